This design comes from an exercise in tuning for small area and a short achievable clock period on the open sky130 flow, not from production work.
The RTL was checked by simulation tests, not by an equivalence proof against the original design.
Order is by start time. A run may have started before the one above it ended, and the first run may already hold edits.
Not every run is shown, and edits may drop behaviour that the tests do not exercise.

==> flow/design.v <==
module thm_corr_lane (
    input  wire [15:0] raw,
    input  wire [15:0] ffc,        
    input  wire [15:0] offset,     
    input  wire [15:0] gain,       
    input  wire [15:0] drift,      
    input  wire [15:0] t_array,    
    input  wire [15:0] t_cal,      
    input  wire [15:0] pedestal,   
    output wire [15:0] z
);
    wire signed [16:0] dt = $signed({t_array[15], t_array}) - $signed({t_cal[15], t_cal});
    wire signed [32:0] dprod = $signed(drift) * dt;
    wire        [32:0] dmag  = dprod[32] ? -dprod : dprod;
    wire        [20:0] dq    = (dmag + 33'd2048) >> 12;
    wire signed [21:0] dterm = dprod[32] ? -$signed({1'b0, dq}) : $signed({1'b0, dq});
    wire signed [21:0] diff = $signed({6'd0, raw})
                            - $signed({{6{offset[15]}}, offset})
                            - $signed({{6{ffc[15]}}, ffc})
                            - dterm;
    wire signed [38:0] gprod = diff * $signed({1'b0, gain});
    wire        [38:0] gmag  = gprod[38] ? -gprod : gprod;
    wire        [23:0] gq    = (gmag + 39'd16384) >> 15;
    wire signed [24:0] zr    = gprod[38] ? -$signed({1'b0, gq}) : $signed({1'b0, gq});
    wire signed [24:0] zp = zr + $signed({9'd0, pedestal});
    assign z = zp[24]          ? 16'h0000 :
               (|zp[23:16])    ? 16'hFFFF :
                                 zp[15:0];
endmodule
module thm_corr (
    input  wire        clk,
    input  wire        rst,         
    input  wire        in_valid,
    input  wire [15:0] in_raw,      
    input  wire [15:0] in_ffc,      
    input  wire        in_ffc_bad,
    input  wire [15:0] in_off_a,    
    input  wire [15:0] in_gain_a,
    input  wire [15:0] in_drift_a,
    input  wire        in_bad_a,
    input  wire [15:0] in_off_b,    
    input  wire [15:0] in_gain_b,
    input  wire [15:0] in_drift_b,
    input  wire        in_bad_b,
    input  wire [15:0] in_t_array,  
    input  wire [15:0] in_t_cal_a,
    input  wire [15:0] in_t_cal_b,
    input  wire [15:0] in_ped_a,
    input  wire [15:0] in_ped_b,
    input  wire [3:0]  in_fade_k,   
    output reg         out_valid,
    output reg  [15:0] out_z,       
    output reg  [15:0] out_z_a,     
    output reg  [15:0] out_z_b,     
    output reg         out_bad_a,   
    output reg         out_bad_b    
);
    reg        s_valid;
    reg [15:0] s_raw, s_ffc, s_off_a, s_gain_a, s_drift_a, s_off_b, s_gain_b, s_drift_b;
    reg [15:0] s_t_array, s_t_cal_a, s_t_cal_b, s_ped_a, s_ped_b;
    reg        s_bad_a, s_bad_b;
    reg [3:0]  s_k;
    always @(posedge clk) begin
        if (rst) s_valid <= 1'b0;
        else     s_valid <= in_valid;
        s_raw     <= in_raw;
        s_ffc     <= in_ffc;
        s_off_a   <= in_off_a;
        s_gain_a  <= in_gain_a;
        s_drift_a <= in_drift_a;
        s_off_b   <= in_off_b;
        s_gain_b  <= in_gain_b;
        s_drift_b <= in_drift_b;
        s_t_array <= in_t_array;
        s_t_cal_a <= in_t_cal_a;
        s_t_cal_b <= in_t_cal_b;
        s_ped_a   <= in_ped_a;
        s_ped_b   <= in_ped_b;
        s_bad_a   <= in_bad_a | in_ffc_bad;
        s_bad_b   <= in_bad_b | in_ffc_bad;
        s_k       <= (in_fade_k > 4'd8) ? 4'd8 : in_fade_k;
    end
    wire [15:0] z_a, z_b;
    thm_corr_lane u_lane_a (
        .raw(s_raw), .ffc(s_ffc), .offset(s_off_a), .gain(s_gain_a), .drift(s_drift_a),
        .t_array(s_t_array), .t_cal(s_t_cal_a), .pedestal(s_ped_a), .z(z_a)
    );
    thm_corr_lane u_lane_b (
        .raw(s_raw), .ffc(s_ffc), .offset(s_off_b), .gain(s_gain_b), .drift(s_drift_b),
        .t_array(s_t_array), .t_cal(s_t_cal_b), .pedestal(s_ped_b), .z(z_b)
    );
    wire [3:0]  k_a   = 4'd8 - s_k;
    wire [19:0] blend = k_a * z_a + s_k * z_b + 20'd4;
    wire [15:0] z_f   = blend[18:3];
    always @(posedge clk) begin
        if (rst) out_valid <= 1'b0;
        else     out_valid <= s_valid;
        out_z     <= z_f;
        out_z_a   <= z_a;
        out_z_b   <= z_b;
        out_bad_a <= s_bad_a;
        out_bad_b <= s_bad_b;
    end
endmodule
==> flow/run.sh <==
#!/bin/bash
# synth_recipe.tcl (not shown) runs the flow's synth.tcl, then flattens the netlist and writes it again
# the make line also repeats each setting of config.mk as NAME=value (left out here)
make -C /OpenROAD-flow-scripts/flow DESIGN_CONFIG=/design/flow/config.mk WORK_HOME=/design/flow/orfs CLKGATE_MAP_FILE= SYNTH_SCRIPT=/design/flow/synth_recipe.tcl finish
==> flow/config.mk <==
export PLATFORM = sky130hd
export DESIGN_NAME = thm_corr
export DESIGN_NICKNAME = thm_corr
export VERILOG_FILES = /design/flow/design.v
export SDC_FILE = /design/flow/constraint.sdc
export NUM_CORES = 4
export LEC_CHECK = 0
export CAP_MARGIN = 20
export CORE_MARGIN = 2
export CORE_UTILIZATION = 40
export SLEW_MARGIN = 20
==> flow/constraint.sdc <==
create_clock -name core_clock -period 35.0 [get_ports {clk}]
set_input_delay 7.0000 -clock core_clock [delete_from_list [all_inputs] [get_ports {clk}]]
set_output_delay 7.0000 -clock core_clock [all_outputs]
set_load 0.01 [all_outputs]
==> results of run 1 <==
-- final timing paths --
path / slack [ns] / start / endpoint / cells past startpoint
worst max-delay path: 2.30 / s_t_cal_b[1]$_DFF_P_ / out_z[15]$_DFF_P_ / 144
worst min-delay path: 0.32 / s_bad_a$_DFF_P_ / out_bad_a$_DFF_P_ / 0
worst max register to register: 2.30 / s_t_cal_b[1]$_DFF_P_ / out_z[15]$_DFF_P_ / 144
worst min register to register: 0.32 / s_bad_a$_DFF_P_ / out_bad_a$_DFF_P_ / 0
-- layout by cell type (no fill, tap or decap), types with 33 or more instances in the layout --
cell type	n
a211oi_1	46
a21o_1	125
a21oi_1	244
a31oi_1	43
and2_1	591
and3_1	50
buf_4	104
clkbuf_16	39
clkdlybuf4s50_1	268
dfxtp_1	264
fa_1	1372
ha_1	545
inv_1	1714
mux2i_1	58
nand2_1	922
nand2b_1	88
nand3_1	152
nand4_1	79
nor2_1	353
nor2b_1	125
nor3_1	132
nor4_1	38
o211ai_1	56
o21a_1	79
o21ai_0	180
o21bai_1	43
o31ai_1	34
or2_2	33
or3_1	39
xnor2_1	303
xor2_1	135
-- flip-flops by register name, summed over array words and instances, names as in the netlist, 16 cells and up --
register / flops
s_ped_a: 16
s_ffc: 16
s_t_array: 16
s_gain_a: 16
s_ped_b: 16
s_gain_b: 16
s_drift_a: 16
out_z: 16
s_off_a: 16
s_off_b: 16
out_z_b: 16
out_z_a: 16
s_t_cal_a: 16
s_t_cal_b: 16
s_drift_b: 16
s_raw: 16
-- per-layer routing --
layer | vias up | GRT usage [%] | part of all wire [%]
met5 | - | 0 | 0
met4 | 0 | 10.43 | 5.2
met3 | 359 | 2.297 | 4.5
met2 | 1412 | 38.81 | 49
met1 | 30258 | 27.69 | 41
li1 | 27677 | - | -
-- cells by family after synthesis --
family                     after synthesis  synth area share, %
xor gates and xnor gates               464                5.513
adders and majority gates             1923                46.13
buffers and inverters                 2039                10.31
and+or+nand+nor                       2729                18.52
muxes                                   73                1.006
AOI/OAI and AO/OA                     1201                11.38
DFF                                    266                7.149
-- layout make-up --
cell class | instances | area share, %
multi-input combinational | 6391 | 75.82
inverter | 1715 | 7.887
sequential | 266 | 6.527
timing repair buffer | 375 | 4.306
tap | 2480 | 3.802
clock buffer | 41 | 1.217
clock inverter | 24 | 0.4032
antenna | 11 | 0.03373
-- what timing repair did --
item | CTS | global route
endpoints found under the hold margin | 0 | 0
setup endpoints to repair | 0 | 11
gates resized for setup | 0 | 32
setup buffers | 0 | 8
-- worst register-to-register path: cells and delay by family, from the launching register on --
family / cells / cell delay, ns
compound gates: 61 / 11.92
fa+ha+maj: 24 / 11.09
simple gates: 31 / 5.09
buf+inv: 15 / 1.82
xor+xnor: 11 / 1.69
mux: 2 / 0.65
flops: 1 / 0.35
-- per-stage QoR --
| step | TNS (ns) | hold slack [ns] | utilization [%] | cell area (sq um) | cells |
|---|---|---|---|---|---|
| floorplan | 0 | 0.3096 | - | 74490 | 8695 |
| global placement | 0 | 0.3096 | 43.18 | 79990 | 11218 |
| detailed placement | 0 | 0.3121 | 43.18 | 79990 | 11218 |
| CTS | 0 | 0.3251 | 43.90 | 81310 | 11283 |
| global route | -0.03771 | 0.3426 | 44.06 | 81610 | 11301 |
| finish | 0 | 0.3243 | 44.06 | 81620 | 11303 |
==> impl_metrics.tcl, run 1 <==
set metrics [dict create \
    wl_per_cell_um 18.30 \
    path_clk_slew_ns 0.06 \
    synth.distinct_cells 112 \
    gp_congestion 0.8895 \
    cts_num_sinks 266 \
    cts-hold-fix-buffers 0 \
    dp_hpwl_um 169800 \
    via_per_inst 5.282 \
    maxSlewViolCount 0 \
    yosys_warnings 1 \
    crit_arrival_ns 33.26 \
    start_util_pct 40.21 \
    relSlewSlack_pct 8.004 \
    drv_cap 0 \
    dieHeight_um 435.5 \
    antenna_found_initial 13 \
    syn-num-nets 10832 \
    fin_nets 10923 \
    worstPathRequired_ns 35.56 \
    yosys.area.top_type "fa_1" \
    synth_top_area_share_pct 36.90 \
    ant_nets 0 \
    endpoint_kind "register" \
    insertion_delay_ns 0.64 \
    port_buffers 268 \
    die_area_sq_um 189700 \
    ctsLongestPathBuffers 3 \
    netlist_top_cells_area "fa_1 (37%), ha_1 (9.2%), inv_1 (8.6%)" \
    grt_pass1_wl_um 341800 \
    worst_slew_pin_slew_ns 1.370 \
    cts-htree-levels 2 \
    slowest_delay_ns 0.74 \
    synth.avg_cell_area_sq_um 8.567 \
    synthesis.area_sq_um 74490 \
    tritoncts "done" \
    ios 269 \
    timing_hold_violations_final 0 \
    synth-main-ff-cell "dfxtp_1" \
    syn_inst 8695 \
    finalSetupViolCount 0 \
    status "finished clean" \
    postSynth.asyncResetShare_pct 0 \
    area_growth_pct 9.576 \
    cts_buffers 37 \
    grt_util_all_layers_pct 22.30 \
    crit_path_top_delay_cell "fa_2" \
    worst_setup_path_start_kind "register" \
    seq_area_sq_um 5328 \
    fin_crit_ns 32.70 \
    ys_seq_area_share_pct 7.149 \
    synth_edf_count 0 \
    grt_overflow_total 0 \
    synthMostInstantiatedCell "inv_1" \
    layout-drive-gt1-share_pct 3.904 \
    path_common_cell "a21o_1" \
    ys_ff_latch 266 \
    fmax_mhz 30.58 \
    cp_num_buf_inv 15 \
    post-route-period-util_pct 93.44 \
    hold_class "reg2reg" \
    num_vias 59706 \
    grt_max_degree 55 \
    grt_pass1_vias 64084 \
    dp_slack_ns 1.013 \
    fillers 18260 \
    synthTopCellsByCount "inv_1 (1,714), fa_1 (1,373), nand2_1 (923)" \
    multi_input_area_sq_um 61890 \
    rows 158 \
    skew_ns 0.01347 \
    totalWireLength_um 206800 \
    worstPathMaxFanout 36 \
    drc 0 \
    root_buffer "clkbuf_16" \
    drt_iter0_drc 3428 \
    core-area_sq_um 185200 \
    crit_type "reg2reg" \
    die_x_um 435.5 \
    crit_family "compound AO/OA/AOI/OAI gates" \
    setup_ws_ns 2.297 \
    drt-pass1-iter-count 7 \
]
Power of run 1 is not shown: default switching activity piles up to over one toggle a cycle in this logic, so the estimate is an artifact.
--- run 2: outline of the changes from run 1 ---
flow/design.v: 104 -> 1337 lines; modules unchanged: 0
  thm_corr_lane: edited, 29 -> 1235 lines, shown in part
  thm_corr: edited, 75 -> 102 lines
==> module thm_corr_lane, changes in run 2, first 38 of 1257 lines <==
@@ -1,6 +1,6 @@
 module thm_corr_lane (
+    input  wire        clk,
     input  wire [15:0] raw,
-    input  wire [15:0] ffc,        
-    input  wire [15:0] offset,     
-    input  wire [15:0] gain,       
+    input  wire [15:0] ffc_n,      
+    input  wire [15:0] offset_n,   
     input  wire [15:0] drift,      
@@ -8,22 +8,1228 @@
     input  wire [15:0] t_cal,      
+    input  wire [15:0] gain,       
     input  wire [15:0] pedestal,   
-    output wire [15:0] z
+    output reg  [15:0] z           
 );
-    wire signed [16:0] dt = $signed({t_array[15], t_array}) - $signed({t_cal[15], t_cal});
-    wire signed [32:0] dprod = $signed(drift) * dt;
-    wire        [32:0] dmag  = dprod[32] ? -dprod : dprod;
-    wire        [20:0] dq    = (dmag + 33'd2048) >> 12;
-    wire signed [21:0] dterm = dprod[32] ? -$signed({1'b0, dq}) : $signed({1'b0, dq});
-    wire signed [21:0] diff = $signed({6'd0, raw})
-                            - $signed({{6{offset[15]}}, offset})
-                            - $signed({{6{ffc[15]}}, ffc})
-                            - dterm;
-    wire signed [38:0] gprod = diff * $signed({1'b0, gain});
-    wire        [38:0] gmag  = gprod[38] ? -gprod : gprod;
-    wire        [23:0] gq    = (gmag + 39'd16384) >> 15;
-    wire signed [24:0] zr    = gprod[38] ? -$signed({1'b0, gq}) : $signed({1'b0, gq});
-    wire signed [24:0] zp = zr + $signed({9'd0, pedestal});
-    assign z = zp[24]          ? 16'h0000 :
-               (|zp[23:16])    ? 16'hFFFF :
-                                 zp[15:0];
+    wire [16:0] ndt  = {t_cal[15], t_cal} - {t_array[15], t_array};    
+    wire        dneg = ~(drift[15] ^ ndt[16]);
+    wire m_s0 = (drift[0] & ndt[0]) ^ dneg ^ 1'b1;
+    wire m_c0 = ((drift[0] & ndt[0]) & (dneg | 1'b1)) | (dneg & 1'b1);
==> module thm_corr as of run 2 <==
module thm_corr (
    input  wire        clk,
    input  wire        rst,         
    input  wire        in_valid,
    input  wire [15:0] in_raw,      
    input  wire [15:0] in_ffc,      
    input  wire        in_ffc_bad,
    input  wire [15:0] in_off_a,    
    input  wire [15:0] in_gain_a,
    input  wire [15:0] in_drift_a,
    input  wire        in_bad_a,
    input  wire [15:0] in_off_b,    
    input  wire [15:0] in_gain_b,
    input  wire [15:0] in_drift_b,
    input  wire        in_bad_b,
    input  wire [15:0] in_t_array,  
    input  wire [15:0] in_t_cal_a,
    input  wire [15:0] in_t_cal_b,
    input  wire [15:0] in_ped_a,
    input  wire [15:0] in_ped_b,
    input  wire [3:0]  in_fade_k,   
    output reg         out_valid,
    output reg  [15:0] out_z,       
    output reg  [15:0] out_z_a,     
    output reg  [15:0] out_z_b,     
    output reg         out_bad_a,   
    output reg         out_bad_b    
);
    reg        s1_valid;
    reg [15:0] s1_raw, s1_ffc_n, s1_off_a_n, s1_gain_a, s1_drift_a, s1_off_b_n, s1_gain_b, s1_drift_b;
    reg [15:0] s1_t_array, s1_t_cal_a, s1_t_cal_b, s1_ped_a, s1_ped_b;
    reg        s1_bad_a, s1_bad_b;
    reg [3:0]  s1_k;
    always @(posedge clk) begin
        if (rst) s1_valid <= 1'b0;
        else     s1_valid <= in_valid;
        s1_raw     <= in_raw;
        s1_ffc_n   <= {in_ffc[15], ~in_ffc[14:0]};
        s1_off_a_n <= {in_off_a[15], ~in_off_a[14:0]};
        s1_gain_a  <= in_gain_a;
        s1_drift_a <= in_drift_a;
        s1_off_b_n <= {in_off_b[15], ~in_off_b[14:0]};
        s1_gain_b  <= in_gain_b;
        s1_drift_b <= in_drift_b;
        s1_t_array <= in_t_array;
        s1_t_cal_a <= in_t_cal_a;
        s1_t_cal_b <= in_t_cal_b;
        s1_ped_a   <= in_ped_a;
        s1_ped_b   <= in_ped_b;
        s1_bad_a   <= in_bad_a | in_ffc_bad;
        s1_bad_b   <= in_bad_b | in_ffc_bad;
        s1_k       <= (in_fade_k > 4'd8) ? 4'd8 : in_fade_k;
    end
    reg        s2_valid, s3_valid;
    reg [15:0] s2_gain_a, s2_gain_b, s2_ped_a, s2_ped_b;
    reg        s2_bad_a, s2_bad_b, s3_bad_a, s3_bad_b;
    reg [3:0]  s2_k, s3_k;
    always @(posedge clk) begin
        if (rst) begin
            s2_valid <= 1'b0;
            s3_valid <= 1'b0;
        end else begin
            s2_valid <= s1_valid;
            s3_valid <= s2_valid;
        end
        s2_gain_a <= s1_gain_a;
        s2_gain_b <= s1_gain_b;
        s2_ped_a  <= s1_ped_a;
        s2_ped_b  <= s1_ped_b;
        s2_bad_a  <= s1_bad_a;
        s2_bad_b  <= s1_bad_b;
        s2_k      <= s1_k;
        s3_bad_a  <= s2_bad_a;
        s3_bad_b  <= s2_bad_b;
        s3_k      <= s2_k;
    end
    wire [15:0] z_a, z_b;
    thm_corr_lane u_lane_a (
        .clk(clk),
        .raw(s1_raw), .ffc_n(s1_ffc_n), .offset_n(s1_off_a_n), .drift(s1_drift_a),
        .t_array(s1_t_array), .t_cal(s1_t_cal_a),
        .gain(s2_gain_a), .pedestal(s2_ped_a), .z(z_a)
    );
    thm_corr_lane u_lane_b (
        .clk(clk),
        .raw(s1_raw), .ffc_n(s1_ffc_n), .offset_n(s1_off_b_n), .drift(s1_drift_b),
        .t_array(s1_t_array), .t_cal(s1_t_cal_b),
        .gain(s2_gain_b), .pedestal(s2_ped_b), .z(z_b)
    );
    wire signed [16:0] zd    = $signed({1'b0, z_b}) - $signed({1'b0, z_a});
    wire signed [20:0] blend = $signed({1'b0, s3_k[2:0]}) * zd + 21'sd4;
    wire        [15:0] z_f   = s3_k[3] ? z_b : z_a + blend[18:3];
    always @(posedge clk) begin
        if (rst) out_valid <= 1'b0;
        else     out_valid <= s3_valid;
        out_z     <= z_f;
        out_z_a   <= z_a;
        out_z_b   <= z_b;
        out_bad_a <= s3_bad_a;
        out_bad_b <= s3_bad_b;
    end
endmodule
removed: flow/run.sh
==> flow/flow/run.sh (new file) <==
#!/bin/bash
# The standard layout, with Yosys's quick ABC pass inside "synth" turned
# off (synth -noabc), so that extract_fa sees the full-adder trees of the RTL
# as written. Everything else is standard.sh unchanged.
set -euo pipefail
export SYNTH_ARGS="-noabc"
bash standard.sh > standard.log 2>&1
==> flow/standard.sh (new file) <==
#!/bin/bash
# synth_recipe.tcl (not shown) runs the flow's synth.tcl, then flattens the netlist and writes it again
# the make line also repeats each setting of config.mk as NAME=value (left out here)
make -C /OpenROAD-flow-scripts/flow DESIGN_CONFIG=/design/flow/config.mk WORK_HOME=/design/flow/orfs CLKGATE_MAP_FILE= SYNTH_SCRIPT=/design/flow/synth_recipe.tcl "${@:-finish}"
==> run 2 against run 1 <==
Utilization is 1.2 points higher; cell count fell by 45%; still clean on timing, DRC and antenna; first-iteration DRC count shrank 39%; flip-flop and latch count increased by 154; final area decreased by 31%; setup slack better by 23 ns; maximum frequency grew to 3.4 times the previous value; non-clock buffer count shrank 26; register-to-register slack better by 23 ns; hold slack got worse by 0.0024 ns; critical path depth decreased by 120.
==> impl_metrics.tcl, run 2 <==
set metrics [dict create \
    ctsLongestPathBuffers 3 \
    via_per_inst 5.239 \
    fmax_mhz 103.8 \
    core-area_sq_um 123500 \
    hold_class "reg2reg" \
    reg2reg_depth 24 \
    crit_type "reg2reg" \
    start_util_pct 40.25 \
    status "finished clean" \
    grt_pass1_vias 36077 \
    min_delay_path_depth 0 \
    path_clk_slew_ns 0.06 \
    drv_cap 0 \
    slowest_delay_ns 0.81 \
    drt-pass1-iter-count 5 \
    timing_hold_violations_final 0 \
    ios 269 \
    cp_cell_sequence "and2_1, fa_1, fa_1, fa_1, fa_1, fa_1, fa_1, fa_1, fa_1, fa_1, fa_1, fa_1, fa_1, fa_1, ha_1, or4b_1, or3_1, o21ai_2, nand3_1, a21boi_1, o21a_1, o21bai_1, a31oi_2, o21a_1" \
    die_x_um 356.5 \
    syn-num-nets 6023 \
    skew_ns 0.02437 \
    drt_iter0_drc 2092 \
    stdcell_count 6234 \
    totalWireLength_um 142100 \
    insertion_delay_ns 0.64 \
    tritoncts "done" \
    post-route-period-util_pct 27.52 \
    layout-drive-gt1-share_pct 4.613 \
    cts_num_sinks 420 \
    port_buffers 268 \
    grt_max_degree 37 \
    ant_nets 0 \
    yosys.area.top_type "fa_1" \
    fin_crit_ns 9.630 \
    synth.distinct_cells 72 \
    ctsResizeCount 0 \
    cts_setup_buffers 0 \
    rrSetupSlack_ns 25.37 \
    postSynth.asyncResetShare_pct 0 \
    tns_ns 0 \
    synth_edf_count 0 \
    r2r-end "u_lane_a.z[4]$_SDFF_PP0_" \
    cts-htree-levels 2 \
    ys_ff_latch 420 \
    synthesis.area_sq_um 49700 \
    netlist_top_cells_area "fa_1 (47%), dfxtp_1 (17%), and2_1 (13%)" \
    crit_arrival_ns 10.19 \
    synthTopCellsByCount "fa_1 (1,170), and2_1 (1,056), dfxtp_1 (420)" \
    holdPathEnd "s2_k[3]$_DFF_P_" \
    finalSetupViolCount 0 \
    fin_nets 6172 \
    ys_seq_area_share_pct 16.92 \
    mostFrequentLayoutCells "fa_1 (1,170), and2_1 (1,056), dfxtp_1 (420), clkdlybuf4s50_1 (268), ha_1 (225)" \
    antenna_found_initial 4 \
    area_growth_pct 12.51 \
    dieHeight_um 356.5 \
    die_area_sq_um 127100 \
    rows 129 \
    placed_cells 6145 \
    worst_slew_pin_slew_ns 1.095 \
    largestRegisters "u_lane_a.diff (21), u_lane_b.diff (21)" \
    grt_pass1_wl_um 220000 \
    synthMostInstantiatedCell "fa_1" \
    path_common_cell "fa_1" \
    rsz0062_at_grt "false" \
    synth_top_area_share_pct 47.13 \
    gp_congestion 0.8770 \
    r2r_start "s2_gain_a[2]$_DFF_P_" \
    worstPathRequired_ns 35.56 \
    worst_setup_path_start_kind "register" \
    wl_per_cell_um 22.80 \
    grt_overflow_total 0 \
    crit_path_top_delay_cell "dfxtp_1" \
    yosys_warnings 2 \
    final_common_cell "fa_1" \
    drc 0 \
    grt_util_all_layers_pct 22.98 \
    cts-hold-fix-buffers 0 \
    synth-main-ff-cell "dfxtp_1" \
    dp_hpwl_um 108700 \
    hold-worst-slack_ns 0.3219 \
    num_vias 32662 \
    cts_buffers 49 \
    maxSlewViolCount 0 \
    synth.avg_cell_area_sq_um 11.27 \
    relSlewSlack_pct 26.62 \
    worstHoldStart "s1_k[3]$_SDFF_PN1_" \
    syn_inst 4410 \
    endpoint_kind "register" \
    worstPathMaxFanout 21 \
    root_buffer "clkbuf_16" \
]
run 2: cell count changes after synthesis, sizes merged, moves of 112 or more:
cell | before | now
inv | 1714 | 179
nand2 | 924 | 107
and2 | 592 | 1056
ha | 546 | 225
xnor2 | 314 | 84
nor2 | 366 | 137
fa | 1373 | 1170
dfxtp | 266 | 420
a21oi | 246 | 98
o21ai | 200 | 73
nand3 | 152 | 40
run 2: critical path: cells and delay by family, from the launching register on:
| family | cells | cell delay, ns |
|---|---|---|
| AOI/OAI and AO/OA | 6 | 1.65 |
| adders and majority gates | 14 | 5.82 |
| DFF | 1 | 0.81 |
| and+or+nand+nor | 4 | 1.25 |
run 2: worst max-delay path by stage:
stage,start,end,slack [ns],cells after the start
final,s2_gain_a[2]$_DFF_P_,u_lane_a.z[4]$_SDFF_PP0_,25.37,24
after global routing,s2_gain_a[3]$_DFF_P_,u_lane_a.z[6]$_SDFF_PP0_,24.83,24
after CTS,s2_gain_b[2]$_DFF_P_,u_lane_b.z[14]$_SDFF_PP0_,25.19,24
after detailed placement,s2_gain_b[2]$_DFF_P_,u_lane_b.z[14]$_SDFF_PP0_,25.23,24
after global placement,s2_gain_b[3]$_DFF_P_,u_lane_b.z[14]$_SDFF_PP0_,25.39,24
after floorplan,u_lane_b.diff[2]$_DFF_P_,u_lane_b.z[0]$_SDFF_PP0_,26.19,26
run 2: area by class of cell:
type / count / area [sq um]
Sequential cell: 420 / 8408
Inverter: 181 / 679.4
Fill cell: 11450 / 67560
Antenna cell: 1 / 2.502
Clock inverter: 24 / 289.0
Tap cell: 1637 / 2048
Clock buffer: 64 / 1385
Timing Repair Buffer: 349 / 3291
Multi-Input combinational cell: 3558 / 39810
run 2: per-layer routing:
metal	GRT usage, %	up-vias	share of wire [%]
met1	32.08	16993	44
li1	-	14251	-
met4	5.848	4	2.6
met3	5.483	183	8.1
met5	0	-	0.016
met2	35.99	1231	45
run 2: logic make-up after synthesis:
kind of cell / Yosys count / synth area share, %
xor+xnor: 124 / 2.185
flops: 420 / 16.92
compound gates: 406 / 5.499
fa+ha+maj: 1395 / 52.79
buf+inv: 432 / 3.280
simple gates: 1627 / 19.19
mux: 6 / 0.1284
run 2: metrics by stage:
step / setup slack (ns) / utilization [%] / instance area [sq um]
floorplan: 26.19 / - / 49700
global placement: 25.39 / 43.91 / 54220
detailed placement: 25.23 / 43.91 / 54220
CTS: 25.19 / 45.27 / 55890
global route: 24.83 / 45.28 / 55910
finish: 25.37 / 45.28 / 55910
Power of run 2 is left out for the same reason.
--- run 3: outline of the changes from run 2 ---
flow/design.v: 1337 -> 1276 lines; modules unchanged: 1
  thm_corr_lane: edited, 1235 -> 1174 lines, shown in part
==> module thm_corr_lane, changes in run 3, first 24 of 2357 lines <==
@@ -14,578 +14,528 @@
     wire        dneg = ~(drift[15] ^ ndt[16]);
-    wire m_s0 = (drift[0] & ndt[0]) ^ dneg ^ 1'b1;
-    wire m_c0 = ((drift[0] & ndt[0]) & (dneg | 1'b1)) | (dneg & 1'b1);
-    wire m_s1 = (drift[0] & ndt[1]) ^ (drift[1] & ndt[0]) ^ 1'b1;
-    wire m_c1 = ((drift[0] & ndt[1]) & ((drift[1] & ndt[0]) | 1'b1)) | ((drift[1] & ndt[0]) & 1'b1);
-    wire m_s2 = (drift[0] & ndt[2]) ^ (drift[1] & ndt[1]) ^ (drift[2] & ndt[0]);
-    wire m_c2 = ((drift[0] & ndt[2]) & ((drift[1] & ndt[1]) | (drift[2] & ndt[0]))) | ((drift[1] & ndt[1]) & (drift[2] & ndt[0]));
+    wire mb_one0 = drift[0] ^ 1'b0;
+    wire mb_two0 = (drift[1] & ~drift[0] & ~1'b0) | (~drift[1] & drift[0] & 1'b0);
+    wire mb_neg0 = drift[1] & ~(drift[0] & 1'b0);
+    wire [17:-1] mb_x0 = {ndt[16], ndt[16], ndt[15], ndt[14], ndt[13], ndt[12], ndt[11], ndt[10], ndt[9], ndt[8], ndt[7], ndt[6], ndt[5], ndt[4], ndt[3], ndt[2], ndt[1], ndt[0], 1'b0} ^ {19{mb_neg0}};
+    wire mb_p0_0 = (mb_one0 & mb_x0[0]) | (mb_two0 & mb_x0[-1]);
+    wire mb_p0_1 = (mb_one0 & mb_x0[1]) | (mb_two0 & mb_x0[0]);
+    wire mb_p0_2 = (mb_one0 & mb_x0[2]) | (mb_two0 & mb_x0[1]);
+    wire mb_p0_3 = (mb_one0 & mb_x0[3]) | (mb_two0 & mb_x0[2]);
+    wire mb_p0_4 = (mb_one0 & mb_x0[4]) | (mb_two0 & mb_x0[3]);
+    wire mb_p0_5 = (mb_one0 & mb_x0[5]) | (mb_two0 & mb_x0[4]);
+    wire mb_p0_6 = (mb_one0 & mb_x0[6]) | (mb_two0 & mb_x0[5]);
+    wire mb_p0_7 = (mb_one0 & mb_x0[7]) | (mb_two0 & mb_x0[6]);
+    wire mb_p0_8 = (mb_one0 & mb_x0[8]) | (mb_two0 & mb_x0[7]);
+    wire mb_p0_9 = (mb_one0 & mb_x0[9]) | (mb_two0 & mb_x0[8]);
+    wire mb_p0_10 = (mb_one0 & mb_x0[10]) | (mb_two0 & mb_x0[9]);
+    wire mb_p0_11 = (mb_one0 & mb_x0[11]) | (mb_two0 & mb_x0[10]);
--- a/flow/config.mk
+++ b/flow/config.mk
@@ -7,2 +7,3 @@
 export LEC_CHECK = 0
+export ABC_AREA = 1
 export CAP_MARGIN = 20
==> run 3 against run 2 <==
Highest routed layer is now met4; maximum frequency fell by 1.2%; clock skew shrank 0.0073 ns; cell count grew 17%; sequential share of layout area is 0.98 points higher; setup slack worse by 0.12 ns; hold slack lost 0.0041 ns; die area down 6.0%; via count increased by 19%; flip-flop and latch count did not move; synthesized area fell by 6.1%; wire length grew 4.5%; non-clock buffer count shrank 43.
==> impl_metrics.tcl, run 3 <==
set metrics [dict create \
    postSynth.asyncResetShare_pct 0 \
    syn_inst 5568 \
    gp_congestion 0.9588 \
    yosys_warnings 2 \
    ys_ff_latch 420 \
    drc 0 \
    die_area_sq_um 119500 \
    grt_overflow_total 0 \
    ys_seq_area_share_pct 18.01 \
    crit_type "reg2reg" \
    largestRegisters "u_lane_a.diff (21), u_lane_b.diff (21)" \
    dieHeight_um 345.7 \
    worstPathMaxFanout 40 \
    wl_per_cell_um 20.40 \
    fillers 11401 \
    num_vias 38910 \
    cts_num_sinks 420 \
    drv_cap 0 \
    multi_input_area_sq_um 34640 \
    ctsLongestPathBuffers 3 \
    endpoint_kind "register" \
    path_common_cell "fa_1" \
    drt_iter0_drc 3536 \
    tritoncts "done" \
    grt_max_degree 41 \
    slowest_delay_ns 0.71 \
    synth.avg_cell_area_sq_um 8.385 \
    worst_slew_pin_slew_ns 1.111 \
    cts-htree-levels 2 \
    drt-pass1-iter-count 7 \
    grt_util_all_layers_pct 24.76 \
    hold_class "reg2reg" \
    path_clk_slew_ns 0.06 \
    dp_hpwl_um 123200 \
    worst_setup_path_start_kind "register" \
    maxSlewViolCount 0 \
    syn-num-nets 6729 \
    rows 125 \
    cts-hold-fix-buffers 0 \
    fmax_mhz 102.6 \
    area_growth_pct 12.41 \
    via_per_inst 5.345 \
    rsz0062_at_grt "false" \
    core-area_sq_um 116000 \
    start_util_pct 40.23 \
    ant_nets 0 \
    crit_family "adder cells" \
    yosys.area.top_type "fa_1" \
    post-route-period-util_pct 27.85 \
    cts_buffers 49 \
    synthTopCellsByCount "nand2_1 (968), inv_1 (711), fa_1 (676)" \
    crit_start "s2_gain_b[1]$_DFF_P_" \
    synthesis.area_sq_um 46690 \
    grt_pass1_vias 38951 \
    root_buffer "clkbuf_16" \
    crit_arrival_ns 10.23 \
    synth_top_area_share_pct 28.98 \
    status "finished clean" \
    cp_num_buf_inv 2 \
    synth.distinct_cells 57 \
    cts_setup_buffers 0 \
    port_buffers 268 \
    grt_pass1_wl_um 230000 \
    synth_edf_count 0 \
    layout-drive-gt1-share_pct 4.347 \
    fin_nets 6871 \
    skew_ns 0.01708 \
    fin_crit_ns 9.746 \
    finalSetupViolCount 0 \
    antenna_found_initial 3 \
    relSlewSlack_pct 25.68 \
    final_common_cell "nand2_1" \
    tns_ns 0 \
    timing_hold_violations_final 0 \
    r2r_start "s2_gain_b[1]$_DFF_P_" \
    worstHoldStart "s2_k[1]$_DFF_P_" \
    netlist_top_cells_area "fa_1 (29%), dfxtp_1 (18%), nand2_1 (7.8%)" \
    synthMostInstantiatedCell "nand2_1" \
    ios 269 \
    worstPathRequired_ns 35.48 \
    die_x_um 345.7 \
    crit_path_top_delay_cell "inv_1" \
    synth-main-ff-cell "dfxtp_1" \
    totalWireLength_um 148500 \
    ctsResizeCount 0 \
    mostFrequentLayoutCells "nand2_1 (968), inv_1 (711), fa_1 (676), nand3_1 (499), dfxtp_1 (420)" \
    insertion_delay_ns 0.65 \
    seq_area_sq_um 8408 \
]
-- run 3: changes by cell type in the layout (fill, tap and decap cells not counted), moves of 386 or more --
| cell | delta |
|---|---|
| and2_1 | -1053 |
| nand2_1 | +861 |
| inv_1 | +532 |
| fa_1 | -494 |
| nand3_1 | +459 |
| o22ai_1 | +386 |
-- run 3: cell type report --
cell class                      count  share of cell area, %
Tap cell                         1524                  3.633
Antenna cell                        5                0.02384
Inverter                          742                  5.307
Clock inverter                     27                 0.6913
Multi-Input combinational cell   4191                  66.01
Timing Repair Buffer              306                  5.655
Clock buffer                       65                  2.665
Sequential cell                   420                  16.02
-- run 3: per-layer routing --
metal / global-route usage (%) / vias up / share of wire (%)
li1: - / 18369 / -
met4: 7.121 / 0 / 3.0
met3: 4.056 / 241 / 7.5
met5: 0 / - / 0
met1: 34.72 / 18707 / 45
met2: 39.35 / 1593 / 45
-- run 3: worst reg2reg max path: cells and delay by family (launching register included) --
kind | cells | cell delay, ns
adder cells (fa/ha/maj) | 14 | 6.05
flip-flops | 1 | 0.39
buffers and inverters | 2 | 0.78
AND/OR/NAND/NOR | 13 | 2.00
AO/OA/AOI/OAI | 2 | 0.40
-- run 3: stage by stage --
stage	area (sq um)	util, %	hold slack (ns)	setup WS, ns	instances
finish	52490	45.23	0.3178	25.25	7280
global placement	50710	43.70	0.3100	25.47	7183
floorplan	46690	-	0.3096	26.60	5568
detailed placement	50710	43.70	0.3121	25.28	7183
CTS	52470	45.22	0.3257	25.24	7275
global route	52470	45.22	0.3288	24.49	7275
-- run 3: logic make-up after synthesis --
group,synth area share [%]
compound gates,9.998
simple gates,18.02
xor+xnor,9.964
flops,18.01
buf+inv,7.868
fa+ha+maj,36.14
-- run 3: worst paths after layout --
| check | end | slack [ns] | cells past startpoint |
|---|---|---|---|
| worst min-delay path | s3_k[1]$_DFF_P_ | 0.32 | 0 |
| worst min register to register | s3_k[1]$_DFF_P_ | 0.32 | 0 |
| worst max register to register | u_lane_b.z[15]$_SDFF_PP0_ | 25.25 | 31 |
| worst max-delay path | u_lane_b.z[15]$_SDFF_PP0_ | 25.25 | 31 |
Power of run 3 is left out for the same reason.
==> run 4: too many edits to list; what changed since run 3 <==
flow/design.v: 1276 -> 1374 lines; modules unchanged: 1
  thm_corr_lane: edited, 1174 -> 1272 lines, shown in part
==> module thm_corr_lane, changes in run 4, first 28 of 2346 lines <==
@@ -13,3 +13,4 @@
     wire [16:0] ndt  = {t_cal[15], t_cal} - {t_array[15], t_array};    
-    wire        dneg = ~(drift[15] ^ ndt[16]);
+    wire        dpos = drift[15] ^ ndt[16];
+    wire        dneg = ~dpos;    
     wire mb_one0 = drift[0] ^ 1'b0;
@@ -17,21 +18,25 @@
     wire mb_neg0 = drift[1] & ~(drift[0] & 1'b0);
-    wire [17:-1] mb_x0 = {ndt[16], ndt[16], ndt[15], ndt[14], ndt[13], ndt[12], ndt[11], ndt[10], ndt[9], ndt[8], ndt[7], ndt[6], ndt[5], ndt[4], ndt[3], ndt[2], ndt[1], ndt[0], 1'b0} ^ {19{mb_neg0}};
-    wire mb_p0_0 = (mb_one0 & mb_x0[0]) | (mb_two0 & mb_x0[-1]);
-    wire mb_p0_1 = (mb_one0 & mb_x0[1]) | (mb_two0 & mb_x0[0]);
-    wire mb_p0_2 = (mb_one0 & mb_x0[2]) | (mb_two0 & mb_x0[1]);
-    wire mb_p0_3 = (mb_one0 & mb_x0[3]) | (mb_two0 & mb_x0[2]);
-    wire mb_p0_4 = (mb_one0 & mb_x0[4]) | (mb_two0 & mb_x0[3]);
-    wire mb_p0_5 = (mb_one0 & mb_x0[5]) | (mb_two0 & mb_x0[4]);
-    wire mb_p0_6 = (mb_one0 & mb_x0[6]) | (mb_two0 & mb_x0[5]);
-    wire mb_p0_7 = (mb_one0 & mb_x0[7]) | (mb_two0 & mb_x0[6]);
-    wire mb_p0_8 = (mb_one0 & mb_x0[8]) | (mb_two0 & mb_x0[7]);
-    wire mb_p0_9 = (mb_one0 & mb_x0[9]) | (mb_two0 & mb_x0[8]);
-    wire mb_p0_10 = (mb_one0 & mb_x0[10]) | (mb_two0 & mb_x0[9]);
-    wire mb_p0_11 = (mb_one0 & mb_x0[11]) | (mb_two0 & mb_x0[10]);
-    wire mb_p0_12 = (mb_one0 & mb_x0[12]) | (mb_two0 & mb_x0[11]);
-    wire mb_p0_13 = (mb_one0 & mb_x0[13]) | (mb_two0 & mb_x0[12]);
-    wire mb_p0_14 = (mb_one0 & mb_x0[14]) | (mb_two0 & mb_x0[13]);
-    wire mb_p0_15 = (mb_one0 & mb_x0[15]) | (mb_two0 & mb_x0[14]);
-    wire mb_p0_16 = (mb_one0 & mb_x0[16]) | (mb_two0 & mb_x0[15]);
-    wire mb_p0_17 = ~((mb_one0 & mb_x0[17]) | (mb_two0 & mb_x0[16]));
+    wire mb_pos0 = ~drift[1] | (drift[0] & 1'b0);
--- a/flow/config.mk
+++ b/flow/config.mk
@@ -7,3 +7,2 @@
 export LEC_CHECK = 0
-export ABC_AREA = 1
 export CAP_MARGIN = 20
==> run 4 against run 3 <==
Critical path depth fell by 30; setup slack improved by 1.2 ns; sequential share of layout area barely moved; critical path type is now reg2out; critical endpoint is now out_z_b[10].
==> impl_metrics.tcl, run 4 <==
set metrics [dict create \
    status "finished clean" \
    grt_overflow_total 0 \
    synthesis.area_sq_um 46290 \
    tns_ns 0 \
    placed_area_sq_um 50530 \
    final_common_cell "fa_1" \
    area_growth_pct 13.04 \
    rows 124 \
    largestRegisters "u_lane_a.diff (21), u_lane_b.diff (21)" \
    netlist_top_cells_area "fa_1 (28%), dfxtp_1 (18%), xnor2_1 (12%)" \
    start_util_pct 40.43 \
    grt_max_degree 32 \
    insertion_delay_ns 0.65 \
    ios 269 \
    synth_top_area_share_pct 28.19 \
    multi_input_area_sq_um 35790 \
    mostFrequentLayoutCells "fa_1 (652), xnor2_1 (604), dfxtp_1 (420), ha_1 (398), inv_1 (315)" \
    yosys_warnings 2 \
    crit_arrival_ns 1.52 \
    synth-main-ff-cell "dfxtp_1" \
    die_area_sq_um 118500 \
    fillers 10791 \
    endpoint_kind "primary output" \
    ant_nets 0 \
    crit_type "reg2out" \
    synthMostInstantiatedCell "fa_1" \
    slowest_delay_ns 0.53 \
    dieHeight_um 344.2 \
    cts-htree-levels 2 \
    ys_seq_area_share_pct 18.16 \
    cp_cell_sequence "clkdlybuf4s50_1" \
    yosys.area.top_type "fa_1" \
    port_buffers 268 \
    drv_cap 0 \
    hold_class "reg2reg" \
    tritoncts "done" \
    synth.distinct_cells 95 \
    path_clk_slew_ns 0.07 \
    busiest_layer "met2" \
    synth_edf_count 0 \
    via_per_inst 5.502 \
    post-route-period-util_pct 24.33 \
    rsz0062_at_grt "false" \
    synth.avg_cell_area_sq_um 10.32 \
    drt-pass1-iter-count 5 \
    totalWireLength_um 135000 \
    dp_slack_ns 26.69 \
    ctsResizeCount 0 \
    finalSetupViolCount 0 \
    core-area_sq_um 114500 \
    timing_hold_violations_final 0 \
    grt_util_all_layers_pct 22.75 \
    layout-drive-gt1-share_pct 5.292 \
    postSynth.asyncResetShare_pct 0 \
    grtUsageMet3_pct 3.582 \
    setup_ws_ns 26.48 \
    drt_iter0_drc 2271 \
    cts_setup_buffers 0 \
    relSlewSlack_pct 25.82 \
    crit_path_top_delay_cell "clkdlybuf4s50_1" \
    worstPathRequired_ns 28.00 \
    num_vias 33995 \
    final_cell_area_sq_um 52330 \
    root_buffer "clkbuf_16" \
    synthTopCellsByCount "fa_1 (652), xnor2_1 (613), dfxtp_1 (420)" \
    die_x_um 344.2 \
    fin_crit_ns 8.516 \
    crit_family "buffers and inverters" \
    cts_num_sinks 420 \
    wl_per_cell_um 21.84 \
    seq_area_sq_um 8408 \
    skew_ns 0.07362 \
    dp_hpwl_um 110700 \
    grt_use_met2_pct 37.23 \
    ctsLongestPathBuffers 3 \
    fin_nets 5894 \
    drc 0 \
    grt_pass1_vias 35314 \
    worst_setup_path_start_kind "register" \
    worstPathMaxFanout 1 \
    gp_congestion 0.9304 \
    grt_pass1_wl_um 208100 \
    cts-hold-fix-buffers 0 \
    syn_inst 4486 \
    hold-worst-slack_ns 0.3216 \
    maxSlewViolCount 0 \
    worst_slew_pin_slew_ns 1.107 \
    cp_num_buf_inv 1 \
    cts_buffers 49 \
    ys_ff_latch 420 \
    diodes 0 \
    met1_usage_pct 31.28 \
    fmax_mhz 117.4 \
    syn-num-nets 5754 \
    antenna_found_initial 1 \
]
run 4: stage by stage:
step / instances / utilization [%]
after floorplan: 4486 / -
after global placement: 6087 / 44.13
after detailed placement: 6087 / 44.13
after CTS: 6179 / 45.70
after global routing: 6179 / 45.70
final: 6179 / 45.70
run 4: routing by layer:
| layer | part of all wire (%) | wire [um] |
|---|---|---|
| met1 | 45 | 61080 |
| met5 | 0 | 0 |
| met4 | 2.6 | 3565 |
| met3 | 6.4 | 8577 |
| met2 | 46 | 61740 |
run 4: logic make-up (layout without fill, tap and decap cells):
family                   count (synthesis)  in the layout  share of synthesized area, %
adder cells (fa/ha/maj)               1050           1050                         38.95
buffers and inverters                  580            761                         4.754
flip-flops                             420            420                         18.16
AO/OA/AOI/OAI                         1123           1123                         17.10
XOR/XNOR                               667            667                         12.82
AND/OR/NAND/NOR                        578            578                         6.697
multiplexers                            68             68                         1.519
run 4: final timing paths:
check | from | endpoint | slack (ns) | depth (start not counted)
worst max register to register | s2_gain_a[1]$_DFF_P_ | u_lane_a.z[6]$_SDFF_PP0_ | 26.67 | 21
worst min-delay path | s1_gain_a[7]$_DFF_P_ | s2_gain_a[7]$_DFF_P_ | 0.32 | 0
worst min register to register | s1_gain_a[7]$_DFF_P_ | s2_gain_a[7]$_DFF_P_ | 0.32 | 0
worst max-delay path | out_z_b[10]$_DFF_P_ | out_z_b[10] | 26.48 | 1
run 4: cell type report:
| class | instances | area share, % |
|---|---|---|
| clock inverters | 37 | 0.9229 |
| well taps | 1512 | 3.615 |
| inverters | 332 | 2.381 |
| clock buffers | 55 | 2.506 |
| repair buffers | 337 | 6.116 |
| flip-flops and latches | 420 | 16.07 |
| multi-input cells | 3486 | 68.39 |
Power of run 4 is left out for the same reason.
==> run 5: changes to the inputs <==
==> flow/flow/run.sh (replaced) <==
#!/bin/bash
# The standard layout (standard.sh) with two changes:
#  - Yosys's quick ABC pass inside "synth" is turned off (synth -noabc), so
#    that extract_fa sees the full-adder trees of the RTL as written;
#  - the port buffers are sky130_fd_sc_hd__buf_1 (every port still gets one).
# make's full output goes to standard.log; each ORFS step logs under orfs/logs.
set -euo pipefail
export SYNTH_ARGS="-noabc"
export BUFFER_PORTS_ARGS="-buffer_cell sky130_fd_sc_hd__buf_1"
bash standard.sh > standard.log 2>&1
==> run 5 against run 4 <==
Maximum frequency rose by 4.0%; via count barely moved; first-iteration DRC count rose by 4.1%; critical path depth rose by 20; largest cell class unchanged.
==> impl_metrics.tcl, run 5 <==
set metrics [dict create \
    status "finished clean" \
    finalSetupViolCount 0 \
    hold_class "reg2reg" \
    rrSetupSlack_ns 26.81 \
    ant_nets 0 \
    final_common_cell "fa_1" \
    worst_setup_path_start_kind "register" \
    via_per_inst 5.506 \
    synthesis.area_sq_um 46290 \
    fmax_mhz 122.1 \
    grt_max_degree 32 \
    ctsLongestPathBuffers 3 \
    cts_num_sinks 420 \
    grt_pass1_wl_um 204800 \
    drv_cap 0 \
    crit_path_top_delay_cell "dfxtp_1" \
    endpoint_kind "register" \
    dieHeight_um 344.2 \
    ys_seq_area_share_pct 18.16 \
    ys_ff_latch 420 \
    grt_pass1_vias 34572 \
    postSynth.asyncResetShare_pct 0 \
    drc 0 \
    drt-pass1-iter-count 7 \
    grt_overflow_total 0 \
    synthTopCellsByCount "fa_1 (652), xnor2_1 (613), dfxtp_1 (420)" \
    largestRegisters "u_lane_a.diff (21), u_lane_b.diff (21)" \
    hold-worst-slack_ns 0.3243 \
    root_buffer "clkbuf_16" \
    drt_iter0_drc 2363 \
    core-area_sq_um 114500 \
    tns_ns 0 \
    crit_arrival_ns 8.65 \
    mostFrequentLayoutCells "fa_1 (652), xnor2_1 (605), dfxtp_1 (420), ha_1 (398), inv_1 (314)" \
    grt_util_all_layers_pct 22.51 \
    seq_area_sq_um 8408 \
    area_growth_pct 9.262 \
    wl_per_cell_um 21.74 \
    tritoncts "done" \
    fillers 10987 \
    antenna_found_initial 4 \
    netlist_top_cells_area "fa_1 (28%), dfxtp_1 (18%), xnor2_1 (12%)" \
    ctsResizeCount 0 \
    layout-drive-gt1-share_pct 5.089 \
    placed_area_sq_um 48790 \
    rsz0062_at_grt "false" \
    yosys_warnings 2 \
    syn-num-nets 5754 \
    cp_cell_sequence "ha_1, nand2b_1, inv_1, xnor2_1, o22ai_1, fa_1, fa_1, fa_1, fa_1, fa_1, ha_1, nand4_1, nor3_1, a211o_1, a221o_2, a31oi_4, o21bai_2, o31a_1, mux2i_2, nor4_4, a21oi_1" \
    synthMostInstantiatedCell "fa_1" \
    synth.avg_cell_area_sq_um 10.32 \
    die_x_um 344.2 \
    synth_edf_count 0 \
    crit_type "reg2reg" \
    yosys.area.top_type "fa_1" \
    start_util_pct 40.43 \
    multi_input_area_sq_um 35780 \
    synth.distinct_cells 95 \
    cts-htree-levels 2 \
    cts_setup_buffers 0 \
    crit_family "adder cells" \
    cts-hold-fix-buffers 0 \
    insertion_delay_ns 0.64 \
    worstPathRequired_ns 35.46 \
    path_clk_slew_ns 0.06 \
    syn_inst 4486 \
    path_common_cell "fa_1" \
    fin_crit_ns 8.193 \
    maxSlewViolCount 0 \
    gp_congestion 0.9329 \
    dp_hpwl_um 109600 \
    rows 124 \
    worstPathMaxFanout 26 \
    die_area_sq_um 118500 \
    ios 269 \
    synth_top_area_share_pct 28.19 \
    synth-main-ff-cell "dfxtp_1" \
    cts_buffers 47 \
    timing_hold_violations_final 0 \
    cp_num_buf_inv 1 \
    num_vias 33969 \
    final_cell_area_sq_um 50580 \
    port_buffers 268 \
    fin_nets 5886 \
    worst_slew_pin_slew_ns 1.128 \
    totalWireLength_um 134100 \
    skew_ns 0.02665 \
    slowest_delay_ns 0.89 \
    post-route-period-util_pct 23.41 \
    relSlewSlack_pct 24.45 \
]
-- run 5: cell count changes in the layout (fill, tap and decap cells not counted), moves of 3 or more --
cell             previous run  this run
buf_4                      69        63
clkinv_8                    1         4
buf_1                       0       268
clkbuf_8                    2         6
inv_6                      11         4
clkdlybuf4s50_1           268         0
clkbuf_16                  51        47
-- run 5: final cells by class --
cell class | count | area share (%)
timing repair buffer | 331 | 2.924
sequential | 420 | 16.62
clock buffer | 56 | 2.511
antenna | 1 | 0.004947
inverter | 332 | 2.464
tap | 1512 | 3.740
multi-input combinational | 3486 | 70.73
clock inverter | 32 | 1.007
-- run 5: logic make-up after synthesis --
family	count (synthesis)	share of synthesized area, %
flops	420	18.16
mux	68	1.519
xor+xnor	667	12.82
buf+inv	580	4.754
fa+ha+maj	1050	38.95
simple gates	578	6.697
compound gates	1123	17.10
-- run 5: through the flow --
step | utilization (%) | cells | setup slack (ns)
2_1_floorplan | - | 4486 | 27.58
3_3_place_gp | 42.62 | 6081 | 26.93
3_5_place_dp | 42.62 | 6081 | 26.81
4_1_cts | 44.17 | 6169 | 26.80
5_1_grt | 44.17 | 6169 | 26.25
6_report | 44.18 | 6170 | 26.81
-- run 5: routing by layer --
layer	wire [um]	vias to the layer above	share of wire, %	track usage, %
li1	-	15834	-	-
met1	59650	16659	44	30.76
met2	59990	1279	45	35.80
met3	10250	195	7.6	4.663
met4	4204	2	3.1	6.911
met5	10	-	0.0075	0
-- run 5: path summary, 6_finish.rpt --
| path | end | startpoint | depth (start not counted) |
|---|---|---|---|
| worst max-delay path | u_lane_a.z[7]$_SDFF_PP0_ | s2_gain_a[1]$_DFF_P_ | 21 |
| worst min-delay path | s3_bad_b$_DFF_P_ | s2_bad_b$_DFF_P_ | 0 |
| worst max register to register | u_lane_a.z[7]$_SDFF_PP0_ | s2_gain_a[1]$_DFF_P_ | 21 |
| worst min register to register | s3_bad_b$_DFF_P_ | s2_bad_b$_DFF_P_ | 0 |
-- run 5: worst register-to-register path, cell delays in order (launching register included) --
cell and delay (ns):
dfxtp_1 0.89, ha_1 0.27, nand2b_1 0.23, inv_1 0.48
xnor2_1 0.38, o22ai_1 0.15, fa_1 0.52, fa_1 0.52
fa_1 0.55, fa_1 0.53, fa_1 0.49, ha_1 0.37
nand4_1 0.14, nor3_1 0.07, a211o_1 0.28, a221o_2 0.47
a31oi_4 0.21, o21bai_2 0.10, o31a_1 0.31, mux2i_2 0.19
nor4_4 0.70, a21oi_1 0.17
Power of run 5 is left out for the same reason.
==> run 6: changes to the inputs <==
--- a/flow/design.v
+++ b/flow/design.v
@@ -10,3 +10,5 @@
     input  wire [15:0] pedestal,   
-    output reg  [15:0] z           
+    output reg  [15:0] zr,
+    output reg         zu,         
+    output reg         zo          
 );
@@ -1267,6 +1269,114 @@
     wire [36:0] t = g_ra + g_rb;
-    always @(posedge clk)
-        z <= t[36]        ? 16'h0000 :
-             (|t[35:31])  ? 16'hFFFF :
-                            t[30:15];
+    always @(posedge clk) begin
+        zr <= t[30:15];
+        zu <= t[36];
+        zo <= ~t[36] & (|t[35:31]);
+    end
+endmodule
+module thm_corr_fade (
+    input  wire [15:0] za,
+    input  wire [15:0] zb,
+    input  wire [3:0]  k,
+    output wire [15:0] z
+);
+    wire [15:0] r0 = k[3]          ? zb : za;
+    wire [15:0] r1 = (k[0] | k[3]) ? zb : za;
+    wire [15:0] r2 = (k[1] | k[3]) ? zb : za;
+    wire [15:0] r3 = (k[2] | k[3]) ? zb : za;
+    wire f_s0 = r0[2] ^ r1[2];
+    wire f_c0 = r0[2] & r1[2];
+    wire f_s1 = r0[3] ^ r1[3];
+    wire f_c1 = r0[3] & r1[3];
+    wire f_s2 = r0[4] ^ r1[4];
+    wire f_c2 = r0[4] & r1[4];
+    wire f_s3 = r0[5] ^ r1[5];
+    wire f_c3 = r0[5] & r1[5];
+    wire f_s4 = r0[6] ^ r1[6];
+    wire f_c4 = r0[6] & r1[6];
+    wire f_s5 = r0[7] ^ r1[7];
+    wire f_c5 = r0[7] & r1[7];
+    wire f_s6 = r0[8] ^ r1[8];
+    wire f_c6 = r0[8] & r1[8];
+    wire f_s7 = r0[9] ^ r1[9];
+    wire f_c7 = r0[9] & r1[9];
+    wire f_s8 = r0[10] ^ r1[10];
+    wire f_c8 = r0[10] & r1[10];
+    wire f_s9 = r0[11] ^ r1[11];
+    wire f_c9 = r0[11] & r1[11];
+    wire f_s10 = r0[12] ^ r1[12];
+    wire f_c10 = r0[12] & r1[12];
+    wire f_s11 = r0[13] ^ r1[13];
+    wire f_c11 = r0[13] & r1[13];
+    wire f_s12 = r0[14] ^ r1[14];
+    wire f_c12 = r0[14] & r1[14];
+    wire f_s13 = r0[15] ^ r1[15];
+    wire f_c13 = r0[15] & r1[15];
+    wire f_s14 = r2[1] ^ r3[0];
+    wire f_c14 = r2[1] & r3[0];
+    wire f_s15 = r2[2] ^ r3[1] ^ f_s1;
+    wire f_c15 = (r2[2] & (r3[1] | f_s1)) | (r3[1] & f_s1);
+    wire f_s16 = r2[3] ^ r3[2] ^ f_s2;
+    wire f_c16 = (r2[3] & (r3[2] | f_s2)) | (r3[2] & f_s2);
+    wire f_s17 = r2[4] ^ r3[3] ^ f_s3;
+    wire f_c17 = (r2[4] & (r3[3] | f_s3)) | (r3[3] & f_s3);
+    wire f_s18 = r2[5] ^ r3[4] ^ f_s4;
+    wire f_c18 = (r2[5] & (r3[4] | f_s4)) | (r3[4] & f_s4);
+    wire f_s19 = r2[6] ^ r3[5] ^ f_s5;
+    wire f_c19 = (r2[6] & (r3[5] | f_s5)) | (r3[5] & f_s5);
+    wire f_s20 = r2[7] ^ r3[6] ^ f_s6;
+    wire f_c20 = (r2[7] & (r3[6] | f_s6)) | (r3[6] & f_s6);
+    wire f_s21 = r2[8] ^ r3[7] ^ f_s7;
+    wire f_c21 = (r2[8] & (r3[7] | f_s7)) | (r3[7] & f_s7);
+    wire f_s22 = r2[9] ^ r3[8] ^ f_s8;
+    wire f_c22 = (r2[9] & (r3[8] | f_s8)) | (r3[8] & f_s8);
+    wire f_s23 = r2[10] ^ r3[9] ^ f_s9;
+    wire f_c23 = (r2[10] & (r3[9] | f_s9)) | (r3[9] & f_s9);
+    wire f_s24 = r2[11] ^ r3[10] ^ f_s10;
+    wire f_c24 = (r2[11] & (r3[10] | f_s10)) | (r3[10] & f_s10);
+    wire f_s25 = r2[12] ^ r3[11] ^ f_s11;
+    wire f_c25 = (r2[12] & (r3[11] | f_s11)) | (r3[11] & f_s11);
+    wire f_s26 = r2[13] ^ r3[12] ^ f_s12;
+    wire f_c26 = (r2[13] & (r3[12] | f_s12)) | (r3[12] & f_s12);
+    wire f_s27 = r2[14] ^ r3[13] ^ f_s13;
+    wire f_c27 = (r2[14] & (r3[13] | f_s13)) | (r3[13] & f_s13);
+    wire f_s28 = r2[15] ^ r3[14];
+    wire f_c28 = r2[15] & r3[14];
+    wire f_s29 = r0[1] ^ r1[1];
+    wire f_c29 = r0[1] & r1[1];
+    wire f_s30 = f_s14 ^ f_s0 ^ 1'b1;
+    wire f_c30 = (f_s14 & (f_s0 | 1'b1)) | (f_s0 & 1'b1);
+    wire f_s31 = f_c0 ^ f_c14 ^ f_s15;
+    wire f_c31 = (f_c0 & (f_c14 | f_s15)) | (f_c14 & f_s15);
+    wire f_s32 = f_c1 ^ f_s16 ^ f_c15;
+    wire f_c32 = (f_c1 & (f_s16 | f_c15)) | (f_s16 & f_c15);
+    wire f_s33 = f_c2 ^ f_s17 ^ f_c16;
+    wire f_c33 = (f_c2 & (f_s17 | f_c16)) | (f_s17 & f_c16);
+    wire f_s34 = f_c3 ^ f_s18 ^ f_c17;
+    wire f_c34 = (f_c3 & (f_s18 | f_c17)) | (f_s18 & f_c17);
+    wire f_s35 = f_c4 ^ f_s19 ^ f_c18;
+    wire f_c35 = (f_c4 & (f_s19 | f_c18)) | (f_s19 & f_c18);
+    wire f_s36 = f_c5 ^ f_s20 ^ f_c19;
+    wire f_c36 = (f_c5 & (f_s20 | f_c19)) | (f_s20 & f_c19);
+    wire f_s37 = f_c6 ^ f_s21 ^ f_c20;
+    wire f_c37 = (f_c6 & (f_s21 | f_c20)) | (f_s21 & f_c20);
+    wire f_s38 = f_c7 ^ f_s22 ^ f_c21;
+    wire f_c38 = (f_c7 & (f_s22 | f_c21)) | (f_s22 & f_c21);
+    wire f_s39 = f_c8 ^ f_s23 ^ f_c22;
+    wire f_c39 = (f_c8 & (f_s23 | f_c22)) | (f_s23 & f_c22);
+    wire f_s40 = f_c9 ^ f_s24 ^ f_c23;
+    wire f_c40 = (f_c9 & (f_s24 | f_c23)) | (f_s24 & f_c23);
+    wire f_s41 = f_c10 ^ f_s25 ^ f_c24;
+    wire f_c41 = (f_c10 & (f_s25 | f_c24)) | (f_s25 & f_c24);
+    wire f_s42 = f_c11 ^ f_s26 ^ f_c25;
+    wire f_c42 = (f_c11 & (f_s26 | f_c25)) | (f_s26 & f_c25);
+    wire f_s43 = f_c12 ^ f_s27 ^ f_c26;
+    wire f_c43 = (f_c12 & (f_s27 | f_c26)) | (f_s27 & f_c26);
+    wire f_s44 = f_s28 ^ f_c13 ^ f_c27;
+    wire f_c44 = (f_s28 & (f_c13 | f_c27)) | (f_c13 & f_c27);
+    wire f_s45 = r3[15] ^ f_c28;
+    wire f_c45 = r3[15] & f_c28;
+    wire [18:0] f_ra = {f_c45, f_s45, f_s44, f_s43, f_s42, f_s41, f_s40, f_s39, f_s38, f_s37, f_s36, f_s35, f_s34, f_s33, f_s32, f_s31, f_c29, r2[0], r0[0]};
+    wire [18:0] f_rb = {1'b0, f_c44, f_c43, f_c42, f_c41, f_c40, f_c39, f_c38, f_c37, f_c36, f_c35, f_c34, f_c33, f_c32, f_c31, f_c30, f_s30, f_s29, r1[0]};
+    wire [18:0] s = f_ra + f_rb;
+    assign z = s[18:3];
 endmodule
@@ -1348,3 +1458,4 @@
     end
-    wire [15:0] z_a, z_b;
+    wire [15:0] zr_a, zr_b;
+    wire        zu_a, zo_a, zu_b, zo_b;
     thm_corr_lane u_lane_a (
@@ -1353,3 +1464,3 @@
         .t_array(s1_t_array), .t_cal(s1_t_cal_a),
-        .gain(s2_gain_a), .pedestal(s2_ped_a), .z(z_a)
+        .gain(s2_gain_a), .pedestal(s2_ped_a), .zr(zr_a), .zu(zu_a), .zo(zo_a)
     );
@@ -1359,7 +1470,8 @@
         .t_array(s1_t_array), .t_cal(s1_t_cal_b),
-        .gain(s2_gain_b), .pedestal(s2_ped_b), .z(z_b)
+        .gain(s2_gain_b), .pedestal(s2_ped_b), .zr(zr_b), .zu(zu_b), .zo(zo_b)
     );
-    wire signed [16:0] zd    = $signed({1'b0, z_b}) - $signed({1'b0, z_a});
-    wire signed [20:0] blend = $signed({1'b0, s3_k[2:0]}) * zd + 21'sd4;
-    wire        [15:0] z_f   = s3_k[3] ? z_b : z_a + blend[18:3];
+    wire [15:0] z_a = zu_a ? 16'h0000 : zo_a ? 16'hFFFF : zr_a;
+    wire [15:0] z_b = zu_b ? 16'h0000 : zo_b ? 16'hFFFF : zr_b;
+    wire [15:0] z_f;
+    thm_corr_fade u_fade (.za(z_a), .zb(z_b), .k(s3_k), .z(z_f));
     always @(posedge clk) begin
==> run 6 against run 5 <==
Largest cell class unchanged; critical path depth is 11 higher; clock-buffer cell count up 5; first-iteration DRC count is 12% higher; die area shrank 2.5%; final area fell by 2.3%; sequential share of layout area rose by 0.55 points; flip-flop and latch count up 4; utilization shrank 0.13 points.
==> impl_metrics.tcl, run 6 <==
set metrics [dict create \
    dp_hpwl_um 107000 \
    crit_type "reg2reg" \
    synthTopCellsByCount "fa_1 (661), xnor2_1 (597), dfxtp_1 (424)" \
    r2r-end "u_lane_b.diff[17]$_DFF_P_" \
    grt_pass1_vias 34318 \
    fin_nets 5808 \
    ios 269 \
    num_vias 33463 \
    grt_use_met2_pct 34.70 \
    ctsResizeCount 0 \
    grt_util_all_layers_pct 22.67 \
    final_common_cell "fa_1" \
    wl_per_cell_um 21.49 \
    maxSlewViolCount 0 \
    rsz0062_at_grt "false" \
    mostFrequentLayoutCells "fa_1 (661), xnor2_1 (594), dfxtp_1 (424), ha_1 (355), inv_1 (296)" \
    busiest_layer "met2" \
    dieHeight_um 339.9 \
    postSynth.asyncResetShare_pct 0 \
    met1_usage_pct 32.72 \
    core-area_sq_um 112200 \
    syn_inst 4434 \
    post-route-period-util_pct 24.93 \
    worst_slew_pin_slew_ns 1.092 \
    synthMostInstantiatedCell "fa_1" \
    r2r_start "s1_t_array[1]$_DFF_P_" \
    gp_congestion 0.9515 \
    ys_seq_area_share_pct 18.81 \
    die_x_um 339.9 \
    grtUsageMet3_pct 4.077 \
    area_growth_pct 9.511 \
    hold_class "reg2reg" \
    largestRegisters "u_lane_a.diff (21), u_lane_b.diff (21)" \
    endpoint_kind "register" \
    syn-num-nets 5668 \
    drt_iter0_drc 2647 \
    skew_ns 0.03898 \
    synth-main-ff-cell "dfxtp_1" \
    relSlewSlack_pct 26.98 \
    cts-htree-levels 2 \
    ys_ff_latch 424 \
    cts_num_sinks 424 \
    tns_ns 0 \
    grt_max_degree 48 \
    grt_overflow_total 0 \
    via_per_inst 5.473 \
    fmax_mhz 114.6 \
    status "finished clean" \
    path_clk_slew_ns 0.06 \
    crit_arrival_ns 9.30 \
    drv_cap 0 \
    cts_buffers 49 \
    yosys.area.top_type "fa_1" \
    finalSetupViolCount 0 \
    ant_nets 0 \
    netlist_top_cells_area "fa_1 (29%), dfxtp_1 (19%), xnor2_1 (12%)" \
    synthesis.area_sq_um 45120 \
    cts-hold-fix-buffers 0 \
    min_delay_path_depth 0 \
    crit_path_top_delay_cell "xor2_2" \
    synth.avg_cell_area_sq_um 10.18 \
    grt_pass1_wl_um 204100 \
    timing_hold_violations_final 0 \
    antenna_found_initial 6 \
    drt-pass1-iter-count 5 \
    synth.distinct_cells 75 \
    synth_top_area_share_pct 29.33 \
    rrSetupSlack_ns 26.28 \
    path_common_cell "a21o_1" \
    worstHoldStart "s1_ped_a[6]$_DFF_P_" \
    holdPathEnd "s2_ped_a[6]$_DFF_P_" \
    drc 0 \
    yosys_warnings 2 \
    root_buffer "clkbuf_16" \
    tritoncts "done" \
    worstPathMaxFanout 9 \
    insertion_delay_ns 0.66 \
    worst_setup_path_start_kind "register" \
    fin_crit_ns 8.725 \
    cts_setup_buffers 0 \
    slowest_delay_ns 0.59 \
    port_buffers 268 \
    synth_edf_count 0 \
    worstPathRequired_ns 35.58 \
    totalWireLength_um 131400 \
    die_area_sq_um 115500 \
    layout-drive-gt1-share_pct 5.293 \
    start_util_pct 40.22 \
    ctsLongestPathBuffers 3 \
    reg2reg_depth 32 \
    rows 123 \
]
[run 6: cell type report]
type | count | area, sq um
diodes | 4 | 10.01
inverters | 312 | 1171
flip-flops and latches | 424 | 8488
well taps | 1500 | 1877
repair buffers | 348 | 1627
fillers | 10750 | 62780
multi-input cells | 3439 | 34540
clock inverters | 26 | 394.1
clock buffers | 61 | 1311
[run 6: worst max-delay path, delay by kind of cell (launching register included)]
kind,cells,cell delay [ns]
adders and majority gates,7,3.21
AOI/OAI and AO/OA,16,3.18
and+or+nand+nor,6,0.99
xor gates and xnor gates,2,0.78
DFF,1,0.42
buffers and inverters,1,0.09
[run 6: how the worst max path moves through the flow]
stage / startpoint / to / cells past startpoint
finish: s1_t_array[1]$_DFF_P_ / u_lane_b.diff[17]$_DFF_P_ / 32
global route: s1_t_array[1]$_DFF_P_ / u_lane_b.diff[17]$_DFF_P_ / 32
CTS: s1_t_array[1]$_DFF_P_ / u_lane_b.diff[17]$_DFF_P_ / 32
detailed placement: s1_t_array[1]$_DFF_P_ / u_lane_b.diff[17]$_DFF_P_ / 32
global placement: s1_t_array[1]$_DFF_P_ / u_lane_b.diff[17]$_DFF_P_ / 32
floorplan: s1_t_array[1]$_DFF_P_ / u_lane_b.diff[17]$_DFF_P_ / 32
[run 6: through the flow]
stage	setup slack (ns)	instance area, sq um	utilization [%]	instances	hold slack, ns
finish	26.28	49410	44.05	6114	0.3161
detailed placement	25.96	47660	42.48	6022	0.3121
CTS	25.90	49370	44.00	6109	0.3121
global placement	26.14	47660	42.48	6022	0.3096
floorplan	26.94	45120	-	4434	0.3096
global route	25.75	49400	44.04	6110	0.3177
[run 6: cells by family after synthesis]
group,after synthesis,share of synthesized area (%)
XOR/XNOR,636,12.45
adder cells (fa/ha/maj),1016,39.17
AND/OR/NAND/NOR,674,7.473
buffers and inverters,571,4.755
flip-flops,424,18.81
multiplexers,57,1.342
AO/OA/AOI/OAI,1056,16.00
[run 6: layer usage]
metal  share of wire (%)  routed length, um
met1                  47              61110
met2                  43              56590
met3                 7.5               9892
met4                 2.8               3727
met5               0.034                 45
Power of run 6 is left out for the same reason.
==> run 7: changes to the inputs <==
--- a/flow/design.v
+++ b/flow/design.v
@@ -6,4 +6,6 @@
     input  wire [15:0] drift,      
-    input  wire [15:0] t_array,    
-    input  wire [15:0] t_cal,      
+    input  wire [8:0]  ndt_lo,
+    input  wire        ndt_b,
+    input  wire [6:0]  t_cal_hi,
+    input  wire [6:0]  t_array_hi,
     input  wire [15:0] gain,       
@@ -14,3 +16,4 @@
 );
-    wire [16:0] ndt  = {t_cal[15], t_cal} - {t_array[15], t_array};    
+    wire [7:0]  ndt_hi = {t_cal_hi[6], t_cal_hi} - {t_array_hi[6], t_array_hi} - {7'd0, ndt_b};
+    wire [16:0] ndt  = {ndt_hi, ndt_lo};    
     wire        dpos = drift[15] ^ ndt[16];
@@ -1412,3 +1415,6 @@
     reg [15:0] s1_raw, s1_ffc_n, s1_off_a_n, s1_gain_a, s1_drift_a, s1_off_b_n, s1_gain_b, s1_drift_b;
-    reg [15:0] s1_t_array, s1_t_cal_a, s1_t_cal_b, s1_ped_a, s1_ped_b;
+    reg [15:0] s1_ped_a, s1_ped_b;
+    reg [8:0]  s1_ndt_lo_a, s1_ndt_lo_b;
+    reg        s1_ndt_b_a, s1_ndt_b_b;
+    reg [6:0]  s1_t_array_hi, s1_t_cal_hi_a, s1_t_cal_hi_b;
     reg        s1_bad_a, s1_bad_b;
@@ -1426,5 +1432,7 @@
         s1_drift_b <= in_drift_b;
-        s1_t_array <= in_t_array;
-        s1_t_cal_a <= in_t_cal_a;
-        s1_t_cal_b <= in_t_cal_b;
+        {s1_ndt_b_a, s1_ndt_lo_a} <= {1'b0, in_t_cal_a[8:0]} - {1'b0, in_t_array[8:0]};
+        {s1_ndt_b_b, s1_ndt_lo_b} <= {1'b0, in_t_cal_b[8:0]} - {1'b0, in_t_array[8:0]};
+        s1_t_array_hi <= in_t_array[15:9];
+        s1_t_cal_hi_a <= in_t_cal_a[15:9];
+        s1_t_cal_hi_b <= in_t_cal_b[15:9];
         s1_ped_a   <= in_ped_a;
@@ -1463,3 +1471,3 @@
         .raw(s1_raw), .ffc_n(s1_ffc_n), .offset_n(s1_off_a_n), .drift(s1_drift_a),
-        .t_array(s1_t_array), .t_cal(s1_t_cal_a),
+        .ndt_lo(s1_ndt_lo_a), .ndt_b(s1_ndt_b_a), .t_cal_hi(s1_t_cal_hi_a), .t_array_hi(s1_t_array_hi),
         .gain(s2_gain_a), .pedestal(s2_ped_a), .zr(zr_a), .zu(zu_a), .zo(zo_a)
@@ -1469,3 +1477,3 @@
         .raw(s1_raw), .ffc_n(s1_ffc_n), .offset_n(s1_off_b_n), .drift(s1_drift_b),
-        .t_array(s1_t_array), .t_cal(s1_t_cal_b),
+        .ndt_lo(s1_ndt_lo_b), .ndt_b(s1_ndt_b_b), .t_cal_hi(s1_t_cal_hi_b), .t_array_hi(s1_t_array_hi),
         .gain(s2_gain_b), .pedestal(s2_ped_b), .zr(zr_b), .zu(zu_b), .zo(zo_b)
==> run 7 against run 6 <==
Die area decreased by 1.1%; utilization decreased by 0.12 points; synthesized area decreased by 1.1%; setup slack improved by 0.24 ns; via count decreased by 1.8%; non-clock buffer count decreased by 25.
==> impl_metrics.tcl, run 7 <==
set metrics [dict create \
    maxSlewViolCount 0 \
    largestRegisters "u_lane_a.diff (21), u_lane_b.diff (21)" \
    fin_nets 5808 \
    ctsLongestPathBuffers 3 \
    grt_overflow_total 0 \
    totalWireLength_um 126600 \
    setup_ws_ns 26.52 \
    drt_iter0_drc 2511 \
    ys_ff_latch 417 \
    cts_buffers 48 \
    synth_edf_count 0 \
    die_x_um 338.0 \
    grt_pass1_vias 33656 \
    synth.distinct_cells 78 \
    syn-num-nets 5695 \
    grt_pass1_wl_um 196000 \
    grt_max_degree 48 \
    start_util_pct 40.33 \
    worst_setup_path_start_kind "input pin" \
    endpoint_kind "register" \
    ys_seq_area_share_pct 18.70 \
    tritoncts "done" \
    path_clk_slew_ns 0.06 \
    drt-pass1-iter-count 6 \
    die_area_sq_um 114300 \
    skew_ns 0.04825 \
    syn_inst 4445 \
    fmax_mhz 117.9 \
    synth-main-ff-cell "dfxtp_1" \
    grt_util_all_layers_pct 22.35 \
    cts_setup_buffers 0 \
    ant_nets 0 \
    dp_slack_ns 25.84 \
    worst_slew_pin_slew_ns 1.079 \
    synth.avg_cell_area_sq_um 10.04 \
    rows 122 \
    post-route-period-util_pct 24.24 \
    tns_ns 0 \
    antenna_found_initial 8 \
    worstPathMaxFanout 3 \
    drc 0 \
    area_growth_pct 8.915 \
    dieHeight_um 338.0 \
    synthesis.area_sq_um 44630 \
    ios 269 \
    finalSetupViolCount 0 \
    worstPathRequired_ns 35.59 \
    yosys.area.top_type "fa_1" \
    cts_num_sinks 417 \
    layout-drive-gt1-share_pct 4.286 \
    crit_arrival_ns 9.07 \
    via_per_inst 5.401 \
    rsz0062_at_grt "false" \
    synth_top_area_share_pct 29.83 \
    status "finished clean" \
    hold_class "reg2reg" \
    synthMostInstantiatedCell "fa_1" \
    cts-hold-fix-buffers 0 \
    timing_hold_violations_final 0 \
    netlist_top_cells_area "fa_1 (30%), dfxtp_1 (19%), xnor2_1 (12%)" \
    insertion_delay_ns 0.66 \
    mostFrequentLayoutCells "fa_1 (665), xnor2_1 (591), dfxtp_1 (417), o22ai_1 (413), ha_1 (367)" \
    cts-htree-levels 2 \
    gp_congestion 0.9388 \
    core-area_sq_um 110700 \
    wl_per_cell_um 20.80 \
    yosys_warnings 2 \
    num_vias 32863 \
    dp_hpwl_um 103100 \
    ctsResizeCount 0 \
    relSlewSlack_pct 28.01 \
    fillers 10641 \
    postSynth.asyncResetShare_pct 0 \
    synthTopCellsByCount "fa_1 (665), xnor2_1 (592), dfxtp_1 (417)" \
    final_common_cell "fa_1" \
    fin_crit_ns 8.483 \
    port_buffers 268 \
    drv_cap 0 \
    root_buffer "clkbuf_16" \
    crit_type "in2reg" \
]
[run 7: cell types whose count changed after synthesis, sizes merged, moves of 10 or more]
cell | previous run | this run
a22o | 249 | 102
o22ai | 281 | 413
inv | 296 | 324
o21ai | 201 | 224
a21o | 71 | 50
a21oi | 118 | 98
ha | 355 | 367
mux2 | 28 | 18
[run 7: logic make-up after synthesis]
group,after synthesis,share of synthesized area (%)
flops,417,18.70
compound gates,1009,14.59
fa+ha+maj,1032,40.12
buf+inv,607,5.122
mux,44,1.046
xor+xnor,635,12.46
simple gates,701,7.956
[run 7: critical path, cell delays in order]
cell      delay (ns)
buf_1           0.21
inv_1           0.10
ha_1            0.29
nor2b_1         0.12
o21ai_0         0.16
nand2b_1        0.11
a21o_1          0.19
a21o_1          0.19
a21o_1          0.18
a21o_1          0.19
a21o_1          0.18
a21oi_1         0.14
[run 7: worst paths after layout]
kind,depth (start not counted),slack (ns),from,to
max,12,26.52,in_t_array[1],s1_ndt_b_b$_DFF_P_
max reg2reg,31,27.12,s1_t_array_hi[0]$_DFF_P_,u_lane_b.diff[20]$_DFF_P_
min,0,0.30,s1_k[1]$_SDFF_PN0_,s2_k[1]$_DFF_P_
min reg2reg,0,0.30,s1_k[1]$_SDFF_PN0_,s2_k[1]$_DFF_P_
[run 7: area by class of cell]
cell class / instances / area (sq um) / area share (%)
Multi-Input combinational cell: 3421 / 34020 / 69.98
Timing Repair Buffer: 323 / 1419 / 2.919
Sequential cell: 417 / 8348 / 17.17
Tap cell: 1488 / 1862 / 3.830
Antenna cell: 1 / 2.502 / 0.005148
Clock inverter: 28 / 332.8 / 0.6847
Inverter: 347 / 1303 / 2.679
Clock buffer: 60 / 1326 / 2.728
[run 7: routing by layer]
layer / routed length (um) / up-vias / GRT usage, %
li1: - / 15370 / -
met5: 57 / - / 0
met1: 55830 / 16032 / 30.70
met4: 4230 / 10 / 7.121
met2: 56680 / 1235 / 35.43
met3: 9791 / 216 / 4.359
[run 7: per-stage QoR]
step | instance area [sq um] | cells | utilization (%) | hold WS (ns)
final | 48610 | 6085 | 43.92 | 0.2986
after global routing | 48610 | 6084 | 43.92 | 0.3119
after detailed placement | 46950 | 5996 | 42.42 | 0.3121
after CTS | 48610 | 6084 | 43.92 | 0.3100
after global placement | 46950 | 5996 | 42.42 | 0.3115
after floorplan | 44630 | 4445 | - | 0.3096
Power of run 7 is left out for the same reason.
==> run 8: changes to the inputs <==
--- a/flow/config.mk
+++ b/flow/config.mk
@@ -9,3 +9,4 @@
 export CORE_MARGIN = 2
-export CORE_UTILIZATION = 40
+export CORE_UTILIZATION = 65
+export PLACE_DENSITY = 0.75
 export SLEW_MARGIN = 20
==> run 8 against run 7 <==
Wire length down 5.3%; critical path depth is the same; first-iteration DRC count grew 13%; final area is 1.7% lower; setup slack got worse by 0.083 ns; largest cell class unchanged; synthesized cell count stayed put; clock skew fell by 0.0015 ns.
==> impl_metrics.tcl, run 8 <==
set metrics [dict create \
    grt_max_degree 48 \
    cts_setup_buffers 0 \
    dieHeight_um 266.0 \
    ys_ff_latch 417 \
    slowest_delay_ns 0.30 \
    drt_iter0_drc 2844 \
    wl_per_cell_um 21.87 \
    hold-worst-slack_ns 0.2938 \
    synthMostInstantiatedCell "fa_1" \
    worst_setup_path_start_kind "input pin" \
    grt_util_all_layers_pct 34.38 \
    synth-main-ff-cell "dfxtp_1" \
    ctsResizeCount 0 \
    setup_ws_ns 26.43 \
    start_util_pct 65.30 \
    largestRegisters "u_lane_a.diff (21), u_lane_b.diff (21)" \
    crit_arrival_ns 9.10 \
    cts-htree-levels 2 \
    r2r_start "s1_t_array_hi[0]$_DFF_P_" \
    cts_buffers 46 \
    busiest_layer "met2" \
    crit_path_top_delay_cell "ha_1" \
    crit_type "in2reg" \
    skew_ns 0.04674 \
    synth_edf_count 0 \
    totalWireLength_um 119900 \
    rsz0062_at_grt "false" \
    syn_inst 4445 \
    yosys_warnings 2 \
    grtUsageMet3_pct 6.442 \
    port_buffers 268 \
    reg2reg_depth 29 \
    num_vias 33586 \
    gp_congestion 0.9562 \
    ant_nets 0 \
    endpoint_kind "register" \
    worstPathRequired_ns 35.54 \
    worst_slew_pin_slew_ns 1.099 \
    die_area_sq_um 70780 \
    postSynth.asyncResetShare_pct 0 \
    relSlewSlack_pct 26.63 \
    root_buffer "clkbuf_16" \
    path_clk_slew_ns 0.06 \
    dp_hpwl_um 96550 \
    synth.avg_cell_area_sq_um 10.04 \
    netlist_top_cells_area "fa_1 (30%), dfxtp_1 (19%), xnor2_1 (12%)" \
    layout-drive-gt1-share_pct 4.284 \
    grt_overflow_total 0 \
    dp_slack_ns 25.82 \
    fin_crit_ns 8.566 \
    die_x_um 266.0 \
    ctsLongestPathBuffers 3 \
    grt_pass1_vias 34605 \
    synthesis.area_sq_um 44630 \
    crit_start "in_t_array[1]" \
    mostFrequentLayoutCells "fa_1 (665), xnor2_1 (592), dfxtp_1 (417), o22ai_1 (413), ha_1 (367)" \
    post-route-period-util_pct 24.47 \
    cts_num_sinks 417 \
    synth_top_area_share_pct 29.83 \
    yosys.area.top_type "fa_1" \
    drc 0 \
    fillers 5334 \
    met1_usage_pct 44.83 \
    insertion_delay_ns 0.62 \
    syn-num-nets 5695 \
    maxSlewViolCount 0 \
    grt_use_met2_pct 57.44 \
    status "finished clean" \
    ios 269 \
    synth.distinct_cells 78 \
    fmax_mhz 116.7 \
    grt_pass1_wl_um 189100 \
    drt-pass1-iter-count 8 \
    ys_seq_area_share_pct 18.70 \
    synthTopCellsByCount "fa_1 (665), xnor2_1 (592), dfxtp_1 (417)" \
    via_per_inst 6.128 \
    area_growth_pct 7.062 \
    finalSetupViolCount 0 \
    drv_cap 0 \
    tritoncts "done" \
    worstPathMaxFanout 3 \
    final_common_cell "fa_1" \
    fin_nets 5810 \
    cts-hold-fix-buffers 0 \
    path_common_cell "a21o_1" \
    rrSetupSlack_ns 27.14 \
    antenna_found_initial 3 \
    crit_end "s1_ndt_b_b$_DFF_P_" \
    cp_cell_sequence "buf_1, inv_1, ha_1, nor2b_1, o21ai_0, nand2b_1, a21o_1, a21o_1, a21o_1, a21o_1, a21o_1, a21oi_1" \
    hold_class "reg2reg" \
    tns_ns 0 \
    core-area_sq_um 68350 \
    r2r-end "u_lane_b.diff[20]$_DFF_P_" \
    rows 96 \
    timing_hold_violations_final 0 \
]
[run 8: critical path, delay by kind of cell]
kind	cells	cell delay, ns
adders and majority gates	1	0.30
buffers and inverters	2	0.36
and+or+nand+nor	2	0.23
AOI/OAI and AO/OA	7	1.22
[run 8: cell families (layout without fill, tap and decap cells)]
family,Yosys count,count (layout),synth area share [%]
DFF,417,417,18.70
muxes,44,44,1.046
and+or+nand+nor,701,701,7.956
buffers and inverters,607,760,5.122
AOI/OAI and AO/OA,1009,1009,14.59
adders and majority gates,1032,1032,40.12
xor gates and xnor gates,635,635,12.46
other,0,1,0
[run 8: layer usage]
metal | routed length [um] | vias to the layer above
met2 | 56400 | 1641
li1 | - | 15370
met5 | 23 | -
met3 | 10620 | 280
met1 | 48200 | 16291
met4 | 4609 | 4
[run 8: worst min path at each step]
stage	slack, ns	to	from	cells after the start
final	0.29	s2_gain_a[9]$_DFF_P_	s1_gain_a[9]$_DFF_P_	0
after global routing	0.31	s2_gain_a[10]$_DFF_P_	s1_gain_a[10]$_DFF_P_	0
after global placement	0.31	s2_ped_a[7]$_DFF_P_	s1_ped_a[7]$_DFF_P_	0
after detailed placement	0.31	s2_ped_b[3]$_DFF_P_	s1_ped_b[3]$_DFF_P_	0
after CTS	0.29	s2_gain_a[9]$_DFF_P_	s1_gain_a[9]$_DFF_P_	0
after floorplan	0.31	out_bad_a$_DFF_P_	s3_bad_a$_DFF_P_	0
[run 8: layout make-up]
cell class	count	area, sq um	area share (%)
antenna	1	2.502	0.005237
tap	882	1104	2.310
clock inverter	30	310.3	0.6494
multi-input combinational	3421	34010	71.17
sequential	417	8348	17.47
timing repair buffer	327	1449	3.032
clock buffer	56	1260	2.637
inverter	347	1303	2.726
[run 8: through the flow]
stage	instance area, sq um	utilization [%]	cells
finish	47780	69.91	5481
global route	47780	69.91	5481
CTS	47780	69.91	5480
detailed placement	46210	67.61	5394
global placement	46210	67.61	5394
floorplan	44630	-	4445
Power of run 8 is left out for the same reason.
==> run 9: changes to the inputs <==
--- a/flow/config.mk
+++ b/flow/config.mk
@@ -9,4 +9,6 @@
 export CORE_MARGIN = 2
-export CORE_UTILIZATION = 65
-export PLACE_DENSITY = 0.75
+export CORE_UTILIZATION = 40
+export CTS_BUF_LIST = sky130_fd_sc_hd__clkbuf_8
+export CTS_CLUSTER_DIAMETER = 50
+export CTS_CLUSTER_SIZE = 20
 export SLEW_MARGIN = 20
==> run 9 against run 8 <==
Wire length increased by 5.1%; die area increased by 61%; sequential share of layout area decreased by 0.12 points; final area increased by 0.69%; critical path type unchanged; largest cell class unchanged.
==> impl_metrics.tcl, run 9 <==
set metrics [dict create \
    post-route-period-util_pct 24.03 \
    insertion_delay_ns 0.75 \
    grt_util_all_layers_pct 22.26 \
    start_util_pct 40.33 \
    worst_slew_pin_slew_ns 1.092 \
    synth.distinct_cells 78 \
    dieHeight_um 338.0 \
    ys_seq_area_share_pct 18.70 \
    relSlewSlack_pct 27.14 \
    grt_max_degree 48 \
    crit_type "in2reg" \
    status "finished clean" \
    port_buffers 268 \
    root_buffer "clkbuf_8" \
    crit_arrival_ns 9.06 \
    synth.avg_cell_area_sq_um 10.04 \
    dp_slack_ns 25.84 \
    fin_nets 5806 \
    cts-hold-fix-buffers 0 \
    worstHoldStart "s1_k[1]$_SDFF_PN0_" \
    rows 122 \
    drt-pass1-iter-count 5 \
    antenna_found_initial 9 \
    tritoncts "done" \
    dp_hpwl_um 103100 \
    cts_num_sinks 417 \
    rrSetupSlack_ns 27.11 \
    ctsResizeCount 0 \
    cts-htree-levels 2 \
    setup_ws_ns 26.59 \
    postSynth.asyncResetShare_pct 0 \
    ctsLongestPathBuffers 3 \
    totalWireLength_um 126000 \
    wl_per_cell_um 20.71 \
    hold_class "reg2reg" \
    synth_top_area_share_pct 29.83 \
    num_vias 32908 \
    skew_ns 0.04423 \
    via_per_inst 5.410 \
    ios 269 \
    cts_buffers 46 \
    endpoint_kind "register" \
    drc 0 \
    worstPathMaxFanout 3 \
    grt_overflow_total 0 \
    final_common_cell "fa_1" \
    r2r-end "u_lane_b.diff[20]$_DFF_P_" \
    ys_ff_latch 417 \
    drt_iter0_drc 2441 \
    tns_ns 0 \
    syn-num-nets 5695 \
    grt_pass1_wl_um 195200 \
    yosys_warnings 2 \
    r2r_start "s1_t_array_hi[0]$_DFF_P_" \
    drv_cap 0 \
    finalSetupViolCount 0 \
    min_delay_path_depth 0 \
    mostFrequentLayoutCells "fa_1 (665), xnor2_1 (591), dfxtp_1 (417), o22ai_1 (413), ha_1 (367)" \
    synth_edf_count 0 \
    path_clk_slew_ns 0.09 \
    die_x_um 338.0 \
    timing_hold_violations_final 0 \
    grt_pass1_vias 33608 \
    placed_cells 5996 \
    fin_crit_ns 8.411 \
    synthMostInstantiatedCell "fa_1" \
    syn_inst 4445 \
    gp_congestion 0.9388 \
    largestRegisters "u_lane_a.diff (21), u_lane_b.diff (21)" \
    cts_setup_buffers 0 \
    die_area_sq_um 114300 \
    yosys.area.top_type "fa_1" \
    area_growth_pct 7.805 \
    fmax_mhz 118.9 \
    synthesis.area_sq_um 44630 \
    core-area_sq_um 110700 \
    ant_nets 0 \
    reg2reg_depth 31 \
    worstPathRequired_ns 35.65 \
    stdcell_count 6083 \
    maxSlewViolCount 0 \
    synth-main-ff-cell "dfxtp_1" \
    rsz0062_at_grt "false" \
    holdPathEnd "s2_k[1]$_DFF_P_" \
    layout-drive-gt1-share_pct 4.267 \
    synthTopCellsByCount "fa_1 (665), xnor2_1 (592), dfxtp_1 (417)" \
    worst_setup_path_start_kind "input pin" \
    netlist_top_cells_area "fa_1 (30%), dfxtp_1 (19%), xnor2_1 (12%)" \
]
[run 9: cell count changes in the layout (fill, tap and decap cells not counted), moves of 6 or more]
cell       delta
clkbuf_16    -47
clkbuf_8     +46
clkinv_8     +12
inv_12        +7
inv_6         -6
[run 9: routing by layer]
metal  track usage (%)  part of all wire, %  vias up  wire length, um
met2             35.37                   45     1219            56660
li1                  -                    -    15357                -
met1             30.48                   44    16114            55160
met5                 0                0.045        -               57
met4             7.187                  3.3       10             4139
met3             4.313                  7.9      208             9993
[run 9: logic make-up (layout without fill, tap and decap cells)]
logic type,after synthesis,count (layout),synth area share (%)
DFF,417,417,18.70
adders and majority gates,1032,1032,40.12
and+or+nand+nor,701,701,7.956
AOI/OAI and AO/OA,1009,1009,14.59
muxes,44,44,1.046
xor gates and xnor gates,635,635,12.46
other,0,2,0
buffers and inverters,607,755,5.122
[run 9: how the worst max path moves through the flow]
stage	cells past startpoint	slack [ns]	end	startpoint
after CTS	12	26.65	s1_ndt_b_b$_DFF_P_	in_t_array[1]
after global routing	31	26.48	u_lane_b.diff[20]$_DFF_P_	s1_t_array_hi[0]$_DFF_P_
after global placement	12	25.87	s1_ndt_b_b$_DFF_P_	in_t_array[1]
after floorplan	11	26.31	s1_ndt_b_b$_DFF_P_	in_t_array[1]
after detailed placement	12	25.84	s1_ndt_b_b$_DFF_P_	in_t_array[1]
final	12	26.59	s1_ndt_b_b$_DFF_P_	in_t_array[1]
[run 9: cell type report]
| class | count | area [sq um] |
|---|---|---|
| Multi-Input combinational cell | 3421 | 34020 |
| Tap cell | 1488 | 1862 |
| Clock inverter | 34 | 459.2 |
| Antenna cell | 2 | 5.005 |
| Timing Repair Buffer | 323 | 1419 |
| Inverter | 347 | 1303 |
| Sequential cell | 417 | 8348 |
| Clock buffer | 51 | 701.9 |
| Fill cell | 10699 | 62550 |
[run 9: worst max-delay path, cell delays in order]
cell and delay [ns]:
buf_1 0.21, inv_1 0.10, ha_1 0.29, nor2b_1 0.12, o21ai_0 0.16, nand2b_1 0.11
a21o_1 0.19, a21o_1 0.19, a21o_1 0.18, a21o_1 0.19, a21o_1 0.17, a21oi_1 0.14
[run 9: through the flow]
| step | hold slack, ns | util, % | cell area, sq um |
|---|---|---|---|
| final | 0.3304 | 43.48 | 48110 |
| after detailed placement | 0.3121 | 42.42 | 46950 |
| after global placement | 0.3115 | 42.42 | 46950 |
| after global routing | 0.3371 | 43.47 | 48110 |
| after CTS | 0.3334 | 43.47 | 48110 |
| after floorplan | 0.3096 | - | 44630 |
Power of run 9 is left out for the same reason.
==> run 10: changes to the inputs <==
--- a/flow/config.mk
+++ b/flow/config.mk
@@ -10,5 +10,4 @@
 export CORE_UTILIZATION = 40
-export CTS_BUF_LIST = sky130_fd_sc_hd__clkbuf_8
-export CTS_CLUSTER_DIAMETER = 50
-export CTS_CLUSTER_SIZE = 20
 export SLEW_MARGIN = 20
+export SYNTH_HIERARCHICAL = 1
+export SYNTH_MINIMUM_KEEP_SIZE = 0
==> run 10 against run 9 <==
Wire length grew 2.9%; utilization grew 0.24 points; setup slack gained 0.32 ns; sequential share of layout area shrank 0.63 points; clock-buffer cell count grew 13; cell count grew 2.3%; synthesized cell count grew 3.1%; maximum frequency grew 3.9%; global-route usage shrank 0.18 points; register-to-register slack gained 0.19 ns; flip-flop and latch count is the same; critical path depth shrank 11; critical endpoint is now out_z_a[8].
==> impl_metrics.tcl, run 10 <==
set metrics [dict create \
    root_buffer "clkbuf_16" \
    insertion_delay_ns 0.63 \
    netlist_top_cells_area "fa_1 (29%), dfxtp_1 (18%), xnor2_1 (11%)" \
    min_delay_path_depth 0 \
    dp_hpwl_um 107700 \
    skew_ns 0.02732 \
    gp_congestion 0.9302 \
    ctsLongestPathBuffers 3 \
    finalSetupViolCount 0 \
    diodes 0 \
    worst_setup_path_start_kind "register" \
    ant_nets 0 \
    hold_class "reg2reg" \
    fin_nets 5928 \
    grt_use_met2_pct 35.67 \
    drt_iter0_drc 2507 \
    relSlewSlack_pct 28.12 \
    cp_num_buf_inv 1 \
    largestRegisters "u_lane_a.diff (21), u_lane_b.diff (21)" \
    cts_setup_buffers 0 \
    maxSlewViolCount 0 \
    yosys_warnings 8 \
    crit_type "reg2out" \
    cts-htree-levels 2 \
    ctsResizeCount 0 \
    rows 124 \
    crit_path_top_delay_cell "dfxtp_1" \
    cts_buffers 49 \
    worst_slew_pin_slew_ns 1.077 \
    path_clk_slew_ns 0.07 \
    mostFrequentLayoutCells "fa_1 (665), xnor2_1 (587), dfxtp_1 (417), o22ai_1 (415), ha_1 (370)" \
    ios 269 \
    slowest_delay_ns 0.32 \
    postSynth.asyncResetShare_pct 0 \
    placed_cells 6136 \
    grt_pass1_wl_um 202700 \
    status "finished clean" \
    start_util_pct 40.23 \
    cts_num_sinks 417 \
    synth_top_area_share_pct 28.98 \
    fillers 11112 \
    reg2reg_depth 30 \
    met1_usage_pct 30.48 \
    synth-main-ff-cell "dfxtp_1" \
    grtUsageMet3_pct 3.674 \
    crit_arrival_ns 1.09 \
    wl_per_cell_um 20.83 \
    syn-num-nets 5834 \
    crit_family "flip-flops" \
    dieHeight_um 342.9 \
    synthesis.area_sq_um 45930 \
    grt_pass1_vias 35217 \
    synthMostInstantiatedCell "fa_1" \
    synth.distinct_cells 83 \
    die_x_um 342.9 \
    endpoint_kind "primary output" \
    worstPathRequired_ns 28.00 \
    ys_seq_area_share_pct 18.17 \
    via_per_inst 5.480 \
    post-route-period-util_pct 23.12 \
    num_vias 34109 \
    grt_max_degree 48 \
    synth_edf_count 0 \
    area_growth_pct 8.668 \
    fmax_mhz 123.6 \
    cts-hold-fix-buffers 0 \
    cp.depth 1 \
    timing_hold_violations_final 0 \
    busiest_layer "met2" \
    fin_crit_ns 8.091 \
    rsz0062_at_grt "false" \
    port_buffers 268 \
    ys_ff_latch 417 \
    cp_cell_sequence "buf_1" \
    drc 0 \
    totalWireLength_um 129600 \
    grt_overflow_total 0 \
    syn_inst 4581 \
    grt_util_all_layers_pct 22.08 \
    drv_cap 0 \
    die_area_sq_um 117600 \
    tns_ns 0 \
    core-area_sq_um 114200 \
    final_common_cell "fa_1" \
    worstPathMaxFanout 1 \
    drt-pass1-iter-count 6 \
    stdcell_count 6224 \
    layout-drive-gt1-share_pct 5.369 \
    tritoncts "done" \
    antenna_found_initial 0 \
    synthTopCellsByCount "fa_1 (665), xnor2_1 (587), dfxtp_1 (417)" \
    synth.avg_cell_area_sq_um 10.03 \
    yosys.area.top_type "fa_1" \
]
-- run 10: cell count changes after synthesis, sizes merged, moves of 13 or more --
cell,previous run,this run
nand2b,82,109
nand4,13,33
inv,324,256
nand3,65,94
a21o,50,70
mux2,18,68
nor2,133,153
mux2i,26,7
xor2,43,56
a21oi,98,152
a22o,102,82
buf,61,75
-- run 10: modules after synthesis (local to each module, per instance) --
module         flops+latches  cells inside  copies in the design  area, sq um
thm_corr_lane             40          1888                     2        17730
thm_corr                 337           565                     1         8039
thm_corr_fade              0           240                     1         2444
-- run 10: cell type report --
class,instances,area [sq um],share of cell area [%]
Clock inverter,24,375.4,0.7520
Tap cell,1512,1892,3.790
Timing Repair Buffer,316,1366,2.737
Multi-Input combinational cell,3611,35490,71.10
Clock buffer,64,1393,2.790
Inverter,280,1051,2.106
Sequential cell,417,8348,16.72
-- run 10: per-layer routing --
metal	wire length (um)	share of wire, %	vias up
met5	0	0	-
met4	3697	2.9	0
met3	9040	7.0	168
met2	58850	45	1187
met1	58050	45	16735
li1	-	-	16019
-- run 10: cell families after synthesis --
logic type | after synthesis | share of synthesized area, %
fa+ha+maj | 1035 | 39.06
buf+inv | 553 | 4.584
mux | 75 | 1.820
simple gates | 750 | 8.267
flops | 417 | 18.17
xor+xnor | 645 | 12.36
compound gates | 1106 | 15.74
-- run 10: stage by stage --
stage | area, sq um | hold slack [ns] | util (%) | setup WS, ns
6_report | 49920 | 0.3105 | 43.71 | 26.91
5_1_grt | 49920 | 0.3306 | 43.71 | 26.80
4_1_cts | 49920 | 0.3153 | 43.71 | 26.85
3_5_place_dp | 48150 | 0.3121 | 42.16 | 26.29
3_3_place_gp | 48150 | 0.3095 | 42.16 | 26.36
2_1_floorplan | 45930 | 0.3096 | - | 26.66
-- run 10: path summary, 6_finish.rpt --
check	start	to	slack (ns)
setup / recovery	out_z_a[8]$_DFF_P_	out_z_a[8]	26.91
setup reg to reg	s1_t_array_hi[0]$_DFF_P_	u_lane_b.diff[19]$_DFF_P_	27.30
hold / removal	s1_gain_a[8]$_DFF_P_	s2_gain_a[8]$_DFF_P_	0.31
hold reg to reg	s1_gain_a[8]$_DFF_P_	s2_gain_a[8]$_DFF_P_	0.31
-- run 10: worst register-to-register path, delay by kind of cell (launching register included) --
kind / cells / cell delay, ns
AO/OA/AOI/OAI: 11 / 2.06
XOR/XNOR: 1 / 0.13
adder cells (fa/ha/maj): 10 / 3.95
buffers and inverters: 2 / 0.29
flip-flops: 1 / 0.40
multiplexers: 1 / 0.17
AND/OR/NAND/NOR: 5 / 0.67
Power of run 10 is left out for the same reason.
==> run 11: changes to the inputs <==
--- a/flow/design.v
+++ b/flow/design.v
@@ -7,5 +7,5 @@
     input  wire [8:0]  ndt_lo,
-    input  wire        ndt_b,
+    input  wire        ndt_nb,
     input  wire [6:0]  t_cal_hi,
-    input  wire [6:0]  t_array_hi,
+    input  wire [6:0]  t_array_hi_n,
     input  wire [15:0] gain,       
@@ -16,3 +16,4 @@
 );
-    wire [7:0]  ndt_hi = {t_cal_hi[6], t_cal_hi} - {t_array_hi[6], t_array_hi} - {7'd0, ndt_b};
+    wire [8:0]  ndt_hs = {t_cal_hi[6], t_cal_hi, 1'b1} + {t_array_hi_n[6], t_array_hi_n, ndt_nb};
+    wire [7:0]  ndt_hi = ndt_hs[8:1];
     wire [16:0] ndt  = {ndt_hi, ndt_lo};    
@@ -1417,4 +1418,4 @@
     reg [8:0]  s1_ndt_lo_a, s1_ndt_lo_b;
-    reg        s1_ndt_b_a, s1_ndt_b_b;
-    reg [6:0]  s1_t_array_hi, s1_t_cal_hi_a, s1_t_cal_hi_b;
+    reg        s1_ndt_nb_a, s1_ndt_nb_b;
+    reg [6:0]  s1_t_array_hi_n, s1_t_cal_hi_a, s1_t_cal_hi_b;
     reg        s1_bad_a, s1_bad_b;
@@ -1432,5 +1433,5 @@
         s1_drift_b <= in_drift_b;
-        {s1_ndt_b_a, s1_ndt_lo_a} <= {1'b0, in_t_cal_a[8:0]} - {1'b0, in_t_array[8:0]};
-        {s1_ndt_b_b, s1_ndt_lo_b} <= {1'b0, in_t_cal_b[8:0]} - {1'b0, in_t_array[8:0]};
-        s1_t_array_hi <= in_t_array[15:9];
+        {s1_ndt_nb_a, s1_ndt_lo_a} <= {1'b1, in_t_cal_a[8:0]} - {1'b0, in_t_array[8:0]};
+        {s1_ndt_nb_b, s1_ndt_lo_b} <= {1'b1, in_t_cal_b[8:0]} - {1'b0, in_t_array[8:0]};
+        s1_t_array_hi_n <= ~in_t_array[15:9];
         s1_t_cal_hi_a <= in_t_cal_a[15:9];
@@ -1471,3 +1472,3 @@
         .raw(s1_raw), .ffc_n(s1_ffc_n), .offset_n(s1_off_a_n), .drift(s1_drift_a),
-        .ndt_lo(s1_ndt_lo_a), .ndt_b(s1_ndt_b_a), .t_cal_hi(s1_t_cal_hi_a), .t_array_hi(s1_t_array_hi),
+        .ndt_lo(s1_ndt_lo_a), .ndt_nb(s1_ndt_nb_a), .t_cal_hi(s1_t_cal_hi_a), .t_array_hi_n(s1_t_array_hi_n),
         .gain(s2_gain_a), .pedestal(s2_ped_a), .zr(zr_a), .zu(zu_a), .zo(zo_a)
@@ -1477,3 +1478,3 @@
         .raw(s1_raw), .ffc_n(s1_ffc_n), .offset_n(s1_off_b_n), .drift(s1_drift_b),
-        .ndt_lo(s1_ndt_lo_b), .ndt_b(s1_ndt_b_b), .t_cal_hi(s1_t_cal_hi_b), .t_array_hi(s1_t_array_hi),
+        .ndt_lo(s1_ndt_lo_b), .ndt_nb(s1_ndt_nb_b), .t_cal_hi(s1_t_cal_hi_b), .t_array_hi_n(s1_t_array_hi_n),
         .gain(s2_gain_b), .pedestal(s2_ped_b), .zr(zr_b), .zu(zu_b), .zo(zo_b)
--- a/flow/config.mk
+++ b/flow/config.mk
@@ -10,2 +10,5 @@
 export CORE_UTILIZATION = 40
+export CTS_BUF_LIST = sky130_fd_sc_hd__clkbuf_8
+export CTS_CLUSTER_DIAMETER = 50
+export CTS_CLUSTER_SIZE = 20
 export SLEW_MARGIN = 20
==> run 11 against run 10 <==
Critical path depth unchanged; flip-flop and latch count is the same; clock skew increased by 0.022 ns; global-route usage increased by 0.44 points; critical endpoint is now out_valid; highest routed layer is now met5.
==> impl_metrics.tcl, run 11 <==
set metrics [dict create \
    dp_slack_ns 26.44 \
    start_util_pct 40.41 \
    insertion_delay_ns 0.75 \
    drc 0 \
    synth.avg_cell_area_sq_um 10.11 \
    tritoncts "done" \
    root_buffer "clkbuf_8" \
    grt_overflow_total 0 \
    worst_slew_pin_slew_ns 1.104 \
    dp_hpwl_um 106400 \
    synth.distinct_cells 82 \
    syn-num-nets 5665 \
    ys_ff_latch 417 \
    synth-main-ff-cell "dfxtp_1" \
    totalWireLength_um 129700 \
    r2r_start "s1_t_array_hi_n[0]$_DFF_P_" \
    worstPathMaxFanout 1 \
    stdcell_count 6079 \
    fin_nets 5784 \
    synth_top_area_share_pct 29.64 \
    worst_setup_path_start_kind "register" \
    rsz0062_at_grt "false" \
    crit_type "reg2out" \
    drv_cap 0 \
    crit_path_top_delay_cell "dfxtp_1" \
    gp_congestion 0.9611 \
    synthTopCellsByCount "fa_1 (663), xnor2_1 (589), dfxtp_1 (417)" \
    ios 269 \
    cts_num_sinks 417 \
    layout-drive-gt1-share_pct 5.755 \
    relSlewSlack_pct 26.29 \
    largestRegisters "u_lane_a.diff (21), u_lane_b.diff (21)" \
    finalSetupViolCount 0 \
    cts_buffers 49 \
    fin_crit_ns 8.207 \
    postSynth.asyncResetShare_pct 0 \
    synthesis.area_sq_um 44790 \
    die_area_sq_um 114700 \
    multi_input_area_sq_um 34550 \
    fillers 10849 \
    slowest_delay_ns 0.33 \
    netlist_top_cells_area "fa_1 (30%), dfxtp_1 (19%), xnor2_1 (12%)" \
    seq_area_sq_um 8349 \
    crit_family "flip-flops" \
    crit_start "out_valid$_SDFF_PP0_" \
    placed_cells 5984 \
    path_clk_slew_ns 0.11 \
    hold_class "reg2reg" \
    num_vias 33155 \
    cts-htree-levels 2 \
    synth_edf_count 0 \
    area_growth_pct 8.080 \
    ys_seq_area_share_pct 18.64 \
    grt_util_all_layers_pct 22.52 \
    grt_max_degree 46 \
    port_buffers 268 \
    cp_num_buf_inv 1 \
    final_common_cell "fa_1" \
    wl_per_cell_um 21.33 \
    die_x_um 338.6 \
    dieHeight_um 338.6 \
    grt_pass1_wl_um 200400 \
    drt-pass1-iter-count 5 \
    tns_ns 0 \
    cts-hold-fix-buffers 0 \
    worstHoldStart "s1_ped_a[15]$_DFF_P_" \
    via_per_inst 5.454 \
    crit_arrival_ns 1.21 \
    ctsResizeCount 0 \
    drt_iter0_drc 2562 \
    core-area_sq_um 110800 \
    rows 122 \
    mostFrequentLayoutCells "fa_1 (663), xnor2_1 (586), dfxtp_1 (416), o22ai_1 (412), ha_1 (356)" \
    yosys_warnings 8 \
    setup_ws_ns 26.79 \
    cts_setup_buffers 0 \
    timing_hold_violations_final 0 \
    yosys.area.top_type "fa_1" \
    ctsLongestPathBuffers 3 \
    maxSlewViolCount 0 \
    status "finished clean" \
    synthMostInstantiatedCell "fa_1" \
    endpoint_kind "primary output" \
    ant_nets 0 \
    grt_pass1_vias 34082 \
    antenna_found_initial 10 \
    syn_inst 4428 \
    post-route-period-util_pct 23.45 \
    fmax_mhz 121.9 \
    worstPathRequired_ns 28.00 \
    cp_cell_sequence "buf_1" \
    skew_ns 0.04941 \
]
==> run 11: path summary, 6_finish.rpt <==
check / end / depth (start not counted) / slack [ns]
worst min-delay path: s2_ped_a[15]$_DFF_P_ / 0 / 0.32
worst min register to register: s2_ped_a[15]$_DFF_P_ / 0 / 0.32
worst max-delay path: out_valid / 1 / 26.79
worst max register to register: u_lane_a.diff[18]$_DFF_P_ / 26 / 27.61
==> run 11: Yosys stat by module, one instance, submodules excluded <==
module         cell area [sq um]  cells inside
thm_corr_lane              17150          1807
thm_corr                    8049           574
thm_corr_fade               2444           240
==> run 11: final cells by class <==
| cell class | count | area share [%] |
|---|---|---|
| Clock inverter | 40 | 1.161 |
| Sequential cell | 417 | 17.25 |
| Tap cell | 1488 | 3.846 |
| Clock buffer | 51 | 1.450 |
| Antenna cell | 4 | 0.02068 |
| Timing Repair Buffer | 325 | 2.962 |
| Inverter | 249 | 1.931 |
| Multi-Input combinational cell | 3505 | 71.38 |
==> run 11: metal layers <==
layer  track usage [%]  up-vias  part of all wire, %
met4             6.713       14                  3.0
li1                  -    15501                    -
met1             31.23    16213                   45
met3             4.296      200                  7.5
met5                 0        -                0.064
met2             35.65     1227                   44
==> run 11: logic make-up (layout without fill, tap and decap cells) <==
logic type / Yosys count / after routing / share of synthesized area, %
and+or+nand+nor: 757 / 757 / 8.476
buffers and inverters: 506 / 665 / 4.274
other: 0 / 4 / 0
adders and majority gates: 1019 / 1019 / 39.58
DFF: 417 / 417 / 18.64
xor gates and xnor gates: 635 / 635 / 12.45
AOI/OAI and AO/OA: 1025 / 1025 / 14.85
muxes: 69 / 69 / 1.721
==> run 11: through the flow <==
step	utilization (%)	area, sq um	hold WS (ns)
final	43.68	48400	0.3151
after global routing	43.67	48400	0.3122
after CTS	43.67	48390	0.3124
after detailed placement	42.53	47130	0.3121
after global placement	42.53	47130	0.3102
after floorplan	-	44790	0.3096
Power of run 11 is left out for the same reason.
==> run 12: changes to the inputs <==
--- a/flow/design.v
+++ b/flow/design.v
@@ -6,6 +6,6 @@
     input  wire [15:0] drift,      
-    input  wire [8:0]  ndt_lo,
+    input  wire [6:0]  ndt_lo,
     input  wire        ndt_nb,
-    input  wire [6:0]  t_cal_hi,
-    input  wire [6:0]  t_array_hi_n,
+    input  wire [8:0]  t_cal_hi,
+    input  wire [8:0]  t_array_hi_n,
     input  wire [15:0] gain,       
@@ -16,4 +16,4 @@
 );
-    wire [8:0]  ndt_hs = {t_cal_hi[6], t_cal_hi, 1'b1} + {t_array_hi_n[6], t_array_hi_n, ndt_nb};
-    wire [7:0]  ndt_hi = ndt_hs[8:1];
+    wire [10:0] ndt_hs = {t_cal_hi[8], t_cal_hi, 1'b1} + {t_array_hi_n[8], t_array_hi_n, ndt_nb};
+    wire [9:0]  ndt_hi = ndt_hs[10:1];
     wire [16:0] ndt  = {ndt_hi, ndt_lo};    
@@ -1417,5 +1417,5 @@
     reg [15:0] s1_ped_a, s1_ped_b;
-    reg [8:0]  s1_ndt_lo_a, s1_ndt_lo_b;
+    reg [6:0]  s1_ndt_lo_a, s1_ndt_lo_b;
     reg        s1_ndt_nb_a, s1_ndt_nb_b;
-    reg [6:0]  s1_t_array_hi_n, s1_t_cal_hi_a, s1_t_cal_hi_b;
+    reg [8:0]  s1_t_array_hi_n, s1_t_cal_hi_a, s1_t_cal_hi_b;
     reg        s1_bad_a, s1_bad_b;
@@ -1433,7 +1433,7 @@
         s1_drift_b <= in_drift_b;
-        {s1_ndt_nb_a, s1_ndt_lo_a} <= {1'b1, in_t_cal_a[8:0]} - {1'b0, in_t_array[8:0]};
-        {s1_ndt_nb_b, s1_ndt_lo_b} <= {1'b1, in_t_cal_b[8:0]} - {1'b0, in_t_array[8:0]};
-        s1_t_array_hi_n <= ~in_t_array[15:9];
-        s1_t_cal_hi_a <= in_t_cal_a[15:9];
-        s1_t_cal_hi_b <= in_t_cal_b[15:9];
+        {s1_ndt_nb_a, s1_ndt_lo_a} <= {1'b1, in_t_cal_a[6:0]} - {1'b0, in_t_array[6:0]};
+        {s1_ndt_nb_b, s1_ndt_lo_b} <= {1'b1, in_t_cal_b[6:0]} - {1'b0, in_t_array[6:0]};
+        s1_t_array_hi_n <= ~in_t_array[15:7];
+        s1_t_cal_hi_a <= in_t_cal_a[15:7];
+        s1_t_cal_hi_b <= in_t_cal_b[15:7];
         s1_ped_a   <= in_ped_a;
==> run 12 against run 11 <==
Final area is 1.2% higher; maximum frequency is 0.40% lower; wire length down 0.68%; register-to-register slack got worse by 0.84 ns; utilization fell by 0.057 points; largest cell class unchanged.
==> impl_metrics.tcl, run 12 <==
set metrics [dict create \
    status "finished clean" \
    synth-main-ff-cell "dfxtp_1" \
    hold-worst-slack_ns 0.3283 \
    drv_cap 0 \
    worstPathRequired_ns 28.00 \
    root_buffer "clkbuf_8" \
    tritoncts "done" \
    syn_inst 4466 \
    synth_compound_area_share_pct 15.59 \
    skew_ns 0.07004 \
    synthesis.area_sq_um 45210 \
    rsz0062_at_grt "false" \
    insertion_delay_ns 0.74 \
    crit_path_top_delay_cell "dfxtp_1" \
    fin_nets 5827 \
    placed_cells 6035 \
    dp_hpwl_um 106200 \
    worst_setup_path_start_kind "register" \
    layout-drive-gt1-share_pct 5.851 \
    start_util_pct 40.25 \
    netlist_top_cells_area "fa_1 (29%), dfxtp_1 (19%), ha_1 (9.9%)" \
    finalSetupViolCount 0 \
    tns_ns 0 \
    r2r-end "u_lane_a.zo$_DFF_P_" \
    cts-htree-levels 2 \
    area_growth_pct 8.388 \
    fillers 11025 \
    synthMuxAreaShare_pct 1.981 \
    via_per_inst 5.491 \
    endpoint_kind "primary output" \
    crit_arrival_ns 1.24 \
    relSlewSlack_pct 25.95 \
    grt_pass1_vias 34296 \
    path_clk_slew_ns 0.10 \
    syn-num-nets 5703 \
    fin_crit_ns 8.240 \
    min_delay_path_depth 0 \
    holdPathEnd "s2_gain_a[0]$_DFF_P_" \
    largestRegisters "u_lane_a.diff (21), u_lane_b.diff (21)" \
    maxSlewViolCount 0 \
    drc 0 \
    dieHeight_um 340.2 \
    yosys.area.top_type "fa_1" \
    timing_hold_violations_final 0 \
    cts_setup_buffers 0 \
    grt_overflow_total 0 \
    r2r_start "s2_gain_a[9]$_DFF_P_" \
    post-route-period-util_pct 23.54 \
    reg2reg_depth 20 \
    die_x_um 340.2 \
    drt-pass1-iter-count 6 \
    ctsLongestPathBuffers 3 \
    hold_class "reg2reg" \
    yosys_warnings 8 \
    core-area_sq_um 112300 \
    grt_max_degree 48 \
    num_vias 33687 \
    worstPathMaxFanout 1 \
    grt_util_all_layers_pct 22.14 \
    synth.avg_cell_area_sq_um 10.12 \
    ctsResizeCount 0 \
    final_common_cell "fa_1" \
    slowest_delay_ns 0.35 \
    synthMostInstantiatedCell "fa_1" \
    worstHoldStart "s1_gain_a[0]$_DFF_P_" \
    crit_family "flip-flops" \
    grt_pass1_wl_um 199700 \
    rrSetupSlack_ns 26.77 \
    synth.distinct_cells 74 \
    top_layer_used "met5" \
    rows 123 \
    cp_num_buf_inv 1 \
    ios 269 \
    wl_met3_um 9513 \
    dr_wl_met2_um 56760 \
    cts_num_sinks 419 \
    synth_edf_count 0 \
    cts-hold-fix-buffers 0 \
    synth_comb_area_leader "adder cells" \
    cp_cell_sequence "buf_1" \
    ys_ff_latch 419 \
    fmax_mhz 121.4 \
    antenna_found_initial 8 \
    port_buffers 268 \
    stdcell_count 6135 \
    wl_met1_um 58490 \
    postSynth.asyncResetShare_pct 0 \
    synth_top_area_share_pct 29.36 \
    crit_type "reg2out" \
    synthTopCellsByCount "fa_1 (663), xnor2_1 (485), dfxtp_1 (419)" \
    synth_fa_ha_area_share_pct 39.21 \
    synth-xor-area-share_pct 12.26 \
    worst_slew_pin_slew_ns 1.111 \
    cts_buffers 51 \
    die_area_sq_um 115700 \
    synth-simple-area-share_pct 8.075 \
    drt_iter0_drc 2597 \
    ant_nets 0 \
    gp_congestion 0.9464 \
    mostFrequentLayoutCells "fa_1 (663), xnor2_1 (482), dfxtp_1 (418), o22ai_1 (390), ha_1 (356)" \
    wl_per_cell_um 20.99 \
    ys_seq_area_share_pct 18.55 \
    totalWireLength_um 128800 \
]
[run 12: kinds of logic after synthesis]
logic type,count (synthesis)
buf+inv,517
fa+ha+maj,1019
mux,81
simple gates,716
flops,419
xor+xnor,631
compound gates,1083
[run 12: area by class of cell]
class,instances,area [sq um],area share [%]
clock inverter,42,626.9,1.279
antenna,3,7.507,0.01532
inverter,258,968.4,1.976
timing repair buffer,330,1489,3.038
clock buffer,53,729.5,1.488
tap,1500,1877,3.830
multi-input combinational,3530,34920,71.25
sequential,419,8389,17.12
[run 12: stage by stage]
stage,cell area [sq um],util [%],setup slack [ns]
after global placement,47590,42.36,26.53
after global routing,49000,43.62,26.48
after CTS,48960,43.58,26.67
after floorplan,45210,-,26.76
final,49010,43.62,26.76
after detailed placement,47600,42.37,26.48
[run 12: per-module statistics from Yosys (local to each module, per instance)]
module | area, sq um | flip-flops and latches | cells | copies in the design
thm_corr_lane | 17420 | 40 | 1833 | 2
thm_corr | 7939 | 339 | 560 | 1
thm_corr_fade | 2444 | 0 | 240 | 1
[run 12: worst max-delay path by stage]
| stage | startpoint | to | slack (ns) | cells past startpoint |
|---|---|---|---|---|
| after floorplan | in_t_cal_a[0] | s1_ndt_lo_a[6]$_DFF_P_ | 26.76 | 7 |
| after global placement | in_t_cal_a[0] | s1_ndt_lo_a[6]$_DFF_P_ | 26.53 | 8 |
| after detailed placement | in_t_cal_a[0] | s1_ndt_lo_a[6]$_DFF_P_ | 26.48 | 8 |
| after CTS | out_z_a[11]$_DFF_P_ | out_z_a[11] | 26.67 | 1 |
| after global routing | s2_gain_a[9]$_DFF_P_ | u_lane_a.zo$_DFF_P_ | 26.48 | 20 |
| final | out_z_a[7]$_DFF_P_ | out_z_a[7] | 26.76 | 1 |
[run 12: per-layer routing]
| metal | up-vias | global-route usage, % |
|---|---|---|
| met2 | 1177 | 34.53 |
| met5 | - | 0 |
| met4 | 10 | 6.773 |
| met3 | 181 | 4.245 |
| met1 | 16551 | 31.08 |
| li1 | 15768 | - |
Power of run 12 is left out for the same reason.
==> run 13: changes to the inputs <==
--- a/flow/config.mk
+++ b/flow/config.mk
@@ -14,3 +14 @@
 export SLEW_MARGIN = 20
-export SYNTH_HIERARCHICAL = 1
-export SYNTH_MINIMUM_KEEP_SIZE = 0
==> run 13 against run 12 <==
Die area shrank 0.61%; synthesized cell count up 0.74%; synthesized area decreased by 0.62%; critical path type is now reg2reg; sequential share of layout area is 0.14 points higher; non-clock buffer count shrank 16; global-route usage shrank 0.58 points; hold slack improved by 0.0046 ns; first-iteration DRC count decreased by 9.1%; final area decreased by 0.82%.
==> impl_metrics.tcl, run 13 <==
set metrics [dict create \
    antenna_found_initial 2 \
    r2r_start "s1_t_array_hi_n[0]$_DFF_P_" \
    rows 122 \
    layout-drive-gt1-share_pct 4.773 \
    path_clk_slew_ns 0.09 \
    crit_arrival_ns 8.90 \
    syn-num-nets 5735 \
    area_growth_pct 8.170 \
    timing_hold_violations_final 0 \
    worst_slew_pin_slew_ns 1.084 \
    hold_class "reg2reg" \
    skew_ns 0.05334 \
    status "finished clean" \
    rrSetupSlack_ns 26.77 \
    postSynth.asyncResetShare_pct 0 \
    root_buffer "clkbuf_8" \
    r2r-end "u_lane_a.diff[20]$_DFF_P_" \
    dieHeight_um 339.2 \
    drv_cap 0 \
    worstHoldStart "s1_ped_a[0]$_DFF_P_" \
    grt_pass1_vias 33893 \
    drc 0 \
    maxSlewViolCount 0 \
    synth.distinct_cells 85 \
    finalSetupViolCount 0 \
    port_buffers 268 \
    synthesis.area_sq_um 44930 \
    syn_inst 4499 \
    final_common_cell "fa_1" \
    via_per_inst 5.375 \
    stdcell_count 6141 \
    die_x_um 339.2 \
    cts-hold-fix-buffers 0 \
    relSlewSlack_pct 27.67 \
    totalWireLength_um 124200 \
    start_util_pct 40.49 \
    grt_overflow_total 0 \
    post-route-period-util_pct 23.53 \
    core-area_sq_um 111000 \
    tritoncts "done" \
    drt-pass1-iter-count 7 \
    mostFrequentLayoutCells "fa_1 (663), xnor2_1 (561), dfxtp_1 (419), o22ai_1 (387), ha_1 (355)" \
    synth.avg_cell_area_sq_um 9.987 \
    gp_congestion 0.9174 \
    endpoint_kind "register" \
    grt_max_degree 48 \
    yosys.area.top_type "fa_1" \
    cts_buffers 52 \
    ys_ff_latch 419 \
    fin_crit_ns 8.234 \
    cts_setup_buffers 0 \
    netlist_top_cells_area "fa_1 (30%), dfxtp_1 (19%), xnor2_1 (11%)" \
    worstPathMaxFanout 9 \
    reg2reg_depth 26 \
    ctsResizeCount 0 \
    ant_nets 0 \
    dp_hpwl_um 102400 \
    synthMostInstantiatedCell "fa_1" \
    largestRegisters "u_lane_a.diff (21), u_lane_b.diff (21)" \
    synthTopCellsByCount "fa_1 (663), xnor2_1 (566), dfxtp_1 (419)" \
    grt_util_all_layers_pct 21.55 \
    fmax_mhz 121.4 \
    ys_seq_area_share_pct 18.67 \
    cts-htree-levels 2 \
    drt_iter0_drc 2361 \
    ctsLongestPathBuffers 3 \
    insertion_delay_ns 0.76 \
    wl_per_cell_um 20.22 \
    worstPathRequired_ns 35.66 \
    ios 269 \
    synth-main-ff-cell "dfxtp_1" \
    tns_ns 0 \
    worst_setup_path_start_kind "register" \
    fin_nets 5844 \
    cts_num_sinks 419 \
    grt_pass1_wl_um 194500 \
    placed_area_sq_um 47210 \
    synth_top_area_share_pct 29.54 \
    crit_type "reg2reg" \
    final_cell_area_sq_um 48600 \
    crit_end "u_lane_a.diff[20]$_DFF_P_" \
    rsz0062_at_grt "false" \
    die_area_sq_um 115000 \
    synth_edf_count 0 \
    placed_cells 6042 \
    crit_start "s1_t_array_hi_n[0]$_DFF_P_" \
    num_vias 33006 \
    yosys_warnings 2 \
]
## run 13: through the flow
step | hold WS (ns) | setup WS (ns) | util [%]
floorplan | 0.3096 | 26.57 | -
global placement | 0.3097 | 26.17 | 42.54
finish | 0.3328 | 26.77 | 43.80
global route | 0.3328 | 26.30 | 43.80
detailed placement | 0.3121 | 26.22 | 42.54
CTS | 0.3359 | 26.63 | 43.79
## run 13: logic make-up (layout without fill, tap and decap cells)
group / after synthesis / in the layout / synth area share [%]
mux: 27 / 27 / 0.6572
other cells: 0 / 2 / 0
flops: 419 / 419 / 18.67
xor+xnor: 633 / 633 / 12.36
compound gates: 1073 / 1073 / 15.58
simple gates: 740 / 740 / 8.343
buf+inv: 589 / 741 / 4.976
fa+ha+maj: 1018 / 1018 / 39.42
## run 13: worst min-delay path by stage
stage	cells after the start	slack [ns]	endpoint
floorplan	0	0.31	out_bad_a$_DFF_P_
global placement	0	0.31	s2_bad_a$_DFF_P_
detailed placement	0	0.31	s2_ped_a[1]$_DFF_P_
CTS	0	0.34	s3_bad_b$_DFF_P_
global route	0	0.33	s2_ped_a[0]$_DFF_P_
finish	0	0.33	s2_ped_a[0]$_DFF_P_
## run 13: worst max-delay path, cell delays in order, from the launching register on
cell	delay [ns]
dfxtp_1	0.46
ha_1	0.27
a21o_1	0.18
a21oi_1	0.23
o21bai_1	0.09
a21oi_1	0.22
o21bai_1	0.10
a21oi_1	0.31
mux2i_1	0.26
o2111ai_2	0.46
xnor2_1	0.29
a22o_1	0.27
fa_1	0.46
fa_1	0.52
fa_1	0.53
fa_1	0.52
fa_1	0.49
ha_1	0.37
and3_1	0.26
nand2_1	0.09
or4_1	0.52
o211ai_2	0.23
a31oi_2	0.15
o21a_1	0.24
o21ai_2	0.24
o221ai_1	0.20
nor2b_1	0.16
## run 13: metal layers
metal	up-vias	part of all wire, %	global-route usage, %
met1	16126	46	30.62
met4	2	2.7	6.111
met5	-	0.013	0
li1	15603	-	-
met2	1130	43	33.26
met3	145	7.6	4.290
## run 13: area by class of cell
class	instances	area (sq um)
diodes	2	5.005
clock buffers	55	757.0
clock inverters	42	626.9
fillers	10826	62370
inverters	330	1239
multi-input cells	3491	34380
flip-flops and latches	419	8388
well taps	1488	1862
repair buffers	314	1351
Power of run 13 is left out for the same reason.
==> run 14: changes to the inputs <==
--- a/flow/design.v
+++ b/flow/design.v
@@ -6,6 +6,6 @@
     input  wire [15:0] drift,      
-    input  wire [6:0]  ndt_lo,
+    input  wire [8:0]  ndt_lo,
     input  wire        ndt_nb,
-    input  wire [8:0]  t_cal_hi,
-    input  wire [8:0]  t_array_hi_n,
+    input  wire [6:0]  t_cal_hi,
+    input  wire [6:0]  t_array_hi_n,
     input  wire [15:0] gain,       
@@ -16,4 +16,4 @@
 );
-    wire [10:0] ndt_hs = {t_cal_hi[8], t_cal_hi, 1'b1} + {t_array_hi_n[8], t_array_hi_n, ndt_nb};
-    wire [9:0]  ndt_hi = ndt_hs[10:1];
+    wire [8:0]  ndt_hs = {t_cal_hi[6], t_cal_hi, 1'b1} + {t_array_hi_n[6], t_array_hi_n, ndt_nb};
+    wire [7:0]  ndt_hi = ndt_hs[8:1];
     wire [16:0] ndt  = {ndt_hi, ndt_lo};    
@@ -1417,5 +1417,5 @@
     reg [15:0] s1_ped_a, s1_ped_b;
-    reg [6:0]  s1_ndt_lo_a, s1_ndt_lo_b;
+    reg [8:0]  s1_ndt_lo_a, s1_ndt_lo_b;
     reg        s1_ndt_nb_a, s1_ndt_nb_b;
-    reg [8:0]  s1_t_array_hi_n, s1_t_cal_hi_a, s1_t_cal_hi_b;
+    reg [6:0]  s1_t_array_hi_n, s1_t_cal_hi_a, s1_t_cal_hi_b;
     reg        s1_bad_a, s1_bad_b;
@@ -1433,7 +1433,7 @@
         s1_drift_b <= in_drift_b;
-        {s1_ndt_nb_a, s1_ndt_lo_a} <= {1'b1, in_t_cal_a[6:0]} - {1'b0, in_t_array[6:0]};
-        {s1_ndt_nb_b, s1_ndt_lo_b} <= {1'b1, in_t_cal_b[6:0]} - {1'b0, in_t_array[6:0]};
-        s1_t_array_hi_n <= ~in_t_array[15:7];
-        s1_t_cal_hi_a <= in_t_cal_a[15:7];
-        s1_t_cal_hi_b <= in_t_cal_b[15:7];
+        {s1_ndt_nb_a, s1_ndt_lo_a} <= {1'b1, in_t_cal_a[8:0]} - {1'b0, in_t_array[8:0]};
+        {s1_ndt_nb_b, s1_ndt_lo_b} <= {1'b1, in_t_cal_b[8:0]} - {1'b0, in_t_array[8:0]};
+        s1_t_array_hi_n <= ~in_t_array[15:9];
+        s1_t_cal_hi_a <= in_t_cal_a[15:9];
+        s1_t_cal_hi_b <= in_t_cal_b[15:9];
         s1_ped_a   <= in_ped_a;
--- a/flow/config.mk
+++ b/flow/config.mk
@@ -13,2 +13,5 @@
 export CTS_CLUSTER_SIZE = 20
+export GPL_TIMING_DRIVEN = 0
 export SLEW_MARGIN = 20
+export SYNTH_HIERARCHICAL = 1
+export SYNTH_MINIMUM_KEEP_SIZE = 0
==> run 14 against run 13 <==
Highest routed layer unchanged; global-route usage up 1.4 points; sequential share of layout area down 0.22 points; critical path type is now reg2out; critical path depth down 25; first-iteration DRC count up 4.2%; final area up 0.83%; wire length up 6.3%; maximum frequency down 0.11%; utilization up 0.43 points.
==> impl_metrics.tcl, run 14 <==
set metrics [dict create \
    synth_top_area_share_pct 29.64 \
    crit_path_top_delay_cell "dfxtp_1" \
    grt_pass1_wl_um 202700 \
    dp_hpwl_um 111700 \
    drc 0 \
    postSynth.asyncResetShare_pct 0 \
    worst_setup_path_start_kind "register" \
    gp_congestion 0.9584 \
    crit_type "reg2out" \
    path_clk_slew_ns 0.11 \
    placed_cells 6186 \
    crit_arrival_ns 1.24 \
    cts-htree-levels 2 \
    die_x_um 338.6 \
    port_buffers 268 \
    cts_buffers 49 \
    tritoncts "done" \
    ys_ff_latch 417 \
    grt_util_all_layers_pct 22.98 \
    hold_class "reg2reg" \
    num_vias 33480 \
    area_growth_pct 9.429 \
    hold-worst-slack_ns 0.3286 \
    cts-hold-fix-buffers 0 \
    ctsLongestPathBuffers 3 \
    maxSlewViolCount 0 \
    grt_pass1_vias 34670 \
    layout-drive-gt1-share_pct 4.698 \
    via_per_inst 5.330 \
    worstPathRequired_ns 28.00 \
    slowest_delay_ns 0.37 \
    start_util_pct 40.41 \
    synth.avg_cell_area_sq_um 10.11 \
    ys_seq_area_share_pct 18.64 \
    final_common_cell "fa_1" \
    largestRegisters "u_lane_a.diff (21), u_lane_b.diff (21)" \
    wl_per_cell_um 21.01 \
    cts_num_sinks 417 \
    grt_overflow_total 0 \
    ctsResizeCount 0 \
    crit_family "flip-flops" \
    dieHeight_um 338.6 \
    ant_nets 0 \
    post-route-period-util_pct 23.55 \
    synthTopCellsByCount "fa_1 (663), xnor2_1 (589), dfxtp_1 (417)" \
    skew_ns 0.08451 \
    fin_crit_ns 8.243 \
    rsz0062_at_grt "false" \
    cp_cell_sequence "buf_1" \
    worst_slew_pin_slew_ns 1.083 \
    cts_setup_buffers 0 \
    insertion_delay_ns 0.75 \
    fin_nets 5986 \
    stdcell_count 6281 \
    synth-main-ff-cell "dfxtp_1" \
    status "finished clean" \
    ios 269 \
    yosys_warnings 8 \
    syn_inst 4428 \
    synth_edf_count 0 \
    drt_iter0_drc 2459 \
    worstPathMaxFanout 1 \
    rows 122 \
    core-area_sq_um 110800 \
    synth.distinct_cells 82 \
    fillers 10791 \
    root_buffer "clkbuf_8" \
    yosys.area.top_type "fa_1" \
    timing_hold_violations_final 0 \
    totalWireLength_um 131900 \
    tns_ns 0 \
    synthesis.area_sq_um 44790 \
    drv_cap 0 \
    netlist_top_cells_area "fa_1 (30%), dfxtp_1 (19%), xnor2_1 (12%)" \
    antenna_found_initial 14 \
    cp_num_buf_inv 1 \
    finalSetupViolCount 0 \
    syn-num-nets 5665 \
    grt_max_degree 21 \
    endpoint_kind "primary output" \
    fmax_mhz 121.3 \
    synthMostInstantiatedCell "fa_1" \
    die_area_sq_um 114700 \
    drt-pass1-iter-count 8 \
    relSlewSlack_pct 27.79 \
    mostFrequentLayoutCells "fa_1 (663), xnor2_1 (581), dfxtp_1 (417), o22ai_1 (412), ha_1 (356)" \
]
## run 14: changes by cell type in the layout (fill, tap and decap cells not counted), sizes merged, moves of 24 or more
cell and delta:
clkbuf +201, inv -104, mux2 +44, nor2 +36
o21ai -34, a22o -26, o22ai +25, a21oi +24
nand2 -24, xnor2 +24
## run 14: worst paths after layout
kind | start | endpoint | slack [ns] | cells past startpoint
worst max-delay path | out_z_a[6]$_DFF_P_ | out_z_a[6] | 26.76 | 1
worst min-delay path | s1_gain_a[12]$_DFF_P_ | s2_gain_a[12]$_DFF_P_ | 0.33 | 0
worst max register to register | s1_t_array_hi_n[0]$_DFF_P_ | u_lane_a.diff[19]$_DFF_P_ | 27.41 | 26
worst min register to register | s1_gain_a[12]$_DFF_P_ | s2_gain_a[12]$_DFF_P_ | 0.33 | 0
## run 14: through the flow
step	util (%)	cell area (sq um)	worst slack [ns]
after floorplan	-	44790	26.75
after global placement	43.00	47650	26.47
after detailed placement	43.09	47760	26.47
after CTS	44.21	49000	26.61
after global routing	44.22	49000	26.63
final	44.22	49010	26.76
## run 14: cell families after synthesis
family | Yosys count | synth area share [%]
AO/OA/AOI/OAI | 1025 | 14.85
adder cells (fa/ha/maj) | 1019 | 39.58
AND/OR/NAND/NOR | 757 | 8.476
XOR/XNOR | 635 | 12.45
buffers and inverters | 506 | 4.274
flip-flops | 417 | 18.64
multiplexers | 69 | 1.721
## run 14: final cells by class
class,instances,area (sq um),area share (%)
diodes,4,10.01,0.02042
plain buffers,257,979.7,1.999
clock buffers,51,701.9,1.432
clock inverters,40,538.0,1.098
inverters,249,934.6,1.907
multi-input cells,3505,34610,70.61
flip-flops and latches,417,8348,17.03
well taps,1488,1862,3.799
repair buffers,270,1028,2.099
## run 14: layer usage
layer / wire [um] / share of wire [%] / vias to the layer above / GRT usage (%)
met1: 58590 / 44 / 16262 / 30.98
met2: 58520 / 44 / 1103 / 36.39
met4: 4768 / 3.6 / 12 / 8.000
met3: 10000 / 7.6 / 198 / 5.047
met5: 63 / 0.048 / - / 0
li1: - / - / 15905 / -
## run 14: modules after synthesis, one instance, submodules excluded
module | cell area (sq um) | times used | flip-flops and latches | cells inside
thm_corr | 8049 | 1 | 337 | 574
thm_corr_fade | 2444 | 1 | 0 | 240
thm_corr_lane | 17150 | 2 | 40 | 1807
Power of run 14 is left out for the same reason.
==> run 15: changes to the inputs <==
--- a/flow/config.mk
+++ b/flow/config.mk
@@ -10,6 +10,5 @@
 export CORE_UTILIZATION = 40
-export CTS_BUF_LIST = sky130_fd_sc_hd__clkbuf_8
-export CTS_CLUSTER_DIAMETER = 50
-export CTS_CLUSTER_SIZE = 20
-export GPL_TIMING_DRIVEN = 0
+export CTS_BUF_LIST = sky130_fd_sc_hd__clkbuf_16
+export CTS_CLUSTER_DIAMETER = 80
+export CTS_CLUSTER_SIZE = 30
 export SLEW_MARGIN = 20
==> run 15 against run 14 <==
Still clean on timing, DRC and antenna; maximum frequency increased by 1.5%; non-clock buffer count down 202; critical path depth unchanged; synthesized cell count is the same; setup slack improved by 0.12 ns; clock-buffer cell count is 22 lower; via count fell by 1.3%; clock skew shrank 0.052 ns; global-route usage fell by 0.64 points; cell count shrank 3.9%; utilization is 0.69 points lower.
==> impl_metrics.tcl, run 15 <==
set metrics [dict create \
    status "finished clean" \
    synth.distinct_cells 82 \
    ctsLongestPathBuffers 3 \
    synth_edf_count 0 \
    netlist_top_cells_area "fa_1 (30%), dfxtp_1 (19%), xnor2_1 (12%)" \
    final_common_cell "fa_1" \
    worstHoldStart "s1_gain_b[1]$_DFF_P_" \
    grt_max_degree 46 \
    synth_top_area_share_pct 29.64 \
    cts-hold-fix-buffers 0 \
    hold_class "reg2reg" \
    ys_seq_area_share_pct 18.64 \
    cp_cell_sequence "buf_1" \
    grt_overflow_total 0 \
    via_per_inst 5.474 \
    start_util_pct 40.41 \
    cts_setup_buffers 0 \
    post-route-period-util_pct 23.21 \
    ant_nets 0 \
    synth-main-ff-cell "dfxtp_1" \
    fillers 10850 \
    holdPathEnd "s2_gain_b[1]$_DFF_P_" \
    antenna_found_initial 9 \
    totalWireLength_um 129100 \
    fin_util_pct 43.54 \
    drc 0 \
    die_area_sq_um 114700 \
    drv_cap 0 \
    mostFrequentLayoutCells "fa_1 (663), xnor2_1 (586), dfxtp_1 (416), o22ai_1 (412), ha_1 (356)" \
    cts_num_sinks 417 \
    crit_arrival_ns 1.12 \
    insertion_delay_ns 0.64 \
    rsz0062_at_grt "false" \
    busiest_layer "met2" \
    cts-htree-levels 1 \
    synthesis.area_sq_um 44790 \
    crit_start "out_z_a[13]$_DFF_P_" \
    tritoncts "done" \
    dp_hpwl_um 106400 \
    dieHeight_um 338.6 \
    area_growth_pct 7.728 \
    worstPathRequired_ns 28.00 \
    layout-drive-gt1-share_pct 4.970 \
    ctsResizeCount 0 \
    grtUsageMet3_pct 3.836 \
    ios 269 \
    finalSetupViolCount 0 \
    core-area_sq_um 110800 \
    timing_hold_violations_final 0 \
    grt_pass1_wl_um 199900 \
    crit_path_top_delay_cell "dfxtp_1" \
    grt_pass1_vias 33791 \
    relSlewSlack_pct 25.76 \
    tns_ns 0 \
    port_buffers 268 \
    largestRegisters "u_lane_a.diff (21), u_lane_b.diff (21)" \
    met1_usage_pct 31.43 \
    seq_area_sq_um 8349 \
    cp_num_buf_inv 1 \
    fin_crit_ns 8.122 \
    drt-pass1-iter-count 5 \
    wl_per_cell_um 21.39 \
    synthMostInstantiatedCell "fa_1" \
    die_x_um 338.6 \
    yosys.area.top_type "fa_1" \
    path_clk_slew_ns 0.09 \
    crit_type "reg2out" \
    r2r-end "u_lane_a.diff[18]$_DFF_P_" \
    drt_iter0_drc 2534 \
    synth.avg_cell_area_sq_um 10.11 \
    skew_ns 0.03299 \
    fmax_mhz 123.1 \
    rrSetupSlack_ns 27.59 \
    slowest_delay_ns 0.33 \
    grt_use_met2_pct 35.60 \
    crit_family "flip-flops" \
    endpoint_kind "primary output" \
    worst_setup_path_start_kind "register" \
    min_delay_path_depth 0 \
    fin_nets 5764 \
    syn-num-nets 5665 \
    grt_util_all_layers_pct 22.34 \
    root_buffer "clkbuf_16" \
    gp_congestion 0.9611 \
    worstPathMaxFanout 1 \
    synthTopCellsByCount "fa_1 (663), xnor2_1 (589), dfxtp_1 (417)" \
    syn_inst 4428 \
    num_vias 33043 \
    cts_buffers 29 \
    multi_input_area_sq_um 34550 \
    reg2reg_depth 26 \
    ys_ff_latch 417 \
    postSynth.asyncResetShare_pct 0 \
    r2r_start "s1_t_array_hi_n[0]$_DFF_P_" \
    worst_slew_pin_slew_ns 1.112 \
    yosys_warnings 8 \
    rows 122 \
    maxSlewViolCount 0 \
]
## run 15: cell counts after synthesis
No cell type changed its count.
## run 15: modules after synthesis (local to each module, per instance)
module	area, sq um	flip-flops and latches	cells inside
thm_corr_lane	17150	40	1807
thm_corr	8049	337	574
thm_corr_fade	2444	0	240
## run 15: layout make-up
cell class / count / share of cell area [%]
well taps: 1488 / 3.859
flip-flops and latches: 417 / 17.31
inverters: 249 / 1.937
diodes: 1 / 0.005187
clock inverters: 22 / 0.8039
repair buffers: 325 / 2.972
multi-input cells: 3505 / 71.61
clock buffers: 29 / 1.504
## run 15: metrics by stage
step	setup slack [ns]	instance area, sq um	hold WS (ns)	cells
CTS	26.82	48240	0.3195	6035
finish	26.88	48250	0.3181	6036
floorplan	26.75	44790	0.3096	4428
global placement	26.42	47130	0.3102	5984
global route	26.79	48240	0.3237	6035
detailed placement	26.44	47130	0.3121	5984
## run 15: how the worst max path moves through the flow
stage | end | depth (start not counted)
2_1_floorplan | s1_ndt_lo_a[8]$_DFF_P_ | 7
3_3_place_gp | s1_ndt_nb_b$_DFF_P_ | 8
3_5_place_dp | s1_ndt_nb_a$_DFF_P_ | 8
4_1_cts | out_z_a[13] | 1
5_1_grt | out_z_a[3] | 1
6_report | out_z_a[13] | 1
## run 15: metal layers
layer | wire, um | part of all wire [%] | up-vias
li1 | - | - | 15453
met1 | 58140 | 45 | 16260
met2 | 57890 | 45 | 1144
met3 | 9594 | 7.4 | 170
met4 | 3414 | 2.6 | 16
met5 | 99 | 0.077 | -
## run 15: logic make-up after synthesis
| kind of cell | Yosys count | synth area share [%] |
|---|---|---|
| compound gates | 1025 | 14.85 |
| flops | 417 | 18.64 |
| fa+ha+maj | 1019 | 39.58 |
| buf+inv | 506 | 4.274 |
| xor+xnor | 635 | 12.45 |
| simple gates | 757 | 8.476 |
| mux | 69 | 1.721 |
Power of run 15 is left out for the same reason.

[afterwards: timing with drivers on the ports]
How much do the figures lean on ideal ports? The routed layouts below were timed once more, with nothing changed but the port constraints. Step 1, drivers: a clkbuf_16 drives clk and a buf_2 each remaining input, both assumed. Step 2 also shifts input and output timing later by t, the mid clock arrival at the registers, as if the neighbouring blocks saw the same clock. Slacks: ideal / step 1 / step 2; pairs: ideal / step 1.
run	shift t [ns]	setup slack, ns	latest minus earliest clock arrival (ns)
run 1	0.712	2.297 / 2.297 / 2.297	0.016 / 0.016
run 2	0.705	25.370 / 25.370 / 25.370	0.028 / 0.028
run 3	0.704	25.254 / 25.254 / 25.254	0.030 / 0.031
run 4	0.689	26.484 / 26.412 / 26.671	0.074 / 0.074
run 5	0.696	26.807 / 26.807 / 26.807	0.030 / 0.030
run 6	0.710	26.275 / 26.275 / 26.275	0.039 / 0.039
run 7	0.708	26.517 / 26.565 / 25.858	0.054 / 0.053
run 8	0.667	26.434 / 26.476 / 25.809	0.048 / 0.047
run 9	0.800	26.589 / 26.637 / 25.836	0.051 / 0.051
run 10	0.689	26.909 / 26.840 / 26.284	0.029 / 0.028
run 11	0.792	26.793 / 26.724 / 26.461	0.063 / 0.063
run 12	0.783	26.760 / 26.692 / 26.504	0.088 / 0.089
run 13	0.797	26.766 / 26.704 / 26.247	0.076 / 0.076
run 14	0.781	26.757 / 26.690 / 26.484	0.102 / 0.103
run 15	0.699	26.878 / 26.809 / 26.457	0.037 / 0.037
After both steps setup and hold are still met in every run listed. The setup slack of run 9, which loses most, moves by +0.048 ns with the drivers and by -0.753 ns with both steps.
